From an optimization exercise on the open Yosys and OpenROAD flow, aimed at small area, a short achievable clock period and few clock cycles; shortcuts taken in it are not production practice. At most, simulation tests tie the RTL to the original design; equivalence was not proved. Order is by start time. A run may have started before the one above it ended, and the first run may already hold edits. Not every run is shown, and edits may drop behaviour that the tests do not exercise. For run 2, only the layout was checked, not whether the RTL still works. Power figures rest on the tool's default switching activity, not on a simulated workload.

==> flow/design.v <==
module regr_solve (
    input  wire                clk,
    input  wire                rst,
    input  wire                start,
    input  wire [16:0]         n_in,
    input  wire [39:0]         sx_in,
    input  wire signed [47:0]  sy_in,
    input  wire [63:0]         sxx_in,
    input  wire signed [71:0]  sxy_in,
    output wire                ready,
    output reg                 done,
    output reg                 degen,
    output reg  signed [81:0]  delta,
    output reg  signed [89:0]  bnum,
    output reg  signed [105:0] b
);
    localparam integer QW = 106;    
    localparam [1:0] S_IDLE = 2'd0, S_PROD = 2'd1, S_DIV = 2'd2, S_SIGN = 2'd3;
    reg [1:0] state;
    reg [16:0]        r_n;
    reg [39:0]        r_sx;
    reg signed [47:0] r_sy;
    reg [63:0]        r_sxx;
    reg signed [71:0] r_sxy;
    wire signed [81:0] p_nsxx  = $signed({65'd0, r_n}) * $signed({18'd0, r_sxx});
    wire signed [81:0] p_sxsx  = $signed({42'd0, r_sx}) * $signed({42'd0, r_sx});
    wire signed [89:0] p_nsxy  = $signed({73'd0, r_n}) * r_sxy;
    wire signed [89:0] p_sxsy  = $signed({50'd0, r_sx}) * r_sy;
    wire signed [81:0] w_delta = p_nsxx - p_sxsx;
    wire signed [89:0] w_bnum  = p_nsxy - p_sxsy;
    reg [QW-1:0] dividend;    
    reg [82:0]   rem;
    reg [6:0]    count;
    reg          neg;
    wire [83:0] rem_sh = {rem, dividend[QW-1]};
    wire [83:0] diff   = rem_sh - {2'b00, delta[81:0]};
    wire        fits   = ~diff[83];
    wire [89:0] bnum_mag = w_bnum[89] ? -w_bnum : w_bnum;
    assign ready = (state == S_IDLE);
    always @(posedge clk) begin
        if (rst) begin
            state <= S_IDLE;
            done  <= 1'b0;
        end else begin
            done <= 1'b0;
            case (state)
                S_IDLE: begin
                    if (start) begin
                        r_n   <= n_in;
                        r_sx  <= sx_in;
                        r_sy  <= sy_in;
                        r_sxx <= sxx_in;
                        r_sxy <= sxy_in;
                        state <= S_PROD;
                    end
                end
                S_PROD: begin
                    delta    <= w_delta;
                    bnum     <= w_bnum;
                    neg      <= w_bnum[89];
                    dividend <= {bnum_mag[89:0], 16'd0};
                    rem      <= 83'd0;
                    count    <= 7'd0;
                    if (w_delta <= 0) begin
                        degen <= 1'b1;
                        done  <= 1'b1;
                        state <= S_IDLE;
                    end else begin
                        degen <= 1'b0;
                        state <= S_DIV;
                    end
                end
                S_DIV: begin
                    rem      <= fits ? diff[82:0] : rem_sh[82:0];
                    dividend <= {dividend[QW-2:0], fits};
                    count    <= count + 7'd1;
                    if (count == QW - 1)
                        state <= S_SIGN;
                end
                S_SIGN: begin
                    b     <= neg ? -$signed(dividend) : $signed(dividend);
                    done  <= 1'b1;
                    state <= S_IDLE;
                end
            endcase
        end
    end
endmodule
==> flow/run.sh <==
#!/bin/bash
# synth_recipe.tcl (not shown) runs the flow's synth.tcl, then flattens the netlist and writes it again
# the make line also repeats each setting of config.mk as NAME=value (left out here)
make -C /OpenROAD-flow-scripts/flow DESIGN_CONFIG=/design/flow/config.mk WORK_HOME=/design/flow/orfs CLKGATE_MAP_FILE= SYNTH_SCRIPT=/design/flow/synth_recipe.tcl finish
==> flow/config.mk <==
export PLATFORM = sky130hd
export DESIGN_NAME = regr_solve
export DESIGN_NICKNAME = regr_solve
export VERILOG_FILES = /design/flow/design.v
export SDC_FILE = /design/flow/constraint.sdc
export NUM_CORES = 4
export LEC_CHECK = 0
export CAP_MARGIN = 20
export CORE_MARGIN = 2
export CORE_UTILIZATION = 40
export SLEW_MARGIN = 20
==> flow/constraint.sdc <==
create_clock -name core_clock -period 20.0 [get_ports {clk}]
set_input_delay 4.0000 -clock core_clock [delete_from_list [all_inputs] [get_ports {clk}]]
set_output_delay 4.0000 -clock core_clock [all_outputs]
set_load 0.01 [all_outputs]
==> impl_metrics.yaml, run 1 <==
yosys:
  yosys.area.top_type: "fa_1"
  yosysTopAreaCellShare: 0.5166
  synth_area_leaders: "fa_1 52%, inv_1 11%, edfxtp_1 9.7%"
  ys_types: 104
  yosysSeqAreaShare: 0.09680
  synth_edf_count: 716
  synthCells: 23490
  synth_area_sq_um: 222700
  synth_most_common_cell: "inv_1"
  async_reset_ff_frac: 0
  synth-seq-cells: 719
  ys.flop_type: "edfxtp_1"
  synth_commonest_cells: "6,355 x inv_1, 5,748 x fa_1, 3,598 x nand2_1"
  syn_avg_cell_area_sq_um: 9.482
  ys_warn_count: 1
floorplanning:
  row_count: 274
  io_pins: 525
  start_util: 0.4008
  dieArea_sq_um: 562800
  core_sq_um: 555700
  die_x_um: 750.2
  die_y_um: 750.2
clock_tree:
  clk_latency_ns: 0.97
  clk_pin_slew_ns: 0.06
  cts_sinks: 719
  cts-resized-gates: 0
  clk_path_buf_depth: 4
  htreeDepth: 3
  post-cts-setup-buffers: 0
  cts-root-buf: "clkbuf_16"
  cts_made_buffers: 103
  cts_tree: "built"
  ctsHoldBuffers: 0
global_routing:
  antenna_found_initial: 73
  grt_pass1_wl_mm: 1090
  grt_max_degree: 163
  grt-ovfl-total: 0
  grt_pass1_vias: 172500
  track_usage: 0.2589
drt:
  wl_met2_mm: 315.5
  routed_wl_mm: 717.5
  wl_per_cell_um: 23.28
  firstDrtPassIters: 6
  routed.top_layer: "met5"
  vias: 158900
  met1_length_mm: 301.3
  wl_met3_mm: 74.55
  drc: 0
  first_iter_violations: 12530
  ant_nets: 0
  post_drt_via_cell_ratio: 5.156
layout:
  fill_cells: 54020
  area_delta_synth_final_pct: 7.293
  final_nets: 30370
  drive_gt1_frac: 0.02558
critical_path:
  crit_type: "reg -> reg"
  end_kind: "flop"
  worstPathArrival_ns: 13.75
  worstSetupStartpointType: "flop"
  critPathMaxStageDelay_ns: 1.17
  slowest_stage: "fa_2"
  crit_fanout: 48
  cp.required_ns: 20.62
sta:
  worst_slew_pin_slew_ns: 1.232
  max-slew-margin-rel: 0.1726
  setup_viol: 0
  period_share: 0.6564
  min_period_ns: 13.13
  setup_tns_ns: 0
  hold_viol_final: 0
  fmax_mhz: 76.17
  slew_violations: 0
  fin_skew_ns: 0.1438
  rsz0062_at_grt: "no"
placed_design:
  gp_congestion: 0.9864
  post-dp-hpwl_mm: 596.9
  io_buffers: 524
hold_path:
  hp-class: "reg -> reg"
flow_run:
  maxCapViolations: 0
status:
  status: "timing/DRC/antenna clean"
-- sequential cells by signal, summed over array words and instances, names as in the netlist, 17 cells and up, named ones only --
signal and flops:
dividend 106, r_sxy 72, delta 82, r_sxx 64
b 106, rem 83, r_sy 48, r_sx 40
bnum 90, r_n 17
-- kinds of logic after synthesis --
family	count (synthesis)	synth area share
and+or+nand+nor	6513	0.1387
xor gates and xnor gates	430	0.01694
buffers and inverters	7540	0.1272
DFF	719	0.09680
muxes	32	0.001539
adders and majority gates	6867	0.5795
AOI/OAI and AO/OA	1386	0.03925
other	2	0.00003372
-- worst paths after layout --
| check | depth (start not counted) | start | to | slack [ns] |
|---|---|---|---|---|
| worst min register to register | 0 | dividend[0] | b[0] | 0.56 |
| worst max-delay path | 33 | r_sx[0] | dividend[102] | 6.87 |
| worst min-delay path | 0 | dividend[0] | b[0] | 0.56 |
| worst max register to register | 33 | r_sx[0] | dividend[102] | 6.87 |
-- cells in the final DEF (no fill, tap or decap), drive strengths merged, types with 43 or more instances in the layout --
master         netlist  routed
a21o               139     139
a21oi              350     350
a31oi               54      54
and2              1861    1861
buf                 57     313
clkbuf            1117     115
clkdlybuf4s50        0     524
clkinv               8      43
edfxtp             716     716
fa                5748    5748
ha                1119    1119
inv               6358    6370
nand2             3598    3598
nand3              155     155
nand4              104     104
nor2               338     338
nor3                99      99
o21ai              430     430
o31ai               53      53
or3                 63      63
xnor2              300     300
xor2               130     130
-- routing by layer --
metal / vias to the layer above / track usage
met5: - / 0
met3: 1093 / 0.07608
met1: 83830 / 0.3553
li1: 67430 / -
met4: 30 / 0.07997
met2: 6508 / 0.3964
-- critical path: cells and delay by family (launching register included) --
kind	cells	cell delay, ns
fa+ha+maj	10	5.96
compound gates	6	2.54
simple gates	8	2.07
buf+inv	9	1.78
flops	1	0.35
-- metrics by stage --
| step | std cells | worst slack [ns] | area, sq um | util | hold slack, ns |
|---|---|---|---|---|---|
| after floorplan | 23490 | 6.542 | 222700 | - | 0.4434 |
| after global placement | 30600 | 6.784 | 235400 | 0.4236 | 0.5278 |
| after detailed placement | 30600 | 7.017 | 235500 | 0.4237 | 0.5384 |
| after CTS | 30780 | 6.955 | 238800 | 0.4298 | 0.5476 |
| after global routing | 30790 | 6.427 | 238900 | 0.4299 | 0.6033 |
| final | 30820 | 6.871 | 239000 | 0.4300 | 0.5647 |
-- area by class of cell --
| cell class | instances | area, sq um | area share |
|---|---|---|---|
| diodes | 30 | 75.07 | 0.0003141 |
| inverters | 6366 | 23900 | 0.09999 |
| clock buffers | 115 | 2665 | 0.01115 |
| flip-flops and latches | 719 | 21560 | 0.09022 |
| multi-input cells | 15230 | 173000 | 0.7238 |
| well taps | 7452 | 9324 | 0.03902 |
| clock inverters | 66 | 694.4 | 0.002906 |
| repair buffers | 837 | 7796 | 0.03262 |
Testbench counts, summed over its fixed seeds: cycles 174,400.
Power of run 1 is not shown: default switching activity piles up to over one toggle a cycle in this logic, so the estimate is an artifact.
==> inputs of run 2 (changes only) <==
==> flow/design.v (replaced) <==
module regr_solve (
    input  wire                clk,
    input  wire                rst,
    input  wire                start,
    input  wire [16:0]         n_in,
    input  wire [39:0]         sx_in,
    input  wire signed [47:0]  sy_in,
    input  wire [63:0]         sxx_in,
    input  wire signed [71:0]  sxy_in,
    output wire                ready,
    output wire                done,
    output wire                degen,
    output wire signed [81:0]  delta,
    output wire signed [89:0]  bnum,
    output wire signed [105:0] b
);
    reg [16:0] r_n;
    reg [39:0] r_sx;
    reg [47:0] r_sy;
    reg [63:0] r_sxx;
    reg [71:0] r_sxy;
    reg [81:0] acc_d;
    reg [89:0] acc_b;
    reg [4:0]  m_j;
    reg        m_run, m_first, m_full;
    wire [39:0] m_or = r_sx | {23'd0, r_n};
    reg  [4:0]  m_top;
    integer t;
    always @* begin
        m_top = 5'd0;
        for (t = 0; t < 40; t = t + 1)
            if (m_or[t]) m_top = (t + 1) >> 1;
    end
    wire [4:0] m_idx = m_first ? m_top : m_j;
    wire [42:0] sx_ext = {2'b00, r_sx, 1'b0};
    wire [18:0] n_ext  = {1'b0, r_n, 1'b0};
    wire [2:0]  tri_s  = sx_ext[{m_idx, 1'b0} +: 3];
    wire [2:0]  tri_n  = (m_idx <= 5'd8) ? n_ext[{m_idx[3:0], 1'b0} +: 3] : 3'b000;
    wire n_one = tri_n[0] ^ tri_n[1];
    wire n_two = (tri_n == 3'b011) | (tri_n == 3'b100);
    wire n_neg = tri_n[2] & ~(tri_n[1] & tri_n[0]);
    wire s_one = tri_s[0] ^ tri_s[1];
    wire s_two = (tri_s == 3'b011) | (tri_s == 3'b100);
    wire s_neg = ~tri_s[2] & (tri_s[1] | tri_s[0]);
    wire [81:0] sxx_e = {18'd0, r_sxx};
    wire [81:0] sx_e  = {42'd0, r_sx};
    wire [89:0] sxy_e = {{18{r_sxy[71]}}, r_sxy};
    wire [89:0] sy_e  = {{42{r_sy[47]}}, r_sy};
    wire [81:0] pd_a = ((n_one ? sxx_e : 82'd0) | (n_two ? {sxx_e[80:0], 1'b0} : 82'd0)) ^ {82{n_neg}};
    wire [81:0] pd_b = ((s_one ? sx_e  : 82'd0) | (s_two ? {sx_e[80:0], 1'b0}  : 82'd0)) ^ {82{s_neg}};
    wire [89:0] pb_a = ((n_one ? sxy_e : 90'd0) | (n_two ? {sxy_e[88:0], 1'b0} : 90'd0)) ^ {90{n_neg}};
    wire [89:0] pb_b = ((s_one ? sy_e  : 90'd0) | (s_two ? {sy_e[88:0], 1'b0}  : 90'd0)) ^ {90{s_neg}};
    wire [81:0] d4   = {(m_first ? 80'd0 : acc_d[79:0]), 1'b0, s_neg};
    wire [89:0] b4   = {(m_first ? 88'd0 : acc_b[87:0]), 1'b0, s_neg};
    wire [81:0] d_s  = d4 ^ pd_a ^ pd_b;
    wire [81:0] d_c  = {(d4[80:0] & pd_a[80:0]) | (d4[80:0] & pd_b[80:0]) | (pd_a[80:0] & pd_b[80:0]), n_neg};
    wire [89:0] b_s  = b4 ^ pb_a ^ pb_b;
    wire [89:0] b_c  = {(b4[88:0] & pb_a[88:0]) | (b4[88:0] & pb_b[88:0]) | (pb_a[88:0] & pb_b[88:0]), n_neg};
    wire [81:0] d_nx = d_s + d_c;
    wire [89:0] b_nx = b_s + b_c;
    reg [81:0]  o_delta;
    reg [89:0]  o_bnum;
    reg [80:0]  rem;
    reg [105:0] dq;        
    reg [6:0]   d_cnt;     
    reg [6:0]   d_skip;    
    reg         d_run, d_sign, o_neg, o_degen, o_done, o_ready;
    wire d_free = ~d_run & ~d_sign;
    wire xfer   = m_full & d_free;
    wire acc_st = start & o_ready;
    wire m_last = m_run & (m_idx == 5'd0);
    wire d_skp  = (d_skip >= 7'd8) & (d_cnt >= 7'd8);
    wire d_last = d_run & ~d_skp & (d_cnt == 7'd2);
    wire m_run_n  = acc_st | (m_run & ~m_last);
    wire m_full_n = (m_full & ~xfer) | m_last;
    wire d_run_n  = (xfer & ~a_degen) | (d_run & ~d_last);
    wire d_sign_n = d_last & o_neg;
    wire rdy_n    = ~m_run_n & (~m_full_n | (~d_run_n & ~d_sign_n));
    wire        a_neg = acc_b[89];
    wire [89:0] a_inv = acc_b ^ {90{a_neg}};
    wire [89:0] a_mag = a_neg ? (~acc_b + 90'd1) : acc_b;
    reg  [6:0]  bl_b, bl_d;
    always @* begin
        bl_b = 7'd0;
        for (t = 0; t < 90; t = t + 1)
            if (a_inv[t]) bl_b = t + 1;
        bl_d = 7'd0;
        for (t = 0; t < 81; t = t + 1)
            if (acc_d[t]) bl_d = t + 1;
    end
    wire [7:0]  k_raw  = 8'd89 + {1'b0, bl_d} - {1'b0, bl_b} - {7'd0, a_neg};
    wire        a_degen = acc_d[81] | (acc_d == 82'd0);
    function [81:0] rstep;    
        input [80:0] r;
        input        bit_in;
        input [81:0] dv;
        reg   [81:0] rs;
        reg   [82:0] diff;
        begin
            rs    = {r, bit_in};
            diff  = {1'b0, rs} - {1'b0, dv};
            rstep = diff[82] ? {1'b0, rs[80:0]} : {1'b1, diff[80:0]};
        end
    endfunction
    wire [81:0] st1 = rstep(rem, dq[105], o_delta);
    wire [81:0] st2 = rstep(st1[80:0], dq[104], o_delta);
    always @(posedge clk) begin
        if (rst) begin
            m_run   <= 1'b0;
            m_full  <= 1'b0;
            d_run   <= 1'b0;
            d_sign  <= 1'b0;
            o_done  <= 1'b0;
            o_ready <= 1'b1;
        end else begin
            m_run   <= m_run_n;
            m_full  <= m_full_n;
            d_run   <= d_run_n;
            d_sign  <= d_sign_n;
            o_ready <= rdy_n;
            if (m_run) begin
                acc_d   <= d_nx;
                acc_b   <= b_nx;
                m_first <= 1'b0;
                m_j     <= m_idx - 5'd1;
            end
            if (acc_st) begin
                r_n     <= n_in;
                r_sx    <= sx_in;
                r_sy    <= sy_in;
                r_sxx   <= sxx_in;
                r_sxy   <= sxy_in;
                m_first <= 1'b1;
            end
            o_done <= 1'b0;
            if (xfer) begin
                o_delta <= acc_d;
                o_bnum  <= acc_b;
                o_neg   <= a_neg;
                o_degen <= a_degen;
                rem     <= 81'd0;
                if (k_raw >= 8'd80) begin
                    dq     <= {a_mag[9:0], 96'd0};
                    rem    <= {1'b0, a_mag[89:10]};
                    d_cnt  <= 7'd26;
                    d_skip <= k_raw[6:0] - 7'd80;
                end else if (k_raw >= 8'd64) begin
                    dq     <= {a_mag[25:0], 80'd0};
                    rem    <= {17'd0, a_mag[89:26]};
                    d_cnt  <= 7'd42;
                    d_skip <= k_raw[6:0] - 7'd64;
                end else begin
                    dq     <= {a_mag, 16'd0};
                    rem    <= 81'd0;
                    d_cnt  <= 7'd106;
                    d_skip <= k_raw[6:0];
                end
                if (a_degen) o_done <= 1'b1;
            end else if (d_run) begin
                if (d_skp) begin
                    rem    <= {rem[72:0], dq[105:98]};
                    dq     <= {dq[97:0], 8'd0};
                    d_skip <= d_skip - 7'd8;
                    d_cnt  <= d_cnt - 7'd8;
                end else begin
                    rem   <= st2[80:0];
                    dq    <= {dq[103:0], st1[81], st2[81]};
                    d_cnt <= d_cnt - 7'd2;
                    if (d_last & ~o_neg) o_done <= 1'b1;
                end
            end else if (d_sign) begin
                dq     <= ~dq + 106'd1;
                o_done <= 1'b1;
            end
        end
    end
    assign ready = o_ready;
    assign done  = o_done;
    assign degen = o_degen;
    assign delta = o_delta;
    assign bnum  = o_bnum;
    assign b     = dq;
endmodule
==> impl_metrics.yaml, run 2 <==
layout:
  area_delta_synth_final_pct: 16.42
  mostFrequentLayoutCells: "792 x edfxtp_1, 596 x nand2_1, 553 x a21oi_1"
  multiInputGateArea_sq_um: 39010
  fill_cells: 15410
  fin_cells: 9531
  final_common_cell: "edfxtp_1"
  top_register: "dq"
  final_nets: 8051
  drive_gt1_frac: 0.05645
  largest_reg_flops: 106
  seqCellArea_sq_um: 23910
  largest_registers: "dq x106, acc_b x90, o_bnum x90"
sta:
  rsz0062_at_grt: "no"
  fmax_mhz: 81.70
  worst_slew_pin_slew_ns: 1.328
  layout_setup_ws_ns: 7.760
  slew_violations: 0
  fin_skew_ns: 0.05134
  max-slew-margin-rel: 0.1117
  setup_tns_ns: 0
  hold_viol_final: 0
  setup_viol: 0
  min_period_ns: 12.24
  period_share: 0.6120
yosys:
  synth_most_common_cell: "edfxtp_1"
  synth-seq-cells: 798
  synthCells: 6907
  ys.flop_type: "edfxtp_1"
  yosysSeqAreaShare: 0.3660
  async_reset_ff_frac: 0
  synth_commonest_cells: "792 x edfxtp_1, 598 x nand2_1, 553 x a21oi_1"
  ys_types: 104
  synth_area_sq_um: 65310
  synth_edf_count: 792
  yosysTopAreaCellShare: 0.3642
  ys_warn_count: 1
  syn_avg_cell_area_sq_um: 9.455
  yosys.area.top_type: "edfxtp_1"
  synth_area_leaders: "edfxtp_1 36%, xnor2_1 7.1%, ha_1 6.9%"
drt:
  drc: 0
  post_drt_via_cell_ratio: 5.916
  first_iter_violations: 6229
  wl_per_cell_um: 25.53
  ant_nets: 0
  routed_wl_mm: 243.3
  vias: 56380
  firstDrtPassIters: 10
power_and_ir_drop:
  internal-power_uw: 5216
  ir_worst_vdd_v: 0.00007793
  power_switching_uw: 4068
  seqPwrFrac: 0.283
  p_per_area_nw_per_um2: 122.1
  leakage_uw: 0.02893
  power_uw: 9284
  combPwrFrac: 0.517
  swShare: 0.4382
  clkPwrFrac: 0.200
critical_path:
  worstSetupStartpointType: "flop"
  worstPathArrival_ns: 12.70
  critical_path_buf_inv_count: 5
  crit_fanout: 54
  cp.required_ns: 20.46
  slowest_stage: "o31ai_1"
  critPathTopFamily: "compound AO/OA/AOI/OAI gates"
  end_kind: "flop"
  crit_type: "reg -> reg"
  critPathMaxStageDelay_ns: 0.95
  path_common_cell: "o21ai_0"
clock_tree:
  clk_pin_slew_ns: 0.07
  clk_latency_ns: 0.77
  cts-root-buf: "clkbuf_16"
  ctsHoldBuffers: 0
  post-cts-setup-buffers: 0
  clk_path_buf_depth: 3
  htreeDepth: 3
  cts_sinks: 798
  cts_tree: "built"
  cts-resized-gates: 0
  cts_made_buffers: 98
floorplanning:
  die_x_um: 408.1
  die_y_um: 408.1
  dieArea_sq_um: 166500
  io_pins: 525
  core_sq_um: 162400
  start_util: 0.4021
  row_count: 148
placed_design:
  gp_congestion: 0.9650
  place_inst: 9345
  place_ws_ns: 7.953
  post-dp-hpwl_mm: 188.5
  io_buffers: 524
flow_run:
  maxCapViolations: 0
global_routing:
  grt_pass1_wl_mm: 357.9
  grt_pass1_vias: 53830
  grt_max_degree: 121
  track_usage: 0.2831
  grt-ovfl-total: 0
  antenna_found_initial: 10
status:
  status: "timing/DRC/antenna clean"
hold_path:
  hp-class: "reg -> reg"
[run 2: final timing paths]
path | from | endpoint | slack, ns | cells after the start
worst max-delay path | r_sx[5] | acc_d[79] | 7.76 | 35
worst max register to register | r_sx[5] | acc_d[79] | 7.76 | 35
worst min-delay path | acc_d[2] | o_delta[2] | 0.48 | 0
worst min register to register | acc_d[2] | o_delta[2] | 0.48 | 0
[run 2: layer usage]
| layer | global-route usage | routed length (um) | up-vias | share of wire |
|---|---|---|---|---|
| met5 | 0.004885 | 120 | - | 0.00049 |
| met4 | 0.1082 | 9409 | 4 | 0.039 |
| met3 | 0.04777 | 18210 | 384 | 0.075 |
| met2 | 0.4399 | 108700 | 2396 | 0.45 |
| met1 | 0.3928 | 106800 | 27410 | 0.44 |
| li1 | - | - | 26190 | - |
[run 2: worst reg2reg max path, delay by kind of cell, from the launching register on]
family | cells | cell delay (ns)
compound gates | 20 | 6.32
xor+xnor | 1 | 0.34
fa+ha+maj | 3 | 1.02
buf+inv | 5 | 2.04
flops | 1 | 0.49
mux | 2 | 0.73
simple gates | 4 | 1.03
[run 2: logic make-up (layout without fill, tap and decap cells)]
logic type | Yosys count | count (layout) | synth area share
simple gates | 2006 | 2006 | 0.1491
mux | 93 | 93 | 0.01594
buf+inv | 652 | 1096 | 0.03910
other cells | 0 | 5 | 0
compound gates | 2098 | 2098 | 0.2099
flops | 798 | 798 | 0.3660
fa+ha+maj | 536 | 536 | 0.1227
xor+xnor | 724 | 724 | 0.09721
[run 2: power by group through the flow]
stage / Clock, uW / Sequential, uW / Combinational, uW
6_report: 1860 / 2630 / 4800
4_1_cts: 1890 / 2620 / 4710
2_1_floorplan: 0 / 2390 / 3440
3_5_place_dp: 0 / 2650 / 4680
3_3_place_gp: 0 / 2650 / 4650
5_1_grt: 1950 / 2650 / 5240
[run 2: layout make-up]
type,count,share of cell area
Inverter,303,0.01526
Timing Repair Buffer,613,0.07799
Antenna cell,5,0.0001646
Clock inverter,67,0.009414
Sequential cell,798,0.3145
Tap cell,2175,0.03579
Multi-Input combinational cell,5457,0.5131
Clock buffer,113,0.03384
[run 2: stage by stage]
stage / hold slack, ns / cell area (sq um) / utilization
finish: 0.4802 / 76030 / 0.4681
CTS: 0.4859 / 75990 / 0.4679
global route: 0.5037 / 76020 / 0.4681
floorplan: 0.4206 / 65310 / -
detailed placement: 0.4644 / 72700 / 0.4477
global placement: 0.4650 / 72670 / 0.4475
==> inputs of run 3 (changes only) <==
==> flow/design.v (replaced) <==
module regr_solve (
    input  wire                clk,
    input  wire                rst,
    input  wire                start,
    input  wire [16:0]         n_in,
    input  wire [39:0]         sx_in,
    input  wire signed [47:0]  sy_in,
    input  wire [63:0]         sxx_in,
    input  wire signed [71:0]  sxy_in,
    output wire                ready,
    output wire                done,
    output wire                degen,
    output wire signed [81:0]  delta,
    output wire signed [89:0]  bnum,
    output wire signed [105:0] b
);
    integer t;
    reg [16:0] r_n;
    reg [39:0] r_sx;
    reg [47:0] r_sy;
    reg [63:0] r_sxx;
    reg [71:0] r_sxy;
    reg [81:0] acc_d;
    reg [89:0] acc_b;
    reg [4:0]  m_j;       
    reg        m_run, m_full;
    wire [39:0] in_or = sx_in | {23'd0, n_in};
    reg  [4:0]  in_top;
    always @* begin
        in_top = 5'd0;
        for (t = 0; t < 40; t = t + 1)
            if (in_or[t]) in_top = (t + 1) >> 1;
    end
    wire [42:0] sx_ext = {2'b00, r_sx, 1'b0};
    wire [18:0] n_ext  = {1'b0, r_n, 1'b0};
    wire [2:0]  tri_s  = sx_ext[{m_j, 1'b0} +: 3];
    wire [2:0]  tri_n  = (m_j <= 5'd8) ? n_ext[{m_j[3:0], 1'b0} +: 3] : 3'b000;
    wire n_one = tri_n[0] ^ tri_n[1];
    wire n_two = (tri_n == 3'b011) | (tri_n == 3'b100);
    wire n_neg = tri_n[2] & ~(tri_n[1] & tri_n[0]);
    wire s_one = tri_s[0] ^ tri_s[1];
    wire s_two = (tri_s == 3'b011) | (tri_s == 3'b100);
    wire s_neg = ~tri_s[2] & (tri_s[1] | tri_s[0]);
    wire [81:0] sxx_e = {18'd0, r_sxx};
    wire [81:0] sx_e  = {42'd0, r_sx};
    wire [89:0] sxy_e = {{18{r_sxy[71]}}, r_sxy};
    wire [89:0] sy_e  = {{42{r_sy[47]}}, r_sy};
    wire [81:0] pd_a = ((n_one ? sxx_e : 82'd0) | (n_two ? {sxx_e[80:0], 1'b0} : 82'd0)) ^ {82{n_neg}};
    wire [81:0] pd_b = ((s_one ? sx_e  : 82'd0) | (s_two ? {sx_e[80:0], 1'b0}  : 82'd0)) ^ {82{s_neg}};
    wire [89:0] pb_a = ((n_one ? sxy_e : 90'd0) | (n_two ? {sxy_e[88:0], 1'b0} : 90'd0)) ^ {90{n_neg}};
    wire [89:0] pb_b = ((s_one ? sy_e  : 90'd0) | (s_two ? {sy_e[88:0], 1'b0}  : 90'd0)) ^ {90{s_neg}};
    wire [81:0] d4   = {acc_d[79:0], 1'b0, s_neg};
    wire [89:0] b4   = {acc_b[87:0], 1'b0, s_neg};
    wire [81:0] d_s  = d4 ^ pd_a ^ pd_b;
    wire [81:0] d_c  = {(d4[80:0] & pd_a[80:0]) | (d4[80:0] & pd_b[80:0]) | (pd_a[80:0] & pd_b[80:0]), n_neg};
    wire [89:0] b_s  = b4 ^ pb_a ^ pb_b;
    wire [89:0] b_c  = {(b4[88:0] & pb_a[88:0]) | (b4[88:0] & pb_b[88:0]) | (pb_a[88:0] & pb_b[88:0]), n_neg};
    wire [81:0] d_nx = d_s + d_c;
    wire [89:0] b_nx = b_s + b_c;
    reg [81:0]  o_delta;
    reg [89:0]  o_bnum;
    reg [80:0]  rem;
    reg [105:0] dq;        
    reg [6:0]   d_cnt;     
    reg [6:0]   d_skip;    
    reg         d_run, d_sign, o_neg, o_degen, o_done, o_ready;
    wire        a_neg = acc_b[89];
    wire [89:0] a_inv = acc_b ^ {90{a_neg}};
    wire [89:0] a_mag = a_inv + {89'd0, a_neg};
    reg  [6:0]  bl_b, bl_d;
    always @* begin
        bl_b = 7'd0;
        for (t = 0; t < 90; t = t + 1)
            if (a_inv[t]) bl_b = t + 1;
        bl_d = 7'd0;
        for (t = 0; t < 81; t = t + 1)
            if (acc_d[t]) bl_d = t + 1;
    end
    wire [7:0]  k_raw   = 8'd89 + {1'b0, bl_d} - {1'b0, bl_b} - {7'd0, a_neg};
    wire        a_degen = acc_d[81] | (acc_d == 82'd0);
    wire [82:0] r4   = {rem, dq[105:104]};
    wire [83:0] df1  = {1'b0, r4} - {2'b00, o_delta};
    wire [83:0] df2  = {1'b0, r4} - {1'b0, o_delta, 1'b0};
    wire [83:0] t3x  = {2'b00, o_delta} ^ {1'b0, o_delta, 1'b0} ^ ~{1'b0, r4};
    wire [83:0] t3c  = {({2'b00, o_delta} & {1'b0, o_delta, 1'b0}) | ({2'b00, o_delta} & ~{1'b0, r4}) |
                        ({1'b0, o_delta, 1'b0} & ~{1'b0, r4})} << 1;
    wire [83:0] t3   = t3x + t3c;
    wire        c1   = ~df1[83];
    wire        c2   = ~df2[83];
    wire        c3   = t3[83];
    wire [80:0] r_nx = c3 ? ~t3[80:0] : c2 ? df2[80:0] : c1 ? df1[80:0] : r4[80:0];
    wire [1:0]  q_nx = {c2, c3 | (c1 & ~c2)};
    wire d_free = ~d_run & ~d_sign;
    wire xfer   = m_full & d_free;
    wire acc_st = start & o_ready;
    wire m_last = m_run & (m_j == 5'd0);
    wire d_skp  = (d_skip >= 7'd8) & (d_cnt >= 7'd8);
    wire d_last = d_run & ~d_skp & (d_cnt == 7'd2);
    wire m_run_n  = acc_st | (m_run & ~m_last);
    wire m_full_n = (m_full & ~xfer) | m_last;
    wire d_run_n  = (xfer & ~a_degen) | (d_run & ~d_last);
    wire d_sign_n = d_last & o_neg;
    wire rdy_n    = ~m_run_n & (~m_full_n | (~d_run_n & ~d_sign_n));
    always @(posedge clk) begin
        if (rst) begin
            m_run   <= 1'b0;
            m_full  <= 1'b0;
            d_run   <= 1'b0;
            d_sign  <= 1'b0;
            o_done  <= 1'b0;
            o_ready <= 1'b1;
        end else begin
            m_run   <= m_run_n;
            m_full  <= m_full_n;
            d_run   <= d_run_n;
            d_sign  <= d_sign_n;
            o_ready <= rdy_n;
            o_done  <= (xfer & a_degen) | (d_last & ~o_neg) | d_sign;
        end
    end
    always @(posedge clk) begin
        if (o_ready) begin
            r_n   <= n_in;
            r_sx  <= sx_in;
            r_sy  <= sy_in;
            r_sxx <= sxx_in;
            r_sxy <= sxy_in;
            m_j   <= in_top;
            acc_d <= 82'd0;
            acc_b <= 90'd0;
        end else if (m_run) begin
            acc_d <= d_nx;
            acc_b <= b_nx;
            m_j   <= m_j - 5'd1;
        end
        if (xfer) begin
            o_delta <= acc_d;
            o_bnum  <= acc_b;
            o_neg   <= a_neg;
            o_degen <= a_degen;
            if (k_raw >= 8'd80) begin
                rem    <= {1'b0, a_mag[89:10]};
                dq     <= {a_mag[9:0], 96'd0};
                d_cnt  <= 7'd26;
                d_skip <= k_raw[6:0] - 7'd80;
            end else if (k_raw >= 8'd64) begin
                rem    <= {17'd0, a_mag[89:26]};
                dq     <= {a_mag[25:0], 80'd0};
                d_cnt  <= 7'd42;
                d_skip <= k_raw[6:0] - 7'd64;
            end else begin
                rem    <= 81'd0;
                dq     <= {a_mag, 16'd0};
                d_cnt  <= 7'd106;
                d_skip <= k_raw[6:0];
            end
        end else if (d_run) begin
            if (d_skp) begin
                rem    <= {rem[72:0], dq[105:98]};
                dq     <= {dq[97:0], 8'd0};
                d_skip <= d_skip - 7'd8;
                d_cnt  <= d_cnt - 7'd8;
            end else begin
                rem   <= r_nx;
                dq    <= {dq[103:0], q_nx};
                d_cnt <= d_cnt - 7'd2;
            end
        end else if (d_sign) begin
            dq <= ~dq + 106'd1;
        end
    end
    assign ready = o_ready;
    assign done  = o_done;
    assign degen = o_degen;
    assign delta = o_delta;
    assign bnum  = o_bnum;
    assign b     = dq;
endmodule
==> impl_metrics.yaml, run 3 <==
critical_path:
  crit_type: "reg -> reg"
  r2r_start: "acc_b[89]"
  path_common_cell: "o21ai_0"
  r2r_slack_ns: 10.46
  slowest_stage: "dfxtp_4"
  crit_fanout: 173
  worst-r2r-cell-count: 34
  r2r_end: "rem[58]"
  critPathMaxStageDelay_ns: 0.87
  worstSetupStartpointType: "flop"
  cp.required_ns: 20.47
  crit_path_start: "acc_b[89]"
  worstPathArrival_ns: 10.01
  end_kind: "flop"
hold_path:
  min_from: "acc_d[53]"
  hp-class: "reg -> reg"
  hold_end: "o_delta[53]"
  hold_path_depth: 0
drt:
  routed_wl_mm: 291.2
  firstDrtPassIters: 10
  drc: 0
  post_drt_via_cell_ratio: 6.070
  vias: 66540
  ant_nets: 0
  wl_per_cell_um: 26.56
  first_iter_violations: 7380
layout:
  mostFrequentLayoutCells: "723 x nor2_1, 654 x a21oi_1, 619 x edfxtp_1"
  multiInputGateArea_sq_um: 47450
  largest_reg_flops: 106
  top_register: "dq"
  seqCellArea_sq_um: 22170
  largest_registers: "dq x106, acc_b x90, o_bnum x90"
  area_delta_synth_final_pct: 15.27
  fill_cells: 17320
  final_nets: 9444
  drive_gt1_frac: 0.05571
  final_common_cell: "nor2_1"
yosys:
  yosysTopAreaCellShare: 0.2548
  synth_edf_count: 619
  yosysSeqAreaShare: 0.3036
  ys_warn_count: 1
  async_reset_ff_frac: 0
  synth_area_sq_um: 72960
  synth_most_common_cell: "nor2_1"
  ys.flop_type: "edfxtp_1"
  syn_avg_cell_area_sq_um: 8.936
  synthCells: 8164
  synth_commonest_cells: "730 x nor2_1, 655 x a21oi_1, 619 x edfxtp_1"
  synth-seq-cells: 797
  synth_area_leaders: "edfxtp_1 25%, ha_1 7.7%, xnor2_1 7.3%"
  ys_types: 90
  yosys.area.top_type: "edfxtp_1"
placed_design:
  gp_congestion: 0.9878
  post-dp-hpwl_mm: 227.8
  io_buffers: 524
clock_tree:
  cts_tree: "built"
  clk_pin_slew_ns: 0.06
  post-cts-setup-buffers: 0
  cts_made_buffers: 96
  ctsHoldBuffers: 0
  cts-resized-gates: 0
  cts-root-buf: "clkbuf_16"
  htreeDepth: 3
  cts_sinks: 797
  clk_latency_ns: 0.81
  clk_path_buf_depth: 3
sta:
  fin_skew_ns: 0.07818
  hold_viol_final: 0
  setup_tns_ns: 0
  fmax_mhz: 104.8
  rsz0062_at_grt: "no"
  worst_slew_pin_slew_ns: 1.243
  period_share: 0.4769
  setup_viol: 0
  min_period_ns: 9.538
  slew_violations: 0
  max-slew-margin-rel: 0.1654
  timing.hold.ws_ns: 0.4948
floorplanning:
  io_pins: 525
  row_count: 156
  start_util: 0.4032
  die_y_um: 431.1
  dieArea_sq_um: 185800
  die_x_um: 431.1
  core_sq_um: 180900
status:
  status: "timing/DRC/antenna clean"
global_routing:
  grt_pass1_wl_mm: 425.2
  antenna_found_initial: 8
  grt-ovfl-total: 0
  grt_max_degree: 174
  track_usage: 0.3044
  grt_pass1_vias: 63140
power_and_ir_drop:
  power_uw: 9417
  ir_worst_vdd_v: 0.0004524
  leakage_uw: 0.03327
  p_per_area_nw_per_um2: 112.0
flow_run:
  maxCapViolations: 0
==> run 3: kinds of logic after synthesis <==
group,Yosys count,synth area share
and+or+nand+nor,2110,0.1371
adders and majority gates,703,0.1469
buffers and inverters,937,0.04853
xor gates and xnor gates,840,0.1008
muxes,256,0.03999
AOI/OAI and AO/OA,2521,0.2230
DFF,797,0.3036
==> run 3: cell type report <==
| type | count | share of cell area |
|---|---|---|
| Clock buffer | 124 | 0.03066 |
| Clock inverter | 57 | 0.007811 |
| Timing Repair Buffer | 659 | 0.07510 |
| Antenna cell | 12 | 0.0003571 |
| Sequential cell | 797 | 0.2636 |
| Inverter | 513 | 0.02300 |
| Tap cell | 2370 | 0.03526 |
| Multi-Input combinational cell | 6430 | 0.5642 |
==> run 3: critical path, delay by kind of cell (launching register included) <==
family,cells,cell delay [ns]
compound gates,17,3.79
flops,1,0.87
fa+ha+maj,4,1.23
xor+xnor,1,0.20
buf+inv,5,1.42
simple gates,7,1.42
==> run 3: worst max path at each step <==
stage	to	slack, ns	depth (start not counted)
finish	rem[58]	10.46	34
global route	rem[43]	9.67	34
CTS	rem[26]	10.65	34
detailed placement	rem[26]	10.73	34
global placement	acc_b[57]	10.90	29
floorplan	ready	10.37	0
==> run 3: report_power, final <==
| part | internal [uW] | leakage [uW] | switching (uW) |
|---|---|---|---|
| combinational | 1960 | 0.0243 | 3520 |
| sequential | 1890 | 0.00742 | 226 |
| clock | 1020 | 0.00156 | 794 |
==> run 3: per-stage QoR <==
step / area [sq um] / std cells / util / worst slack [ns]
detailed placement: 80800 / 10770 / 0.4466 / 10.73
global placement: 80790 / 10770 / 0.4465 / 10.90
floorplan: 72960 / 8164 / - / 10.37
finish: 84100 / 10960 / 0.4648 / 10.46
global route: 84070 / 10950 / 0.4646 / 9.673
CTS: 84040 / 10950 / 0.4645 / 10.65
==> run 3: per-layer routing <==
| layer | part of all wire | global-route usage |
|---|---|---|
| met1 | 0.43 | 0.4254 |
| met2 | 0.43 | 0.4511 |
| met3 | 0.082 | 0.04739 |
| met4 | 0.060 | 0.1629 |
| met5 | 0.000045 | 0 |
Testbench counts for the RTL of run 3, summed over its fixed seeds: cycles 22,737.
==> inputs of run 4 (changes only) <==
==> flow/design.v (replaced) <==
module regr_solve (
    input  wire                clk,
    input  wire                rst,
    input  wire                start,
    input  wire [16:0]         n_in,
    input  wire [39:0]         sx_in,
    input  wire signed [47:0]  sy_in,
    input  wire [63:0]         sxx_in,
    input  wire signed [71:0]  sxy_in,
    output wire                ready,
    output wire                done,
    output wire                degen,
    output wire signed [81:0]  delta,
    output wire signed [89:0]  bnum,
    output wire signed [105:0] b
);
    reg [16:0] r_n;
    reg [39:0] r_sx;
    reg [47:0] r_sy;
    reg [63:0] r_sxx;
    reg [71:0] r_sxy;
    reg [81:0] s_d;         
    reg [82:0] c_d;         
    reg [89:0] s_b, c_b;    
    reg [3:0]  m_i;         
    reg [7:0]  m_k;         
    reg        m_neg, m_degen;
    reg        m_run, m_res, m_prep, m_full;
    wire [44:0] in_ext = {4'd0, sx_in | {23'd0, n_in}, 1'b0};
    wire [4:0]  in_ge  = {|in_ext[44:36], |in_ext[44:28], |in_ext[44:20], |in_ext[44:12], 1'b1};   
    wire [3:0]  in_top = in_ge[4] ? 4'd10 : in_ge[3] ? 4'd8 : in_ge[2] ? 4'd6 : in_ge[1] ? 4'd4 : 4'd2;
    integer t;
    function [2:0] bdec;    
        input [2:0] tr;
        input       flip;
        begin
            bdec[0] = tr[0] ^ tr[1];
            bdec[1] = (tr == 3'b011) | (tr == 3'b100);
            bdec[2] = flip ? (~tr[2] & (tr[1] | tr[0])) : (tr[2] & ~(tr[1] & tr[0]));
        end
    endfunction
    function [11:0] bdec4;
        input [4:0] wn, ws;
        begin
            bdec4 = {bdec(wn[4:2], 1'b0), bdec(wn[2:0], 1'b0),
                     bdec(ws[4:2], 1'b1), bdec(ws[2:0], 1'b1)};
        end
    endfunction
    reg  [11:0] m_dg;
    wire [44:0] sx_ext = {4'd0, r_sx, 1'b0};
    wire [20:0] n_ext  = {3'd0, r_n, 1'b0};
    wire [3:0]  nx_i   = m_i - 4'd1;
    wire [4:0]  nx_ws  = sx_ext[{nx_i, 2'b00} +: 5];
    wire [4:0]  nx_wn  = (nx_i <= 4'd4) ? n_ext[{nx_i[2:0], 2'b00} +: 5] : 5'd0;
    wire [11:0] nx_dg  = bdec4(nx_wn, nx_ws);
    wire [44:0] in_sx  = {4'd0, sx_in, 1'b0};
    wire [20:0] in_n   = {3'd0, n_in, 1'b0};
    reg  [11:0] in_dg;
    always @* begin
        in_dg = bdec4(in_n[12:8], in_sx[12:8]);
        for (t = 4; t <= 10; t = t + 2)
            if (in_ge[t/2 - 1])
                in_dg = bdec4((t <= 4) ? in_n[4*t +: 5] : 5'd0, in_sx[4*t +: 5]);
    end
    wire [2:0] dn1 = m_dg[11:9];
    wire [2:0] dn0 = m_dg[8:6];
    wire [2:0] ds1 = m_dg[5:3];
    wire [2:0] ds0 = m_dg[2:0];
    wire [81:0] sxx_e = {18'd0, r_sxx};
    wire [81:0] sx_e  = {42'd0, r_sx};
    wire [89:0] sxy_e = {{18{r_sxy[71]}}, r_sxy};
    wire [89:0] sy_e  = {{42{r_sy[47]}}, r_sy};
    function [81:0] pp82;
        input [81:0] x;
        input [2:0]  dg;
        begin
            pp82 = ((dg[0] ? x : 82'd0) | (dg[1] ? {x[80:0], 1'b0} : 82'd0)) ^ {82{dg[2]}};
        end
    endfunction
    function [89:0] pp90;
        input [89:0] x;
        input [2:0]  dg;
        begin
            pp90 = ((dg[0] ? x : 90'd0) | (dg[1] ? {x[88:0], 1'b0} : 90'd0)) ^ {90{dg[2]}};
        end
    endfunction
    wire [81:0] pd_a1 = pp82(sxx_e, dn1), pd_a0 = pp82(sxx_e, dn0);
    wire [81:0] pd_b1 = pp82(sx_e,  ds1), pd_b0 = pp82(sx_e,  ds0);
    wire [89:0] pb_a1 = pp90(sxy_e, dn1), pb_a0 = pp90(sxy_e, dn0);
    wire [89:0] pb_b1 = pp90(sy_e,  ds1), pb_b0 = pp90(sy_e,  ds0);
    function [163:0] csa82;    
        input [81:0] x, y, z;
        begin
            csa82 = {(x[80:0] & y[80:0]) | (x[80:0] & z[80:0]) | (y[80:0] & z[80:0]), 1'b0, x ^ y ^ z};
        end
    endfunction
    function [179:0] csa90;
        input [89:0] x, y, z;
        begin
            csa90 = {(x[88:0] & y[88:0]) | (x[88:0] & z[88:0]) | (y[88:0] & z[88:0]), 1'b0, x ^ y ^ z};
        end
    endfunction
    wire [81:0]  d_x  = {s_d[77:0], 1'b0, dn1[2], 1'b0, dn0[2]};
    wire [81:0]  d_y  = {c_d[77:0], 1'b0, ds1[2], 1'b0, ds0[2]};
    wire [163:0] d_1a = csa82(d_x, d_y, {pd_a1[79:0], 2'b00});
    wire [163:0] d_1b = csa82({pd_b1[79:0], 2'b00}, pd_a0, pd_b0);
    wire [163:0] d_2  = csa82(d_1a[81:0], d_1a[163:82], d_1b[81:0]);
    wire [163:0] d_3  = csa82(d_2[81:0], d_2[163:82], d_1b[163:82]);
    wire [89:0]  b_x  = {s_b[85:0], 1'b0, dn1[2], 1'b0, dn0[2]};
    wire [89:0]  b_y  = {c_b[85:0], 1'b0, ds1[2], 1'b0, ds0[2]};
    wire [179:0] b_1a = csa90(b_x, b_y, {pb_a1[87:0], 2'b00});
    wire [179:0] b_1b = csa90({pb_b1[87:0], 2'b00}, pb_a0, pb_b0);
    wire [179:0] b_2  = csa90(b_1a[89:0], b_1a[179:90], b_1b[89:0]);
    wire [179:0] b_3  = csa90(b_2[89:0], b_2[179:90], b_1b[179:90]);
    wire [88:0] b_chg = s_b[88:0] ^ s_b[89:1];
    wire [127:0] lb_x = {39'd0, b_chg};
    wire [63:0] lb_v1;
    wire [63:0] lb_p1;
    assign lb_v1[0] = lb_x[1] | lb_x[0];
    assign lb_p1[0] = lb_x[1];
    assign lb_v1[1] = lb_x[3] | lb_x[2];
    assign lb_p1[1] = lb_x[3];
    assign lb_v1[2] = lb_x[5] | lb_x[4];
    assign lb_p1[2] = lb_x[5];
    assign lb_v1[3] = lb_x[7] | lb_x[6];
    assign lb_p1[3] = lb_x[7];
    assign lb_v1[4] = lb_x[9] | lb_x[8];
    assign lb_p1[4] = lb_x[9];
    assign lb_v1[5] = lb_x[11] | lb_x[10];
    assign lb_p1[5] = lb_x[11];
    assign lb_v1[6] = lb_x[13] | lb_x[12];
    assign lb_p1[6] = lb_x[13];
    assign lb_v1[7] = lb_x[15] | lb_x[14];
    assign lb_p1[7] = lb_x[15];
    assign lb_v1[8] = lb_x[17] | lb_x[16];
    assign lb_p1[8] = lb_x[17];
    assign lb_v1[9] = lb_x[19] | lb_x[18];
    assign lb_p1[9] = lb_x[19];
    assign lb_v1[10] = lb_x[21] | lb_x[20];
    assign lb_p1[10] = lb_x[21];
    assign lb_v1[11] = lb_x[23] | lb_x[22];
    assign lb_p1[11] = lb_x[23];
    assign lb_v1[12] = lb_x[25] | lb_x[24];
    assign lb_p1[12] = lb_x[25];
    assign lb_v1[13] = lb_x[27] | lb_x[26];
    assign lb_p1[13] = lb_x[27];
    assign lb_v1[14] = lb_x[29] | lb_x[28];
    assign lb_p1[14] = lb_x[29];
    assign lb_v1[15] = lb_x[31] | lb_x[30];
    assign lb_p1[15] = lb_x[31];
    assign lb_v1[16] = lb_x[33] | lb_x[32];
    assign lb_p1[16] = lb_x[33];
    assign lb_v1[17] = lb_x[35] | lb_x[34];
    assign lb_p1[17] = lb_x[35];
    assign lb_v1[18] = lb_x[37] | lb_x[36];
    assign lb_p1[18] = lb_x[37];
    assign lb_v1[19] = lb_x[39] | lb_x[38];
    assign lb_p1[19] = lb_x[39];
    assign lb_v1[20] = lb_x[41] | lb_x[40];
    assign lb_p1[20] = lb_x[41];
    assign lb_v1[21] = lb_x[43] | lb_x[42];
    assign lb_p1[21] = lb_x[43];
    assign lb_v1[22] = lb_x[45] | lb_x[44];
    assign lb_p1[22] = lb_x[45];
    assign lb_v1[23] = lb_x[47] | lb_x[46];
    assign lb_p1[23] = lb_x[47];
    assign lb_v1[24] = lb_x[49] | lb_x[48];
    assign lb_p1[24] = lb_x[49];
    assign lb_v1[25] = lb_x[51] | lb_x[50];
    assign lb_p1[25] = lb_x[51];
    assign lb_v1[26] = lb_x[53] | lb_x[52];
    assign lb_p1[26] = lb_x[53];
    assign lb_v1[27] = lb_x[55] | lb_x[54];
    assign lb_p1[27] = lb_x[55];
    assign lb_v1[28] = lb_x[57] | lb_x[56];
    assign lb_p1[28] = lb_x[57];
    assign lb_v1[29] = lb_x[59] | lb_x[58];
    assign lb_p1[29] = lb_x[59];
    assign lb_v1[30] = lb_x[61] | lb_x[60];
    assign lb_p1[30] = lb_x[61];
    assign lb_v1[31] = lb_x[63] | lb_x[62];
    assign lb_p1[31] = lb_x[63];
    assign lb_v1[32] = lb_x[65] | lb_x[64];
    assign lb_p1[32] = lb_x[65];
    assign lb_v1[33] = lb_x[67] | lb_x[66];
    assign lb_p1[33] = lb_x[67];
    assign lb_v1[34] = lb_x[69] | lb_x[68];
    assign lb_p1[34] = lb_x[69];
    assign lb_v1[35] = lb_x[71] | lb_x[70];
    assign lb_p1[35] = lb_x[71];
    assign lb_v1[36] = lb_x[73] | lb_x[72];
    assign lb_p1[36] = lb_x[73];
    assign lb_v1[37] = lb_x[75] | lb_x[74];
    assign lb_p1[37] = lb_x[75];
    assign lb_v1[38] = lb_x[77] | lb_x[76];
    assign lb_p1[38] = lb_x[77];
    assign lb_v1[39] = lb_x[79] | lb_x[78];
    assign lb_p1[39] = lb_x[79];
    assign lb_v1[40] = lb_x[81] | lb_x[80];
    assign lb_p1[40] = lb_x[81];
    assign lb_v1[41] = lb_x[83] | lb_x[82];
    assign lb_p1[41] = lb_x[83];
    assign lb_v1[42] = lb_x[85] | lb_x[84];
    assign lb_p1[42] = lb_x[85];
    assign lb_v1[43] = lb_x[87] | lb_x[86];
    assign lb_p1[43] = lb_x[87];
    assign lb_v1[44] = lb_x[89] | lb_x[88];
    assign lb_p1[44] = lb_x[89];
    assign lb_v1[45] = lb_x[91] | lb_x[90];
    assign lb_p1[45] = lb_x[91];
    assign lb_v1[46] = lb_x[93] | lb_x[92];
    assign lb_p1[46] = lb_x[93];
    assign lb_v1[47] = lb_x[95] | lb_x[94];
    assign lb_p1[47] = lb_x[95];
    assign lb_v1[48] = lb_x[97] | lb_x[96];
    assign lb_p1[48] = lb_x[97];
    assign lb_v1[49] = lb_x[99] | lb_x[98];
    assign lb_p1[49] = lb_x[99];
    assign lb_v1[50] = lb_x[101] | lb_x[100];
    assign lb_p1[50] = lb_x[101];
    assign lb_v1[51] = lb_x[103] | lb_x[102];
    assign lb_p1[51] = lb_x[103];
    assign lb_v1[52] = lb_x[105] | lb_x[104];
    assign lb_p1[52] = lb_x[105];
    assign lb_v1[53] = lb_x[107] | lb_x[106];
    assign lb_p1[53] = lb_x[107];
    assign lb_v1[54] = lb_x[109] | lb_x[108];
    assign lb_p1[54] = lb_x[109];
    assign lb_v1[55] = lb_x[111] | lb_x[110];
    assign lb_p1[55] = lb_x[111];
    assign lb_v1[56] = lb_x[113] | lb_x[112];
    assign lb_p1[56] = lb_x[113];
    assign lb_v1[57] = lb_x[115] | lb_x[114];
    assign lb_p1[57] = lb_x[115];
    assign lb_v1[58] = lb_x[117] | lb_x[116];
    assign lb_p1[58] = lb_x[117];
    assign lb_v1[59] = lb_x[119] | lb_x[118];
    assign lb_p1[59] = lb_x[119];
    assign lb_v1[60] = lb_x[121] | lb_x[120];
    assign lb_p1[60] = lb_x[121];
    assign lb_v1[61] = lb_x[123] | lb_x[122];
    assign lb_p1[61] = lb_x[123];
    assign lb_v1[62] = lb_x[125] | lb_x[124];
    assign lb_p1[62] = lb_x[125];
    assign lb_v1[63] = lb_x[127] | lb_x[126];
    assign lb_p1[63] = lb_x[127];
    wire [31:0] lb_v2;
    wire [63:0] lb_p2;
    assign lb_v2[0] = lb_v1[1] | lb_v1[0];
    assign lb_p2[1:0] = lb_v1[1] ? {1'b1, lb_p1[1:1]} : {1'b0, lb_p1[0:0]};
    assign lb_v2[1] = lb_v1[3] | lb_v1[2];
    assign lb_p2[3:2] = lb_v1[3] ? {1'b1, lb_p1[3:3]} : {1'b0, lb_p1[2:2]};
    assign lb_v2[2] = lb_v1[5] | lb_v1[4];
    assign lb_p2[5:4] = lb_v1[5] ? {1'b1, lb_p1[5:5]} : {1'b0, lb_p1[4:4]};
    assign lb_v2[3] = lb_v1[7] | lb_v1[6];
    assign lb_p2[7:6] = lb_v1[7] ? {1'b1, lb_p1[7:7]} : {1'b0, lb_p1[6:6]};
    assign lb_v2[4] = lb_v1[9] | lb_v1[8];
    assign lb_p2[9:8] = lb_v1[9] ? {1'b1, lb_p1[9:9]} : {1'b0, lb_p1[8:8]};
    assign lb_v2[5] = lb_v1[11] | lb_v1[10];
    assign lb_p2[11:10] = lb_v1[11] ? {1'b1, lb_p1[11:11]} : {1'b0, lb_p1[10:10]};
    assign lb_v2[6] = lb_v1[13] | lb_v1[12];
    assign lb_p2[13:12] = lb_v1[13] ? {1'b1, lb_p1[13:13]} : {1'b0, lb_p1[12:12]};
    assign lb_v2[7] = lb_v1[15] | lb_v1[14];
    assign lb_p2[15:14] = lb_v1[15] ? {1'b1, lb_p1[15:15]} : {1'b0, lb_p1[14:14]};
    assign lb_v2[8] = lb_v1[17] | lb_v1[16];
    assign lb_p2[17:16] = lb_v1[17] ? {1'b1, lb_p1[17:17]} : {1'b0, lb_p1[16:16]};
    assign lb_v2[9] = lb_v1[19] | lb_v1[18];
    assign lb_p2[19:18] = lb_v1[19] ? {1'b1, lb_p1[19:19]} : {1'b0, lb_p1[18:18]};
    assign lb_v2[10] = lb_v1[21] | lb_v1[20];
    assign lb_p2[21:20] = lb_v1[21] ? {1'b1, lb_p1[21:21]} : {1'b0, lb_p1[20:20]};
    assign lb_v2[11] = lb_v1[23] | lb_v1[22];
    assign lb_p2[23:22] = lb_v1[23] ? {1'b1, lb_p1[23:23]} : {1'b0, lb_p1[22:22]};
    assign lb_v2[12] = lb_v1[25] | lb_v1[24];
    assign lb_p2[25:24] = lb_v1[25] ? {1'b1, lb_p1[25:25]} : {1'b0, lb_p1[24:24]};
    assign lb_v2[13] = lb_v1[27] | lb_v1[26];
    assign lb_p2[27:26] = lb_v1[27] ? {1'b1, lb_p1[27:27]} : {1'b0, lb_p1[26:26]};
    assign lb_v2[14] = lb_v1[29] | lb_v1[28];
    assign lb_p2[29:28] = lb_v1[29] ? {1'b1, lb_p1[29:29]} : {1'b0, lb_p1[28:28]};
    assign lb_v2[15] = lb_v1[31] | lb_v1[30];
    assign lb_p2[31:30] = lb_v1[31] ? {1'b1, lb_p1[31:31]} : {1'b0, lb_p1[30:30]};
    assign lb_v2[16] = lb_v1[33] | lb_v1[32];
    assign lb_p2[33:32] = lb_v1[33] ? {1'b1, lb_p1[33:33]} : {1'b0, lb_p1[32:32]};
    assign lb_v2[17] = lb_v1[35] | lb_v1[34];
    assign lb_p2[35:34] = lb_v1[35] ? {1'b1, lb_p1[35:35]} : {1'b0, lb_p1[34:34]};
    assign lb_v2[18] = lb_v1[37] | lb_v1[36];
    assign lb_p2[37:36] = lb_v1[37] ? {1'b1, lb_p1[37:37]} : {1'b0, lb_p1[36:36]};
    assign lb_v2[19] = lb_v1[39] | lb_v1[38];
    assign lb_p2[39:38] = lb_v1[39] ? {1'b1, lb_p1[39:39]} : {1'b0, lb_p1[38:38]};
    assign lb_v2[20] = lb_v1[41] | lb_v1[40];
    assign lb_p2[41:40] = lb_v1[41] ? {1'b1, lb_p1[41:41]} : {1'b0, lb_p1[40:40]};
    assign lb_v2[21] = lb_v1[43] | lb_v1[42];
    assign lb_p2[43:42] = lb_v1[43] ? {1'b1, lb_p1[43:43]} : {1'b0, lb_p1[42:42]};
    assign lb_v2[22] = lb_v1[45] | lb_v1[44];
    assign lb_p2[45:44] = lb_v1[45] ? {1'b1, lb_p1[45:45]} : {1'b0, lb_p1[44:44]};
    assign lb_v2[23] = lb_v1[47] | lb_v1[46];
    assign lb_p2[47:46] = lb_v1[47] ? {1'b1, lb_p1[47:47]} : {1'b0, lb_p1[46:46]};
    assign lb_v2[24] = lb_v1[49] | lb_v1[48];
    assign lb_p2[49:48] = lb_v1[49] ? {1'b1, lb_p1[49:49]} : {1'b0, lb_p1[48:48]};
    assign lb_v2[25] = lb_v1[51] | lb_v1[50];
    assign lb_p2[51:50] = lb_v1[51] ? {1'b1, lb_p1[51:51]} : {1'b0, lb_p1[50:50]};
    assign lb_v2[26] = lb_v1[53] | lb_v1[52];
    assign lb_p2[53:52] = lb_v1[53] ? {1'b1, lb_p1[53:53]} : {1'b0, lb_p1[52:52]};
    assign lb_v2[27] = lb_v1[55] | lb_v1[54];
    assign lb_p2[55:54] = lb_v1[55] ? {1'b1, lb_p1[55:55]} : {1'b0, lb_p1[54:54]};
    assign lb_v2[28] = lb_v1[57] | lb_v1[56];
    assign lb_p2[57:56] = lb_v1[57] ? {1'b1, lb_p1[57:57]} : {1'b0, lb_p1[56:56]};
    assign lb_v2[29] = lb_v1[59] | lb_v1[58];
    assign lb_p2[59:58] = lb_v1[59] ? {1'b1, lb_p1[59:59]} : {1'b0, lb_p1[58:58]};
    assign lb_v2[30] = lb_v1[61] | lb_v1[60];
    assign lb_p2[61:60] = lb_v1[61] ? {1'b1, lb_p1[61:61]} : {1'b0, lb_p1[60:60]};
    assign lb_v2[31] = lb_v1[63] | lb_v1[62];
    assign lb_p2[63:62] = lb_v1[63] ? {1'b1, lb_p1[63:63]} : {1'b0, lb_p1[62:62]};
    wire [15:0] lb_v3;
    wire [47:0] lb_p3;
    assign lb_v3[0] = lb_v2[1] | lb_v2[0];
    assign lb_p3[2:0] = lb_v2[1] ? {1'b1, lb_p2[3:2]} : {1'b0, lb_p2[1:0]};
    assign lb_v3[1] = lb_v2[3] | lb_v2[2];
    assign lb_p3[5:3] = lb_v2[3] ? {1'b1, lb_p2[7:6]} : {1'b0, lb_p2[5:4]};
    assign lb_v3[2] = lb_v2[5] | lb_v2[4];
    assign lb_p3[8:6] = lb_v2[5] ? {1'b1, lb_p2[11:10]} : {1'b0, lb_p2[9:8]};
    assign lb_v3[3] = lb_v2[7] | lb_v2[6];
    assign lb_p3[11:9] = lb_v2[7] ? {1'b1, lb_p2[15:14]} : {1'b0, lb_p2[13:12]};
    assign lb_v3[4] = lb_v2[9] | lb_v2[8];
    assign lb_p3[14:12] = lb_v2[9] ? {1'b1, lb_p2[19:18]} : {1'b0, lb_p2[17:16]};
    assign lb_v3[5] = lb_v2[11] | lb_v2[10];
    assign lb_p3[17:15] = lb_v2[11] ? {1'b1, lb_p2[23:22]} : {1'b0, lb_p2[21:20]};
    assign lb_v3[6] = lb_v2[13] | lb_v2[12];
    assign lb_p3[20:18] = lb_v2[13] ? {1'b1, lb_p2[27:26]} : {1'b0, lb_p2[25:24]};
    assign lb_v3[7] = lb_v2[15] | lb_v2[14];
    assign lb_p3[23:21] = lb_v2[15] ? {1'b1, lb_p2[31:30]} : {1'b0, lb_p2[29:28]};
    assign lb_v3[8] = lb_v2[17] | lb_v2[16];
    assign lb_p3[26:24] = lb_v2[17] ? {1'b1, lb_p2[35:34]} : {1'b0, lb_p2[33:32]};
    assign lb_v3[9] = lb_v2[19] | lb_v2[18];
    assign lb_p3[29:27] = lb_v2[19] ? {1'b1, lb_p2[39:38]} : {1'b0, lb_p2[37:36]};
    assign lb_v3[10] = lb_v2[21] | lb_v2[20];
    assign lb_p3[32:30] = lb_v2[21] ? {1'b1, lb_p2[43:42]} : {1'b0, lb_p2[41:40]};
    assign lb_v3[11] = lb_v2[23] | lb_v2[22];
    assign lb_p3[35:33] = lb_v2[23] ? {1'b1, lb_p2[47:46]} : {1'b0, lb_p2[45:44]};
    assign lb_v3[12] = lb_v2[25] | lb_v2[24];
    assign lb_p3[38:36] = lb_v2[25] ? {1'b1, lb_p2[51:50]} : {1'b0, lb_p2[49:48]};
    assign lb_v3[13] = lb_v2[27] | lb_v2[26];
    assign lb_p3[41:39] = lb_v2[27] ? {1'b1, lb_p2[55:54]} : {1'b0, lb_p2[53:52]};
    assign lb_v3[14] = lb_v2[29] | lb_v2[28];
    assign lb_p3[44:42] = lb_v2[29] ? {1'b1, lb_p2[59:58]} : {1'b0, lb_p2[57:56]};
    assign lb_v3[15] = lb_v2[31] | lb_v2[30];
    assign lb_p3[47:45] = lb_v2[31] ? {1'b1, lb_p2[63:62]} : {1'b0, lb_p2[61:60]};
    wire [7:0] lb_v4;
    wire [31:0] lb_p4;
    assign lb_v4[0] = lb_v3[1] | lb_v3[0];
    assign lb_p4[3:0] = lb_v3[1] ? {1'b1, lb_p3[5:3]} : {1'b0, lb_p3[2:0]};
    assign lb_v4[1] = lb_v3[3] | lb_v3[2];
    assign lb_p4[7:4] = lb_v3[3] ? {1'b1, lb_p3[11:9]} : {1'b0, lb_p3[8:6]};
    assign lb_v4[2] = lb_v3[5] | lb_v3[4];
    assign lb_p4[11:8] = lb_v3[5] ? {1'b1, lb_p3[17:15]} : {1'b0, lb_p3[14:12]};
    assign lb_v4[3] = lb_v3[7] | lb_v3[6];
    assign lb_p4[15:12] = lb_v3[7] ? {1'b1, lb_p3[23:21]} : {1'b0, lb_p3[20:18]};
    assign lb_v4[4] = lb_v3[9] | lb_v3[8];
    assign lb_p4[19:16] = lb_v3[9] ? {1'b1, lb_p3[29:27]} : {1'b0, lb_p3[26:24]};
    assign lb_v4[5] = lb_v3[11] | lb_v3[10];
    assign lb_p4[23:20] = lb_v3[11] ? {1'b1, lb_p3[35:33]} : {1'b0, lb_p3[32:30]};
    assign lb_v4[6] = lb_v3[13] | lb_v3[12];
    assign lb_p4[27:24] = lb_v3[13] ? {1'b1, lb_p3[41:39]} : {1'b0, lb_p3[38:36]};
    assign lb_v4[7] = lb_v3[15] | lb_v3[14];
    assign lb_p4[31:28] = lb_v3[15] ? {1'b1, lb_p3[47:45]} : {1'b0, lb_p3[44:42]};
    wire [3:0] lb_v5;
    wire [19:0] lb_p5;
    assign lb_v5[0] = lb_v4[1] | lb_v4[0];
    assign lb_p5[4:0] = lb_v4[1] ? {1'b1, lb_p4[7:4]} : {1'b0, lb_p4[3:0]};
    assign lb_v5[1] = lb_v4[3] | lb_v4[2];
    assign lb_p5[9:5] = lb_v4[3] ? {1'b1, lb_p4[15:12]} : {1'b0, lb_p4[11:8]};
    assign lb_v5[2] = lb_v4[5] | lb_v4[4];
    assign lb_p5[14:10] = lb_v4[5] ? {1'b1, lb_p4[23:20]} : {1'b0, lb_p4[19:16]};
    assign lb_v5[3] = lb_v4[7] | lb_v4[6];
    assign lb_p5[19:15] = lb_v4[7] ? {1'b1, lb_p4[31:28]} : {1'b0, lb_p4[27:24]};
    wire [1:0] lb_v6;
    wire [11:0] lb_p6;
    assign lb_v6[0] = lb_v5[1] | lb_v5[0];
    assign lb_p6[5:0] = lb_v5[1] ? {1'b1, lb_p5[9:5]} : {1'b0, lb_p5[4:0]};
    assign lb_v6[1] = lb_v5[3] | lb_v5[2];
    assign lb_p6[11:6] = lb_v5[3] ? {1'b1, lb_p5[19:15]} : {1'b0, lb_p5[14:10]};
    wire [0:0] lb_v7;
    wire [6:0] lb_p7;
    assign lb_v7[0] = lb_v6[1] | lb_v6[0];
    assign lb_p7[6:0] = lb_v6[1] ? {1'b1, lb_p6[11:6]} : {1'b0, lb_p6[5:0]};
    wire lb_v = lb_v7[0];
    wire [6:0] lb_p = lb_p7;
    wire [127:0] ld_x = {47'd0, s_d[80:0]};
    wire [63:0] ld_v1;
    wire [63:0] ld_p1;
    assign ld_v1[0] = ld_x[1] | ld_x[0];
    assign ld_p1[0] = ld_x[1];
    assign ld_v1[1] = ld_x[3] | ld_x[2];
    assign ld_p1[1] = ld_x[3];
    assign ld_v1[2] = ld_x[5] | ld_x[4];
    assign ld_p1[2] = ld_x[5];
    assign ld_v1[3] = ld_x[7] | ld_x[6];
    assign ld_p1[3] = ld_x[7];
    assign ld_v1[4] = ld_x[9] | ld_x[8];
    assign ld_p1[4] = ld_x[9];
    assign ld_v1[5] = ld_x[11] | ld_x[10];
    assign ld_p1[5] = ld_x[11];
    assign ld_v1[6] = ld_x[13] | ld_x[12];
    assign ld_p1[6] = ld_x[13];
    assign ld_v1[7] = ld_x[15] | ld_x[14];
    assign ld_p1[7] = ld_x[15];
    assign ld_v1[8] = ld_x[17] | ld_x[16];
    assign ld_p1[8] = ld_x[17];
    assign ld_v1[9] = ld_x[19] | ld_x[18];
    assign ld_p1[9] = ld_x[19];
    assign ld_v1[10] = ld_x[21] | ld_x[20];
    assign ld_p1[10] = ld_x[21];
    assign ld_v1[11] = ld_x[23] | ld_x[22];
    assign ld_p1[11] = ld_x[23];
    assign ld_v1[12] = ld_x[25] | ld_x[24];
    assign ld_p1[12] = ld_x[25];
    assign ld_v1[13] = ld_x[27] | ld_x[26];
    assign ld_p1[13] = ld_x[27];
    assign ld_v1[14] = ld_x[29] | ld_x[28];
    assign ld_p1[14] = ld_x[29];
    assign ld_v1[15] = ld_x[31] | ld_x[30];
    assign ld_p1[15] = ld_x[31];
    assign ld_v1[16] = ld_x[33] | ld_x[32];
    assign ld_p1[16] = ld_x[33];
    assign ld_v1[17] = ld_x[35] | ld_x[34];
    assign ld_p1[17] = ld_x[35];
    assign ld_v1[18] = ld_x[37] | ld_x[36];
    assign ld_p1[18] = ld_x[37];
    assign ld_v1[19] = ld_x[39] | ld_x[38];
    assign ld_p1[19] = ld_x[39];
    assign ld_v1[20] = ld_x[41] | ld_x[40];
    assign ld_p1[20] = ld_x[41];
    assign ld_v1[21] = ld_x[43] | ld_x[42];
    assign ld_p1[21] = ld_x[43];
    assign ld_v1[22] = ld_x[45] | ld_x[44];
    assign ld_p1[22] = ld_x[45];
    assign ld_v1[23] = ld_x[47] | ld_x[46];
    assign ld_p1[23] = ld_x[47];
    assign ld_v1[24] = ld_x[49] | ld_x[48];
    assign ld_p1[24] = ld_x[49];
    assign ld_v1[25] = ld_x[51] | ld_x[50];
    assign ld_p1[25] = ld_x[51];
    assign ld_v1[26] = ld_x[53] | ld_x[52];
    assign ld_p1[26] = ld_x[53];
    assign ld_v1[27] = ld_x[55] | ld_x[54];
    assign ld_p1[27] = ld_x[55];
    assign ld_v1[28] = ld_x[57] | ld_x[56];
    assign ld_p1[28] = ld_x[57];
    assign ld_v1[29] = ld_x[59] | ld_x[58];
    assign ld_p1[29] = ld_x[59];
    assign ld_v1[30] = ld_x[61] | ld_x[60];
    assign ld_p1[30] = ld_x[61];
    assign ld_v1[31] = ld_x[63] | ld_x[62];
    assign ld_p1[31] = ld_x[63];
    assign ld_v1[32] = ld_x[65] | ld_x[64];
    assign ld_p1[32] = ld_x[65];
    assign ld_v1[33] = ld_x[67] | ld_x[66];
    assign ld_p1[33] = ld_x[67];
    assign ld_v1[34] = ld_x[69] | ld_x[68];
    assign ld_p1[34] = ld_x[69];
    assign ld_v1[35] = ld_x[71] | ld_x[70];
    assign ld_p1[35] = ld_x[71];
    assign ld_v1[36] = ld_x[73] | ld_x[72];
    assign ld_p1[36] = ld_x[73];
    assign ld_v1[37] = ld_x[75] | ld_x[74];
    assign ld_p1[37] = ld_x[75];
    assign ld_v1[38] = ld_x[77] | ld_x[76];
    assign ld_p1[38] = ld_x[77];
    assign ld_v1[39] = ld_x[79] | ld_x[78];
    assign ld_p1[39] = ld_x[79];
    assign ld_v1[40] = ld_x[81] | ld_x[80];
    assign ld_p1[40] = ld_x[81];
    assign ld_v1[41] = ld_x[83] | ld_x[82];
    assign ld_p1[41] = ld_x[83];
    assign ld_v1[42] = ld_x[85] | ld_x[84];
    assign ld_p1[42] = ld_x[85];
    assign ld_v1[43] = ld_x[87] | ld_x[86];
    assign ld_p1[43] = ld_x[87];
    assign ld_v1[44] = ld_x[89] | ld_x[88];
    assign ld_p1[44] = ld_x[89];
    assign ld_v1[45] = ld_x[91] | ld_x[90];
    assign ld_p1[45] = ld_x[91];
    assign ld_v1[46] = ld_x[93] | ld_x[92];
    assign ld_p1[46] = ld_x[93];
    assign ld_v1[47] = ld_x[95] | ld_x[94];
    assign ld_p1[47] = ld_x[95];
    assign ld_v1[48] = ld_x[97] | ld_x[96];
    assign ld_p1[48] = ld_x[97];
    assign ld_v1[49] = ld_x[99] | ld_x[98];
    assign ld_p1[49] = ld_x[99];
    assign ld_v1[50] = ld_x[101] | ld_x[100];
    assign ld_p1[50] = ld_x[101];
    assign ld_v1[51] = ld_x[103] | ld_x[102];
    assign ld_p1[51] = ld_x[103];
    assign ld_v1[52] = ld_x[105] | ld_x[104];
    assign ld_p1[52] = ld_x[105];
    assign ld_v1[53] = ld_x[107] | ld_x[106];
    assign ld_p1[53] = ld_x[107];
    assign ld_v1[54] = ld_x[109] | ld_x[108];
    assign ld_p1[54] = ld_x[109];
    assign ld_v1[55] = ld_x[111] | ld_x[110];
    assign ld_p1[55] = ld_x[111];
    assign ld_v1[56] = ld_x[113] | ld_x[112];
    assign ld_p1[56] = ld_x[113];
    assign ld_v1[57] = ld_x[115] | ld_x[114];
    assign ld_p1[57] = ld_x[115];
    assign ld_v1[58] = ld_x[117] | ld_x[116];
    assign ld_p1[58] = ld_x[117];
    assign ld_v1[59] = ld_x[119] | ld_x[118];
    assign ld_p1[59] = ld_x[119];
    assign ld_v1[60] = ld_x[121] | ld_x[120];
    assign ld_p1[60] = ld_x[121];
    assign ld_v1[61] = ld_x[123] | ld_x[122];
    assign ld_p1[61] = ld_x[123];
    assign ld_v1[62] = ld_x[125] | ld_x[124];
    assign ld_p1[62] = ld_x[125];
    assign ld_v1[63] = ld_x[127] | ld_x[126];
    assign ld_p1[63] = ld_x[127];
    wire [31:0] ld_v2;
    wire [63:0] ld_p2;
    assign ld_v2[0] = ld_v1[1] | ld_v1[0];
    assign ld_p2[1:0] = ld_v1[1] ? {1'b1, ld_p1[1:1]} : {1'b0, ld_p1[0:0]};
    assign ld_v2[1] = ld_v1[3] | ld_v1[2];
    assign ld_p2[3:2] = ld_v1[3] ? {1'b1, ld_p1[3:3]} : {1'b0, ld_p1[2:2]};
    assign ld_v2[2] = ld_v1[5] | ld_v1[4];
    assign ld_p2[5:4] = ld_v1[5] ? {1'b1, ld_p1[5:5]} : {1'b0, ld_p1[4:4]};
    assign ld_v2[3] = ld_v1[7] | ld_v1[6];
    assign ld_p2[7:6] = ld_v1[7] ? {1'b1, ld_p1[7:7]} : {1'b0, ld_p1[6:6]};
    assign ld_v2[4] = ld_v1[9] | ld_v1[8];
    assign ld_p2[9:8] = ld_v1[9] ? {1'b1, ld_p1[9:9]} : {1'b0, ld_p1[8:8]};
    assign ld_v2[5] = ld_v1[11] | ld_v1[10];
    assign ld_p2[11:10] = ld_v1[11] ? {1'b1, ld_p1[11:11]} : {1'b0, ld_p1[10:10]};
    assign ld_v2[6] = ld_v1[13] | ld_v1[12];
    assign ld_p2[13:12] = ld_v1[13] ? {1'b1, ld_p1[13:13]} : {1'b0, ld_p1[12:12]};
    assign ld_v2[7] = ld_v1[15] | ld_v1[14];
    assign ld_p2[15:14] = ld_v1[15] ? {1'b1, ld_p1[15:15]} : {1'b0, ld_p1[14:14]};
    assign ld_v2[8] = ld_v1[17] | ld_v1[16];
    assign ld_p2[17:16] = ld_v1[17] ? {1'b1, ld_p1[17:17]} : {1'b0, ld_p1[16:16]};
    assign ld_v2[9] = ld_v1[19] | ld_v1[18];
    assign ld_p2[19:18] = ld_v1[19] ? {1'b1, ld_p1[19:19]} : {1'b0, ld_p1[18:18]};
    assign ld_v2[10] = ld_v1[21] | ld_v1[20];
    assign ld_p2[21:20] = ld_v1[21] ? {1'b1, ld_p1[21:21]} : {1'b0, ld_p1[20:20]};
    assign ld_v2[11] = ld_v1[23] | ld_v1[22];
    assign ld_p2[23:22] = ld_v1[23] ? {1'b1, ld_p1[23:23]} : {1'b0, ld_p1[22:22]};
    assign ld_v2[12] = ld_v1[25] | ld_v1[24];
    assign ld_p2[25:24] = ld_v1[25] ? {1'b1, ld_p1[25:25]} : {1'b0, ld_p1[24:24]};
    assign ld_v2[13] = ld_v1[27] | ld_v1[26];
    assign ld_p2[27:26] = ld_v1[27] ? {1'b1, ld_p1[27:27]} : {1'b0, ld_p1[26:26]};
    assign ld_v2[14] = ld_v1[29] | ld_v1[28];
    assign ld_p2[29:28] = ld_v1[29] ? {1'b1, ld_p1[29:29]} : {1'b0, ld_p1[28:28]};
    assign ld_v2[15] = ld_v1[31] | ld_v1[30];
    assign ld_p2[31:30] = ld_v1[31] ? {1'b1, ld_p1[31:31]} : {1'b0, ld_p1[30:30]};
    assign ld_v2[16] = ld_v1[33] | ld_v1[32];
    assign ld_p2[33:32] = ld_v1[33] ? {1'b1, ld_p1[33:33]} : {1'b0, ld_p1[32:32]};
    assign ld_v2[17] = ld_v1[35] | ld_v1[34];
    assign ld_p2[35:34] = ld_v1[35] ? {1'b1, ld_p1[35:35]} : {1'b0, ld_p1[34:34]};
    assign ld_v2[18] = ld_v1[37] | ld_v1[36];
    assign ld_p2[37:36] = ld_v1[37] ? {1'b1, ld_p1[37:37]} : {1'b0, ld_p1[36:36]};
    assign ld_v2[19] = ld_v1[39] | ld_v1[38];
    assign ld_p2[39:38] = ld_v1[39] ? {1'b1, ld_p1[39:39]} : {1'b0, ld_p1[38:38]};
    assign ld_v2[20] = ld_v1[41] | ld_v1[40];
    assign ld_p2[41:40] = ld_v1[41] ? {1'b1, ld_p1[41:41]} : {1'b0, ld_p1[40:40]};
    assign ld_v2[21] = ld_v1[43] | ld_v1[42];
    assign ld_p2[43:42] = ld_v1[43] ? {1'b1, ld_p1[43:43]} : {1'b0, ld_p1[42:42]};
    assign ld_v2[22] = ld_v1[45] | ld_v1[44];
    assign ld_p2[45:44] = ld_v1[45] ? {1'b1, ld_p1[45:45]} : {1'b0, ld_p1[44:44]};
    assign ld_v2[23] = ld_v1[47] | ld_v1[46];
    assign ld_p2[47:46] = ld_v1[47] ? {1'b1, ld_p1[47:47]} : {1'b0, ld_p1[46:46]};
    assign ld_v2[24] = ld_v1[49] | ld_v1[48];
    assign ld_p2[49:48] = ld_v1[49] ? {1'b1, ld_p1[49:49]} : {1'b0, ld_p1[48:48]};
    assign ld_v2[25] = ld_v1[51] | ld_v1[50];
    assign ld_p2[51:50] = ld_v1[51] ? {1'b1, ld_p1[51:51]} : {1'b0, ld_p1[50:50]};
    assign ld_v2[26] = ld_v1[53] | ld_v1[52];
    assign ld_p2[53:52] = ld_v1[53] ? {1'b1, ld_p1[53:53]} : {1'b0, ld_p1[52:52]};
    assign ld_v2[27] = ld_v1[55] | ld_v1[54];
    assign ld_p2[55:54] = ld_v1[55] ? {1'b1, ld_p1[55:55]} : {1'b0, ld_p1[54:54]};
    assign ld_v2[28] = ld_v1[57] | ld_v1[56];
    assign ld_p2[57:56] = ld_v1[57] ? {1'b1, ld_p1[57:57]} : {1'b0, ld_p1[56:56]};
    assign ld_v2[29] = ld_v1[59] | ld_v1[58];
    assign ld_p2[59:58] = ld_v1[59] ? {1'b1, ld_p1[59:59]} : {1'b0, ld_p1[58:58]};
    assign ld_v2[30] = ld_v1[61] | ld_v1[60];
    assign ld_p2[61:60] = ld_v1[61] ? {1'b1, ld_p1[61:61]} : {1'b0, ld_p1[60:60]};
    assign ld_v2[31] = ld_v1[63] | ld_v1[62];
    assign ld_p2[63:62] = ld_v1[63] ? {1'b1, ld_p1[63:63]} : {1'b0, ld_p1[62:62]};
    wire [15:0] ld_v3;
    wire [47:0] ld_p3;
    assign ld_v3[0] = ld_v2[1] | ld_v2[0];
    assign ld_p3[2:0] = ld_v2[1] ? {1'b1, ld_p2[3:2]} : {1'b0, ld_p2[1:0]};
    assign ld_v3[1] = ld_v2[3] | ld_v2[2];
    assign ld_p3[5:3] = ld_v2[3] ? {1'b1, ld_p2[7:6]} : {1'b0, ld_p2[5:4]};
    assign ld_v3[2] = ld_v2[5] | ld_v2[4];
    assign ld_p3[8:6] = ld_v2[5] ? {1'b1, ld_p2[11:10]} : {1'b0, ld_p2[9:8]};
    assign ld_v3[3] = ld_v2[7] | ld_v2[6];
    assign ld_p3[11:9] = ld_v2[7] ? {1'b1, ld_p2[15:14]} : {1'b0, ld_p2[13:12]};
    assign ld_v3[4] = ld_v2[9] | ld_v2[8];
    assign ld_p3[14:12] = ld_v2[9] ? {1'b1, ld_p2[19:18]} : {1'b0, ld_p2[17:16]};
    assign ld_v3[5] = ld_v2[11] | ld_v2[10];
    assign ld_p3[17:15] = ld_v2[11] ? {1'b1, ld_p2[23:22]} : {1'b0, ld_p2[21:20]};
    assign ld_v3[6] = ld_v2[13] | ld_v2[12];
    assign ld_p3[20:18] = ld_v2[13] ? {1'b1, ld_p2[27:26]} : {1'b0, ld_p2[25:24]};
    assign ld_v3[7] = ld_v2[15] | ld_v2[14];
    assign ld_p3[23:21] = ld_v2[15] ? {1'b1, ld_p2[31:30]} : {1'b0, ld_p2[29:28]};
    assign ld_v3[8] = ld_v2[17] | ld_v2[16];
    assign ld_p3[26:24] = ld_v2[17] ? {1'b1, ld_p2[35:34]} : {1'b0, ld_p2[33:32]};
    assign ld_v3[9] = ld_v2[19] | ld_v2[18];
    assign ld_p3[29:27] = ld_v2[19] ? {1'b1, ld_p2[39:38]} : {1'b0, ld_p2[37:36]};
    assign ld_v3[10] = ld_v2[21] | ld_v2[20];
    assign ld_p3[32:30] = ld_v2[21] ? {1'b1, ld_p2[43:42]} : {1'b0, ld_p2[41:40]};
    assign ld_v3[11] = ld_v2[23] | ld_v2[22];
    assign ld_p3[35:33] = ld_v2[23] ? {1'b1, ld_p2[47:46]} : {1'b0, ld_p2[45:44]};
    assign ld_v3[12] = ld_v2[25] | ld_v2[24];
    assign ld_p3[38:36] = ld_v2[25] ? {1'b1, ld_p2[51:50]} : {1'b0, ld_p2[49:48]};
    assign ld_v3[13] = ld_v2[27] | ld_v2[26];
    assign ld_p3[41:39] = ld_v2[27] ? {1'b1, ld_p2[55:54]} : {1'b0, ld_p2[53:52]};
    assign ld_v3[14] = ld_v2[29] | ld_v2[28];
    assign ld_p3[44:42] = ld_v2[29] ? {1'b1, ld_p2[59:58]} : {1'b0, ld_p2[57:56]};
    assign ld_v3[15] = ld_v2[31] | ld_v2[30];
    assign ld_p3[47:45] = ld_v2[31] ? {1'b1, ld_p2[63:62]} : {1'b0, ld_p2[61:60]};
    wire [7:0] ld_v4;
    wire [31:0] ld_p4;
    assign ld_v4[0] = ld_v3[1] | ld_v3[0];
    assign ld_p4[3:0] = ld_v3[1] ? {1'b1, ld_p3[5:3]} : {1'b0, ld_p3[2:0]};
    assign ld_v4[1] = ld_v3[3] | ld_v3[2];
    assign ld_p4[7:4] = ld_v3[3] ? {1'b1, ld_p3[11:9]} : {1'b0, ld_p3[8:6]};
    assign ld_v4[2] = ld_v3[5] | ld_v3[4];
    assign ld_p4[11:8] = ld_v3[5] ? {1'b1, ld_p3[17:15]} : {1'b0, ld_p3[14:12]};
    assign ld_v4[3] = ld_v3[7] | ld_v3[6];
    assign ld_p4[15:12] = ld_v3[7] ? {1'b1, ld_p3[23:21]} : {1'b0, ld_p3[20:18]};
    assign ld_v4[4] = ld_v3[9] | ld_v3[8];
    assign ld_p4[19:16] = ld_v3[9] ? {1'b1, ld_p3[29:27]} : {1'b0, ld_p3[26:24]};
    assign ld_v4[5] = ld_v3[11] | ld_v3[10];
    assign ld_p4[23:20] = ld_v3[11] ? {1'b1, ld_p3[35:33]} : {1'b0, ld_p3[32:30]};
    assign ld_v4[6] = ld_v3[13] | ld_v3[12];
    assign ld_p4[27:24] = ld_v3[13] ? {1'b1, ld_p3[41:39]} : {1'b0, ld_p3[38:36]};
    assign ld_v4[7] = ld_v3[15] | ld_v3[14];
    assign ld_p4[31:28] = ld_v3[15] ? {1'b1, ld_p3[47:45]} : {1'b0, ld_p3[44:42]};
    wire [3:0] ld_v5;
    wire [19:0] ld_p5;
    assign ld_v5[0] = ld_v4[1] | ld_v4[0];
    assign ld_p5[4:0] = ld_v4[1] ? {1'b1, ld_p4[7:4]} : {1'b0, ld_p4[3:0]};
    assign ld_v5[1] = ld_v4[3] | ld_v4[2];
    assign ld_p5[9:5] = ld_v4[3] ? {1'b1, ld_p4[15:12]} : {1'b0, ld_p4[11:8]};
    assign ld_v5[2] = ld_v4[5] | ld_v4[4];
    assign ld_p5[14:10] = ld_v4[5] ? {1'b1, ld_p4[23:20]} : {1'b0, ld_p4[19:16]};
    assign ld_v5[3] = ld_v4[7] | ld_v4[6];
    assign ld_p5[19:15] = ld_v4[7] ? {1'b1, ld_p4[31:28]} : {1'b0, ld_p4[27:24]};
    wire [1:0] ld_v6;
    wire [11:0] ld_p6;
    assign ld_v6[0] = ld_v5[1] | ld_v5[0];
    assign ld_p6[5:0] = ld_v5[1] ? {1'b1, ld_p5[9:5]} : {1'b0, ld_p5[4:0]};
    assign ld_v6[1] = ld_v5[3] | ld_v5[2];
    assign ld_p6[11:6] = ld_v5[3] ? {1'b1, ld_p5[19:15]} : {1'b0, ld_p5[14:10]};
    wire [0:0] ld_v7;
    wire [6:0] ld_p7;
    assign ld_v7[0] = ld_v6[1] | ld_v6[0];
    assign ld_p7[6:0] = ld_v6[1] ? {1'b1, ld_p6[11:6]} : {1'b0, ld_p6[5:0]};
    wire ld_v = ld_v7[0];
    wire [6:0] ld_p = ld_p7;
    wire        p_neg = s_b[89];
    wire [7:0]  p_k   = (lb_v ? 8'd89 - {1'b0, lb_p} : 8'd90) + {1'b0, ld_p} - {7'd0, p_neg};
    reg [81:0]  o_delta;
    reg [82:0]  o_d3;      
    reg [89:0]  o_bnum;
    reg [81:0]  rem;       
    reg [105:0] dq;        
    reg [5:0]   d_cnt;     
    reg         d_run, d_sign, o_neg, o_degen, o_done, o_ready;
    reg  [2:0]  d_pos;     
    wire [2:0]  x_f  = {m_k[2:1], 1'b0};
    wire [96:0] x_m  = {7'd0, c_b} << x_f;
    wire        x_12 = m_k >= 8'd96;
    wire        x_11 = ~x_12 & (m_k >= 8'd88);
    wire        x_10 = ~x_12 & ~x_11 & (m_k >= 8'd80);
    wire        x_9  = ~x_12 & ~x_11 & ~x_10 & (m_k >= 8'd72);
    wire        x_0  = m_k < 8'd72;
    wire [187:0] x_pair = (x_0  ? {75'd0, x_m, 16'd0} : 188'd0)
                        | (x_9  ? {3'd0, x_m, 88'd0}  : 188'd0)
                        | (x_10 ? {x_m[91:0], 96'd0}  : 188'd0)
                        | (x_11 ? {x_m[83:0], 104'd0} : 188'd0)
                        | (x_12 ? {x_m[75:0], 112'd0} : 188'd0);
    wire [5:0]  x_cnt = (x_12 ? 6'd5 : x_11 ? 6'd9 : x_10 ? 6'd13 : x_9 ? 6'd17 : 6'd53) - {4'd0, m_k[2:1]};
    wire [84:0] n_d   = {3'd0, o_delta};
    wire [84:0] n_d3  = {2'd0, o_d3};
    wire [84:0] n_a   = {{2{rem[81]}}, rem, dq[105]};
    wire [84:0] n_b   = {rem[81], rem, dq[105:104]};
    wire [84:0] n_w1  = n_a + (n_d ^ {85{d_pos[0]}}) + {84'd0, d_pos[0]};
    wire [84:0] n_vm  = n_b + (d_pos[1] ? ~n_d3 : n_d) + {84'd0, d_pos[1]};    
    wire [84:0] n_vp  = n_b + (d_pos[2] ? ~n_d : n_d3) + {84'd0, d_pos[2]};    
    wire        n_q1  = ~n_w1[84];
    wire [84:0] n_w2  = (n_vm & {85{n_q1}}) | (n_vp & {85{~n_q1}});
    wire        n_q2  = ~n_w2[84];
    wire d_free = ~d_run & ~d_sign;
    wire xfer   = m_full & d_free;
    wire acc_st = start & o_ready;
    wire m_last = m_run & (m_i == 4'd0);
    wire d_last = d_run & (d_cnt == 6'd1);
    wire m_run_n  = acc_st | (m_run & ~m_last);
    wire m_res_n  = m_last;
    wire m_prep_n = m_res;
    wire m_full_n = (m_full & ~xfer) | m_prep;
    wire d_run_n  = (xfer & ~m_degen) | (d_run & ~d_last);
    wire d_sign_n = d_last & o_neg;
    wire rdy_n    = ~m_run_n & ~m_res_n & ~m_prep_n & (~m_full_n | (~d_run_n & ~d_sign_n));
    always @(posedge clk) begin
        if (rst) begin
            m_run   <= 1'b0;
            m_res   <= 1'b0;
            m_prep  <= 1'b0;
            m_full  <= 1'b0;
            d_run   <= 1'b0;
            d_sign  <= 1'b0;
            o_done  <= 1'b0;
            o_ready <= 1'b1;
        end else begin
            m_run   <= m_run_n;
            m_res   <= m_res_n;
            m_prep  <= m_prep_n;
            m_full  <= m_full_n;
            d_run   <= d_run_n;
            d_sign  <= d_sign_n;
            o_ready <= rdy_n;
            o_done  <= (xfer & m_degen) | (d_last & ~o_neg) | d_sign;
        end
    end
    always @(posedge clk) begin
        if (o_ready) begin
            r_n   <= n_in;
            r_sx  <= sx_in;
            r_sy  <= sy_in;
            r_sxx <= sxx_in;
            r_sxy <= sxy_in;
            m_i   <= in_top;
            m_dg  <= in_dg;
            s_d   <= 82'd0;
            c_d   <= 83'd0;
            s_b   <= 90'd0;
            c_b   <= 90'd0;
        end else if (m_run) begin
            s_d   <= d_3[81:0];
            c_d   <= {1'b0, d_3[163:82]};
            s_b   <= b_3[89:0];
            c_b   <= b_3[179:90];
            m_i   <= nx_i;
            m_dg  <= nx_dg;
        end else if (m_res) begin
            s_d   <= s_d + c_d[81:0];
            s_b   <= s_b + c_b;
        end else if (m_prep) begin
            c_b     <= p_neg ? ~s_b + 90'd1 : s_b;
            c_d     <= {1'b0, s_d} + {s_d, 1'b0};
            m_neg   <= p_neg;
            m_degen <= s_d[81] | ~ld_v;
            m_k     <= p_k;
        end
        if (xfer) begin
            o_delta <= s_d;
            o_d3    <= c_d;
            o_bnum  <= s_b;
            o_neg   <= m_neg;
            o_degen <= m_degen;
            rem     <= x_pair[187:106];
            d_pos   <= 3'b111;
            dq      <= x_pair[105:0];
            d_cnt   <= x_cnt;
        end else if (d_run) begin
            rem   <= n_w2[81:0];
            d_pos <= ~n_w2[84:82];
            dq    <= {dq[103:0], n_q1, n_q2};
            d_cnt <= d_cnt - 6'd1;
        end else if (d_sign) begin
            dq <= ~dq + 106'd1;
        end
    end
    assign ready = o_ready;
    assign done  = o_done;
    assign degen = o_degen;
    assign delta = o_delta;
    assign bnum  = o_bnum;
    assign b     = dq;
endmodule
==> impl_metrics.yaml, run 4 <==
status:
  status: "timing/DRC/antenna clean"
yosys:
  synth-seq-cells: 1073
  async_reset_ff_frac: 0
  synth_fa_ha_area_frac: 0.2014
  synth_comb_area_leader: "compound AO/OA/AOI/OAI gates"
  ys_types: 103
  synth_mux_area_frac: 0.02398
  synth_compound_area_frac: 0.2230
  ys.flop_type: "edfxtp_1"
  yosys.area.top_type: "edfxtp_1"
  synth_xor_xnor_area_share: 0.09083
  synthSimpleGateAreaFrac: 0.1229
  synth_area_sq_um: 106100
  synth_most_common_cell: "inv_1"
  synth_area_leaders: "edfxtp_1 20%, fa_1 12%, ha_1 8.2%"
  synth_commonest_cells: "1,175 x inv_1, 1,123 x a21oi_1, 988 x nor2_1"
  yosysSeqAreaShare: 0.2702
  yosysTopAreaCellShare: 0.2030
  syn_avg_cell_area_sq_um: 8.687
  synth_edf_count: 717
  ys_warn_count: 1
  synthCells: 12210
clock_tree:
  clk_path_buf_depth: 4
  cts_made_buffers: 149
  cts-resized-gates: 0
  cts-root-buf: "clkbuf_16"
  htreeDepth: 4
  ctsHoldBuffers: 0
  cts_tree: "built"
  post-cts-setup-buffers: 0
  clk_latency_ns: 0.86
  clk_pin_slew_ns: 0.06
  cts_sinks: 1073
global_routing:
  grt_pass1_wl_mm: 652.7
  grt-ovfl-total: 0
  antenna_found_initial: 44
  grt_pass1_vias: 94120
  grt_max_degree: 202
  track_usage: 0.3238
layout:
  top_register: "dq"
  fill_cells: 25790
  area_delta_synth_final_pct: 12.85
  final_common_cell: "inv_1"
  fin_cells: 16010
  mostFrequentLayoutCells: "1,171 x inv_1, 1,119 x a21oi_1, 982 x nor2_1"
  drive_gt1_frac: 0.04705
  final_nets: 13910
  largest_reg_flops: 106
drt:
  wl_per_cell_um: 28.03
  drc: 0
  ant_nets: 0
  firstDrtPassIters: 8
  vias: 97060
  routed_wl_mm: 448.7
  post_drt_via_cell_ratio: 6.063
  first_iter_violations: 12250
floorplanning:
  io_pins: 525
  core_sq_um: 264400
  die_y_um: 518.9
  row_count: 189
  die_x_um: 518.9
  start_util: 0.4012
  dieArea_sq_um: 269300
critical_path:
  worst-r2r-cell-count: 16
  crit_fanout: 10
  slowest_stage: "or4_1"
  critPathTopFamily: "simple AND/OR/NAND/NOR gates"
  crit_type: "in -> reg"
  worstSetupEndpoint: "m_dg[1]"
  critical_path_buf_inv_count: 1
  worstSetupStartpointType: "primary input"
  end_kind: "flop"
  crit_path_start: "sx_in[35]"
  worstPathArrival_ns: 7.30
  path_common_cell: "nor2_1"
  r2r_slack_ns: 13.36
  cp.required_ns: 20.65
  cp_cell_sequence: "clkdlybuf4s50_1 -> or4_1 -> nor2_1 -> nand2_1 -> nor2_1 -> and4_1 -> nor3_1 -> a221oi_1 -> a21oi_1 -> o22ai_1"
  r2r_end: "rem[81]"
  cp_num_cells: 10
  r2r_start: "d_pos[1]"
  critPathMaxStageDelay_ns: 0.63
sta:
  min_period_ns: 6.653
  hold_viol_final: 0
  max-slew-margin-rel: 0.1058
  fin_skew_ns: 0.05970
  setup_viol: 0
  worst_slew_pin_slew_ns: 1.341
  rsz0062_at_grt: "no"
  layout_setup_ws_ns: 13.35
  period_share: 0.3326
  fmax_mhz: 150.3
  setup_tns_ns: 0
  slew_violations: 0
hold_path:
  hp-class: "reg -> reg"
power_and_ir_drop:
  leakage_uw: 0.04738
  power_uw: 13660
  p_per_area_nw_per_um2: 114.2
  ir_worst_vdd_v: 0.0001811
flow_run:
  maxCapViolations: 0
placed_design:
  place_inst: 15730
  io_buffers: 524
  post-dp-hpwl_mm: 356.0
  gp_congestion: 1.016
  place_ws_ns: 12.60
run 4: cell count changes after synthesis, moves of 205 or more:
cell,delta
fa_1,+379
clkbuf_1,+245
ha_1,+244
inv_1,+663
nor2_1,+258
xor2_1,+205
nand2_1,+464
a22oi_1,+239
a21oi_1,+468
run 4: worst min-delay path by stage:
stage / startpoint / to / slack, ns / depth (start not counted)
after global placement: m_neg / o_neg / 0.41 / 0
after detailed placement: m_neg / o_neg / 0.41 / 0
after global routing: m_neg / o_neg / 0.44 / 0
after CTS: m_neg / o_neg / 0.42 / 0
final: m_neg / o_neg / 0.43 / 0
after floorplan: m_neg / o_neg / 0.40 / 0
run 4: layout make-up:
class,count,area [sq um],share of cell area
multi-input cells,9230,70430,0.5884
flip-flops and latches,1073,28680,0.2396
repair buffers,707,6704,0.05601
inverters,1183,4469,0.03734
well taps,3533,4420,0.03693
clock buffers,195,4118,0.03440
clock inverters,67,824.5,0.006889
diodes,21,52.55,0.0004390
run 4: routing by layer:
layer	up-vias	wire, um	global-route usage	part of all wire
met5	-	224	0	0.00050
met4	30	17080	0.1075	0.038
met3	655	47700	0.08160	0.11
met2	4851	184300	0.4646	0.41
met1	47810	199400	0.4702	0.44
li1	43710	-	-	-
run 4: per-stage QoR:
step / cell area [sq um] / hold WS [ns] / utilization
2_1_floorplan: 106100 / 0.4003 / -
3_3_place_gp: 114700 / 0.4085 / 0.4337
3_5_place_dp: 114700 / 0.4105 / 0.4338
4_1_cts: 119600 / 0.4241 / 0.4525
5_1_grt: 119700 / 0.4437 / 0.4526
6_report: 119700 / 0.4258 / 0.4527
run 4: logic make-up after synthesis:
kind of cell    after synthesis
simple gates               2888
xor+xnor                   1100
flops                      1073
compound gates             3690
mux                         226
buf+inv                    1907
fa+ha+maj                  1326
run 4: power breakdown:
part	total [uW]	switching (uW)	internal [uW]
sequential	3100	443	2660
clock	2810	1140	1670
combinational	7750	4720	3040
Testbench counts for the RTL of run 4, summed over its fixed seeds: cycles 18,645.
==> inputs of run 5 (changes only) <==
--- a/flow/design.v
+++ b/flow/design.v
@@ -26,10 +26,9 @@
     reg [7:0]  m_k;         
     reg        m_neg, m_degen;
     reg        m_run, m_res, m_prep, m_full;
-    wire [44:0] in_ext = {4'd0, sx_in | {23'd0, n_in}, 1'b0};
-    wire [4:0]  in_ge  = {|in_ext[44:36], |in_ext[44:28], |in_ext[44:20], |in_ext[44:12], 1'b1};   
+    wire [39:0] in_or  = sx_in | {23'd0, n_in};
+    wire [4:0]  in_ge  = {|in_or[39:33], |in_or[39:25], |in_or[39:17], |in_or[39:9], 1'b1};
     wire [3:0]  in_top = in_ge[4] ? 4'd10 : in_ge[3] ? 4'd8 : in_ge[2] ? 4'd6 : in_ge[1] ? 4'd4 : 4'd2;
-    integer t;
     function [2:0] bdec;    
         input [2:0] tr;
         input       flip;
@@ -53,15 +52,11 @@
     wire [4:0]  nx_ws  = sx_ext[{nx_i, 2'b00} +: 5];
     wire [4:0]  nx_wn  = (nx_i <= 4'd4) ? n_ext[{nx_i[2:0], 2'b00} +: 5] : 5'd0;
     wire [11:0] nx_dg  = bdec4(nx_wn, nx_ws);
-    wire [44:0] in_sx  = {4'd0, sx_in, 1'b0};
-    wire [20:0] in_n   = {3'd0, n_in, 1'b0};
-    reg  [11:0] in_dg;
-    always @* begin
-        in_dg = bdec4(in_n[12:8], in_sx[12:8]);
-        for (t = 4; t <= 10; t = t + 2)
-            if (in_ge[t/2 - 1])
-                in_dg = bdec4((t <= 4) ? in_n[4*t +: 5] : 5'd0, in_sx[4*t +: 5]);
-    end
+    wire [1:0]  in_ws  = in_ge[4] ? {1'b0, sx_in[39]} : in_ge[3] ? sx_in[32:31] : in_ge[2] ? sx_in[24:23] :
+                         in_ge[1] ? sx_in[16:15] : sx_in[8:7];
+    wire [1:0]  in_wn  = in_ge[4] | in_ge[3] | in_ge[2] ? 2'b00 : in_ge[1] ? n_in[16:15] : n_in[8:7];
+    wire [11:0] in_dg  = {3'b000, 1'b0, in_wn[1] & in_wn[0], in_wn[1] ^ in_wn[0],
+                          3'b000, in_ws[1] | in_ws[0], in_ws[1] & in_ws[0], in_ws[1] ^ in_ws[0]};
     wire [2:0] dn1 = m_dg[11:9];
     wire [2:0] dn0 = m_dg[8:6];
     wire [2:0] ds1 = m_dg[5:3];
@@ -656,6 +651,7 @@
     wire ld_v = ld_v7[0];
     wire [6:0] ld_p = ld_p7;
     wire        p_neg = s_b[89];
+    wire [82:0] p_dsum = {1'b0, s_d} + (m_res ? {1'b0, c_d[81:0]} : {s_d, 1'b0});
     wire [7:0]  p_k   = (lb_v ? 8'd89 - {1'b0, lb_p} : 8'd90) + {1'b0, ld_p} - {7'd0, p_neg};
     reg [81:0]  o_delta;
     reg [82:0]  o_d3;      
@@ -742,11 +738,11 @@
             m_i   <= nx_i;
             m_dg  <= nx_dg;
         end else if (m_res) begin
-            s_d   <= s_d + c_d[81:0];
+            s_d   <= p_dsum[81:0];
             s_b   <= s_b + c_b;
         end else if (m_prep) begin
             c_b     <= p_neg ? ~s_b + 90'd1 : s_b;
-            c_d     <= {1'b0, s_d} + {s_d, 1'b0};
+            c_d     <= p_dsum;
             m_neg   <= p_neg;
             m_degen <= s_d[81] | ~ld_v;
             m_k     <= p_k;
==> flow/flow/run.sh (new file) <==
#!/bin/bash
# The standard layout (standard.sh, unchanged synthesis and steps), with the
# ports buffered by buf_2 cells instead of the buffer that buffer_ports picks
# on its own. Each tool's output goes to the logs that standard.sh keeps;
# standard.sh's own output goes to standard.log.
set -e
export BUFFER_PORTS_ARGS="-buffer_cell sky130_fd_sc_hd__buf_2"
bash standard.sh > standard.log 2>&1
==> flow/standard.sh (new file) <==
#!/bin/bash
# synth_recipe.tcl (not shown) runs the flow's synth.tcl, then flattens the netlist and writes it again
# the make line also repeats each setting of config.mk as NAME=value (left out here)
make -C /OpenROAD-flow-scripts/flow DESIGN_CONFIG=/design/flow/config.mk WORK_HOME=/design/flow/orfs CLKGATE_MAP_FILE= SYNTH_SCRIPT=/design/flow/synth_recipe.tcl "${@:-finish}"
--- a/flow/config.mk
+++ b/flow/config.mk
@@ -7,5 +7,5 @@
 export LEC_CHECK = 0
 export CAP_MARGIN = 20
 export CORE_MARGIN = 2
-export CORE_UTILIZATION = 40
+export CORE_UTILIZATION = 55
 export SLEW_MARGIN = 20
removed: flow/run.sh
==> impl_metrics.yaml, run 5 <==
placed_design:
  post-dp-hpwl_mm: 324.0
  gp_congestion: 1.067
  place_ws_ns: 12.98
  io_buffers: 524
yosys:
  yosys.area.top_type: "edfxtp_1"
  synth-seq-cells: 1073
  synth_commonest_cells: "1,089 x a21oi_1, 1,063 x nand2_1, 1,047 x inv_1"
  syn_avg_cell_area_sq_um: 8.724
  yosysTopAreaCellShare: 0.2098
  ys_types: 101
  synth_edf_count: 710
  async_reset_ff_frac: 0
  yosysSeqAreaShare: 0.2813
  ys_warn_count: 1
  synth_most_common_cell: "a21oi_1"
  synth_area_leaders: "edfxtp_1 21%, fa_1 12%, dfxtp_1 7.2%"
  synthCells: 11650
  synth_area_sq_um: 101600
  ys.flop_type: "edfxtp_1"
sta:
  fmax_mhz: 155.9
  period_share: 0.3208
  min_period_ns: 6.415
  fin_skew_ns: 0.03349
  slew_violations: 0
  max-slew-margin-rel: 0.09299
  hold_viol_final: 0
  setup_viol: 0
  layout_setup_ws_ns: 13.58
  rsz0062_at_grt: "no"
  setup_tns_ns: 0
  worst_slew_pin_slew_ns: 1.361
layout:
  multiInputGateArea_sq_um: 66530
  largest_reg_flops: 106
  final_common_cell: "a21oi_1"
  drive_gt1_frac: 0.09105
  mostFrequentLayoutCells: "1,087 x a21oi_1, 1,060 x nand2_1, 1,039 x inv_1"
  final_nets: 13170
  fill_cells: 15820
  seqCellArea_sq_um: 28630
  top_register: "dq"
  area_delta_synth_final_pct: 8.544
hold_path:
  hold_path_depth: 0
  hp-class: "reg -> reg"
critical_path:
  cp_cell_sequence: "inv_4 -> nor2_1 -> a21oi_1 -> fa_1 -> inv_1 -> fa_1 -> a211oi_1 -> o21ai_1 -> a31oi_1 -> nor3_1 -> o211ai_1 -> a31oi_1 -> a221oi_1 -> o21ai_1 -> a21oi_1 -> o22ai_1 -> a21o_1"
  worst-r2r-cell-count: 17
  end_kind: "flop"
  crit_type: "reg -> reg"
  critPathMaxStageDelay_ns: 0.98
  worstSetupStartpointType: "flop"
  cp.required_ns: 20.56
  worstPathArrival_ns: 6.98
  crit_fanout: 39
  slowest_stage: "a221oi_1"
drt:
  first_iter_violations: 13990
  ant_nets: 0
  routed_wl_mm: 411.5
  drc: 0
  post_drt_via_cell_ratio: 6.635
  vias: 94920
  firstDrtPassIters: 8
  wl_per_cell_um: 28.77
global_routing:
  grt_max_degree: 179
  grt_pass1_wl_mm: 597.4
  grt_pass1_vias: 89050
  grt-ovfl-total: 0
  antenna_found_initial: 21
  track_usage: 0.4280
clock_tree:
  htreeDepth: 4
  ctsHoldBuffers: 0
  cts-root-buf: "clkbuf_16"
  cts-resized-gates: 0
  clk_pin_slew_ns: 0.07
  cts_sinks: 1073
  clk_latency_ns: 0.81
  post-cts-setup-buffers: 0
  clk_path_buf_depth: 3
  cts_tree: "built"
  cts_made_buffers: 130
floorplanning:
  die_x_um: 433.8
  die_y_um: 433.8
  core_sq_um: 183300
  dieArea_sq_um: 188200
  row_count: 157
  start_util: 0.5544
  io_pins: 525
status:
  status: "timing/DRC/antenna clean"
power_and_ir_drop:
  leakage_uw: 0.04449
  ir_worst_vdd_v: 0.00008734
  p_per_area_nw_per_um2: 88.54
flow_run:
  maxCapViolations: 0
==> run 5: changes by cell type in the layout (fill, tap and decap cells not counted), sizes merged, moves of 32 or more <==
cell,delta
a21oi,-34
buf,+503
clkbuf,-32
clkdlybuf4s50,-524
ha,-138
inv,-131
nand2,+110
nor2,-96
o21ai,-76
xnor2,-40
xor2,-42
==> run 5: critical path: cells and delay by family (launching register included) <==
kind / cells / cell delay [ns]
simple gates: 2 / 0.31
buf+inv: 2 / 0.40
fa+ha+maj: 2 / 0.64
compound gates: 11 / 4.37
flops: 1 / 0.36
==> run 5: logic make-up (layout without fill, tap and decap cells) <==
kind of cell / Yosys count / in the layout / synth area share
buffers and inverters: 1781 / 1972 / 0.06603
DFF: 1073 / 1073 / 0.2813
muxes: 222 / 222 / 0.02431
AOI/OAI and AO/OA: 3462 / 3462 / 0.2181
other: 0 / 3 / 0
and+or+nand+nor: 2905 / 2905 / 0.1295
xor gates and xnor gates: 1018 / 1018 / 0.08774
adders and majority gates: 1187 / 1187 / 0.1930
==> run 5: cell type report <==
cell class / instances / share of cell area
clock buffers: 162 / 0.03162
repair buffers: 687 / 0.03532
inverters: 1051 / 0.03604
diodes: 3 / 0.00006806
well taps: 2464 / 0.02795
clock inverters: 72 / 0.006284
flip-flops and latches: 1073 / 0.2596
multi-input cells: 8794 / 0.6032
==> run 5: path summary, 6_finish.rpt <==
check	start	end	slack [ns]
worst min-delay path	c_d[81]	o_d3[81]	0.47
worst max register to register	d_pos[2]	dq[0]	13.58
worst min register to register	c_d[81]	o_d3[81]	0.47
worst max-delay path	d_pos[2]	dq[0]	13.58
==> run 5: routing by layer <==
metal,global-route usage,wire [um],vias up
li1,-,-,41540
met1,0.6101,166200,45980
met2,0.5703,161500,6532
met3,0.1433,58890,860
met4,0.2196,24900,12
met5,0,120,-
==> run 5: per-stage QoR <==
step                std cells  hold slack, ns  power, uW    util  instance area [sq um]
detailed placement      14070          0.4370       7236  0.5789                 106100
floorplan               11650          0.4003       5859       -                 101600
CTS                     14300          0.4561       9634  0.6017                 110300
global route            14300          0.4826      10290  0.6018                 110300
global placement        14070          0.4347       7125  0.5787                 106100
finish                  14310          0.4668       9765  0.6018                 110300
==> run 5: power by group <==
part           total [uW]  leakage (uW)  internal [uW]  switching (uW)
Clock                2400       0.00202           1350            1050
Sequential           2800       0.00974           2550             248
Combinational        4570        0.0327           1720            2850
Testbench counts for the RTL of run 5, summed over its fixed seeds: cycles 18,823.
==> inputs of run 6 (changes only) <==
--- a/flow/design.v
+++ b/flow/design.v
@@ -52,11 +52,18 @@
     wire [4:0]  nx_ws  = sx_ext[{nx_i, 2'b00} +: 5];
     wire [4:0]  nx_wn  = (nx_i <= 4'd4) ? n_ext[{nx_i[2:0], 2'b00} +: 5] : 5'd0;
     wire [11:0] nx_dg  = bdec4(nx_wn, nx_ws);
-    wire [1:0]  in_ws  = in_ge[4] ? {1'b0, sx_in[39]} : in_ge[3] ? sx_in[32:31] : in_ge[2] ? sx_in[24:23] :
-                         in_ge[1] ? sx_in[16:15] : sx_in[8:7];
-    wire [1:0]  in_wn  = in_ge[4] | in_ge[3] | in_ge[2] ? 2'b00 : in_ge[1] ? n_in[16:15] : n_in[8:7];
-    wire [11:0] in_dg  = {3'b000, 1'b0, in_wn[1] & in_wn[0], in_wn[1] ^ in_wn[0],
-                          3'b000, in_ws[1] | in_ws[0], in_ws[1] & in_ws[0], in_ws[1] ^ in_ws[0]};
+    function [11:0] fdec;
+        input [1:0] wn, ws;
+        begin
+            fdec = {3'b000, 1'b0, wn[1] & wn[0], wn[1] ^ wn[0],
+                    3'b000, ws[1] | ws[0], ws[1] & ws[0], ws[1] ^ ws[0]};
+        end
+    endfunction
+    wire [11:0] in_dg = (in_ge[4]              ? fdec(2'b00, {1'b0, sx_in[39]}) : 12'd0)
+                      | (in_ge[3] & ~in_ge[4]  ? fdec(2'b00, sx_in[32:31])      : 12'd0)
+                      | (in_ge[2] & ~in_ge[3]  ? fdec(2'b00, sx_in[24:23])      : 12'd0)
+                      | (in_ge[1] & ~in_ge[2]  ? fdec(n_in[16:15], sx_in[16:15]) : 12'd0)
+                      | (~in_ge[1]             ? fdec(n_in[8:7], sx_in[8:7])    : 12'd0);
     wire [2:0] dn1 = m_dg[11:9];
     wire [2:0] dn0 = m_dg[8:6];
     wire [2:0] ds1 = m_dg[5:3];
@@ -724,8 +731,6 @@
             r_sy  <= sy_in;
             r_sxx <= sxx_in;
             r_sxy <= sxy_in;
-            m_i   <= in_top;
-            m_dg  <= in_dg;
             s_d   <= 82'd0;
             c_d   <= 83'd0;
             s_b   <= 90'd0;
@@ -735,8 +740,6 @@
             c_d   <= {1'b0, d_3[163:82]};
             s_b   <= b_3[89:0];
             c_b   <= b_3[179:90];
-            m_i   <= nx_i;
-            m_dg  <= nx_dg;
         end else if (m_res) begin
             s_d   <= p_dsum[81:0];
             s_b   <= s_b + c_b;
@@ -747,21 +750,20 @@
             m_degen <= s_d[81] | ~ld_v;
             m_k     <= p_k;
         end
+        m_i  <= o_ready ? in_top : nx_i;
+        m_dg <= o_ready ? in_dg : nx_dg;
+        rem   <= xfer ? x_pair[187:106] : n_w2[81:0];
+        d_pos <= xfer ? 3'b111 : ~n_w2[84:82];
+        d_cnt <= xfer ? x_cnt : d_cnt - 6'd1;
         if (xfer) begin
             o_delta <= s_d;
             o_d3    <= c_d;
             o_bnum  <= s_b;
             o_neg   <= m_neg;
             o_degen <= m_degen;
-            rem     <= x_pair[187:106];
-            d_pos   <= 3'b111;
             dq      <= x_pair[105:0];
-            d_cnt   <= x_cnt;
         end else if (d_run) begin
-            rem   <= n_w2[81:0];
-            d_pos <= ~n_w2[84:82];
             dq    <= {dq[103:0], n_q1, n_q2};
-            d_cnt <= d_cnt - 6'd1;
         end else if (d_sign) begin
             dq <= ~dq + 106'd1;
         end
==> impl_metrics.yaml, run 6 <==
layout:
  largest_reg_flops: 106
  post-route-util: 0.6017
  final_nets: 13020
  final_common_cell: "nand2_1"
  drive_gt1_frac: 0.09214
  area_delta_synth_final_pct: 8.919
  fill_cells: 15860
  mostFrequentLayoutCells: "1,058 x nand2_1, 1,050 x a21oi_1, 1,021 x inv_1"
  top_register: "dq"
clock_tree:
  cts_sinks: 1073
  htreeDepth: 4
  cts_made_buffers: 134
  cts-resized-gates: 0
  clk_latency_ns: 0.82
  cts-root-buf: "clkbuf_16"
  clk_pin_slew_ns: 0.06
  post-cts-setup-buffers: 0
  ctsHoldBuffers: 0
  clk_path_buf_depth: 3
  cts_tree: "built"
critical_path:
  worstSetupStartpointType: "flop"
  cp.required_ns: 20.64
  crit_type: "reg -> reg"
  crit_path_start: "m_res"
  end_kind: "flop"
  r2r_start: "m_res"
  worstPathArrival_ns: 6.94
  crit_fanout: 74
global_routing:
  antenna_found_initial: 22
  track_usage: 0.4151
  grt_pass1_vias: 87670
  grt-ovfl-total: 0
  grt_pass1_wl_mm: 576.7
  grt_max_degree: 205
floorplanning:
  core_sq_um: 180500
  start_util: 0.5524
  io_pins: 525
  die_x_um: 429.8
  die_y_um: 429.8
  dieArea_sq_um: 184800
  row_count: 156
sta:
  setup_viol: 0
  hold_viol_final: 0
  period_share: 0.3152
  fin_skew_ns: 0.03352
  min_period_ns: 6.304
  worst_slew_pin_slew_ns: 1.325
  rsz0062_at_grt: "no"
  max-slew-margin-rel: 0.1169
  slew_violations: 0
  setup_tns_ns: 0
  fmax_mhz: 158.6
yosys:
  ys.flop_type: "edfxtp_1"
  synthCells: 11510
  async_reset_ff_frac: 0
  synth_edf_count: 613
  ys_warn_count: 1
  synth_area_sq_um: 99730
  ys_types: 95
  syn_avg_cell_area_sq_um: 8.665
  yosysTopAreaCellShare: 0.1846
  synth_area_leaders: "edfxtp_1 18%, fa_1 13%, dfxtp_1 9.2%"
  yosys.area.top_type: "edfxtp_1"
  yosysSeqAreaShare: 0.2769
  synth-seq-cells: 1073
  synth_commonest_cells: "1,061 x nand2_1, 1,051 x a21oi_1, 1,027 x inv_1"
  synth_most_common_cell: "nand2_1"
power_and_ir_drop:
  power_switching_uw: 6870
  leakage_uw: 0.04446
  clkPwrFrac: 0.181
  seqPwrFrac: 0.216
  combPwrFrac: 0.603
  ir_worst_vdd_v: 0.0001846
  internal-power_uw: 7441
  p_per_area_nw_per_um2: 131.7
  swShare: 0.4800
hold_path:
  min_from: "m_neg"
  hp-class: "reg -> reg"
drt:
  post_drt_via_cell_ratio: 6.530
  drc: 0
  vias: 91920
  ant_nets: 0
  firstDrtPassIters: 9
  first_iter_violations: 12950
  wl_per_cell_um: 27.96
  routed_wl_mm: 393.5
status:
  status: "timing/DRC/antenna clean"
placed_design:
  post-dp-hpwl_mm: 308.9
  io_buffers: 524
  gp_congestion: 1.071
flow_run:
  maxCapViolations: 0
## run 6: final timing paths
| path | cells past startpoint | slack, ns | end |
|---|---|---|---|
| min | 0 | 0.44 | o_neg |
| max | 18 | 13.70 | c_d[76] |
| min reg2reg | 0 | 0.44 | o_neg |
| max reg2reg | 18 | 13.70 | c_d[76] |
## run 6: kinds of logic after synthesis
| family | count (synthesis) | synth area share |
|---|---|---|
| flip-flops | 1073 | 0.2769 |
| multiplexers | 186 | 0.02113 |
| buffers and inverters | 1756 | 0.06620 |
| XOR/XNOR | 1046 | 0.09186 |
| AO/OA/AOI/OAI | 3330 | 0.2140 |
| AND/OR/NAND/NOR | 2925 | 0.1324 |
| adder cells (fa/ha/maj) | 1194 | 0.1975 |
## run 6: final cells by class
class | instances | area, sq um | area share
tap | 2370 | 2965 | 0.02730
clock inverter | 75 | 837.1 | 0.007706
timing repair buffer | 665 | 3719 | 0.03423
clock buffer | 175 | 3816 | 0.03513
multi-input combinational | 8681 | 65710 | 0.6049
antenna | 8 | 20.02 | 0.0001843
inverter | 1030 | 3894 | 0.03584
sequential | 1073 | 27670 | 0.2547
## run 6: stage by stage
step	hold WS, ns	setup WS, ns	cells	cell area, sq um	total power (uW)
3_5_place_dp	0.4237	13.81	13820	103900	11500
2_1_floorplan	0.4003	10.37	11510	99730	9080
3_3_place_gp	0.4214	13.88	13820	103900	11420
5_1_grt	0.4388	13.29	14070	108600	15260
6_report	0.4371	13.70	14080	108600	14310
4_1_cts	0.4341	13.77	14070	108600	14120
## run 6: layer usage
layer / global-route usage / vias up / share of wire / wire (um)
li1: - / 40870 / - / -
met1: 0.5879 / 44510 / 0.41 / 161000
met2: 0.5727 / 5694 / 0.40 / 158100
met3: 0.1181 / 842 / 0.13 / 50380
met4: 0.2161 / 8 / 0.061 / 23940
met5: 0 / - / 0.00020 / 80
## run 6: power groups by stage
stage	Clock, uW	Combinational, uW	Sequential (uW)
global placement	0	8310	3110
finish	2590	8630	3090
global route	2680	9480	3100
detailed placement	0	8390	3110
CTS	2600	8460	3060
floorplan	0	6220	2860
## run 6: worst max-delay path: stages, from the launching register on
cell and delay, ns:
dfxtp_4 0.50, buf_4 0.63, buf_4 0.69, nand2_1 0.12, and2_1 0.21, fa_1 0.40, nor2b_1 0.21, o31a_1 0.25
o21ai_0 0.20, o41a_1 0.42, o31a_1 0.37, o21ai_0 0.24, a21oi_1 0.20, o41ai_2 0.63, a21boi_0 0.29, o21a_1 0.26
o21ai_0 0.19, xnor2_1 0.17, o22ai_1 0.11
Testbench counts for the RTL of run 6, summed over its fixed seeds: cycles 18,823.
==> inputs of run 7 (changes only) <==
--- a/flow/design.v
+++ b/flow/design.v
@@ -667,7 +667,7 @@
     reg [105:0] dq;        
     reg [5:0]   d_cnt;     
     reg         d_run, d_sign, o_neg, o_degen, o_done, o_ready;
-    reg  [2:0]  d_pos;     
+    reg  [5:0]  d_pos;     
     wire [2:0]  x_f  = {m_k[2:1], 1'b0};
     wire [96:0] x_m  = {7'd0, c_b} << x_f;
     wire        x_12 = m_k >= 8'd96;
@@ -681,16 +681,17 @@
                         | (x_11 ? {x_m[83:0], 104'd0} : 188'd0)
                         | (x_12 ? {x_m[75:0], 112'd0} : 188'd0);
     wire [5:0]  x_cnt = (x_12 ? 6'd5 : x_11 ? 6'd9 : x_10 ? 6'd13 : x_9 ? 6'd17 : 6'd53) - {4'd0, m_k[2:1]};
-    wire [84:0] n_d   = {3'd0, o_delta};
-    wire [84:0] n_d3  = {2'd0, o_d3};
-    wire [84:0] n_a   = {{2{rem[81]}}, rem, dq[105]};
-    wire [84:0] n_b   = {rem[81], rem, dq[105:104]};
-    wire [84:0] n_w1  = n_a + (n_d ^ {85{d_pos[0]}}) + {84'd0, d_pos[0]};
-    wire [84:0] n_vm  = n_b + (d_pos[1] ? ~n_d3 : n_d) + {84'd0, d_pos[1]};    
-    wire [84:0] n_vp  = n_b + (d_pos[2] ? ~n_d : n_d3) + {84'd0, d_pos[2]};    
-    wire        n_q1  = ~n_w1[84];
-    wire [84:0] n_w2  = (n_vm & {85{n_q1}}) | (n_vp & {85{~n_q1}});
-    wire        n_q2  = ~n_w2[84];
+    wire [87:0] n_d   = {6'd0, o_delta};
+    wire [87:0] n_d3  = {5'd0, o_d3};
+    wire [87:0] n_a   = {{5{rem[81]}}, rem, dq[105]} ^ {88{d_pos[0]}};
+    wire [87:0] n_b   = {{4{rem[81]}}, rem, dq[105:104]} ^ {88{d_pos[0]}};
+    wire [87:0] n_s1  = n_a + n_d;
+    wire [87:0] n_sm  = n_b + (d_pos[1] ? n_d3 : n_d);    
+    wire [87:0] n_sp  = n_b + (d_pos[2] ? n_d : n_d3);    
+    wire        n_q1  = ~(n_s1[87] ^ d_pos[5]);
+    wire [87:0] n_ss  = (n_sm & {88{n_q1}}) | (n_sp & {88{~n_q1}});
+    wire [87:0] n_w2  = n_ss ^ {{6{d_pos[5]}}, {41{d_pos[4]}}, {41{d_pos[3]}}};
+    wire        n_q2  = ~n_w2[87];
     wire d_free = ~d_run & ~d_sign;
     wire xfer   = m_full & d_free;
     wire acc_st = start & o_ready;
@@ -753,7 +754,7 @@
         m_i  <= o_ready ? in_top : nx_i;
         m_dg <= o_ready ? in_dg : nx_dg;
         rem   <= xfer ? x_pair[187:106] : n_w2[81:0];
-        d_pos <= xfer ? 3'b111 : ~n_w2[84:82];
+        d_pos <= xfer ? 6'b111111 : ~n_w2[87:82];
         d_cnt <= xfer ? x_cnt : d_cnt - 6'd1;
         if (xfer) begin
             o_delta <= s_d;
==> impl_metrics.yaml, run 7 <==
sta:
  period_share: 0.3653
  max-slew-margin-rel: 0.1287
  fmax_mhz: 136.9
  min_period_ns: 7.306
  setup_viol: 0
  fin_skew_ns: 0.03821
  hold_viol_final: 0
  setup_tns_ns: 0
  slew_violations: 0
  rsz0062_at_grt: "no"
  worst_slew_pin_slew_ns: 1.293
placed_design:
  place_area_sq_um: 106600
  place_inst: 14090
  gp_congestion: 1.026
  io_buffers: 524
  post-dp-hpwl_mm: 317.0
yosys:
  ys.flop_type: "edfxtp_1"
  syn_avg_cell_area_sq_um: 8.775
  yosysTopAreaCellShare: 0.1803
  async_reset_ff_frac: 0
  synth_area_sq_um: 102100
  synth_most_common_cell: "inv_1"
  ys_types: 93
  synth_commonest_cells: "1,029 x inv_1, 1,023 x a21oi_1, 950 x nand2_1"
  synth_area_leaders: "edfxtp_1 18%, fa_1 12%, dfxtp_1 9.1%"
  yosysSeqAreaShare: 0.2710
  synthCells: 11640
  yosys.area.top_type: "edfxtp_1"
  ys_warn_count: 1
  synth-seq-cells: 1076
  synth_edf_count: 613
clock_tree:
  cts_sinks: 1076
  ctsHoldBuffers: 0
  cts_tree: "built"
  clk_latency_ns: 0.83
  cts-resized-gates: 0
  clk_path_buf_depth: 3
  clk_pin_slew_ns: 0.06
  post-cts-setup-buffers: 0
  htreeDepth: 4
  cts_made_buffers: 134
  cts-root-buf: "clkbuf_16"
power_and_ir_drop:
  combPwrFrac: 0.658
  p_per_area_nw_per_um2: 147.0
  seqPwrFrac: 0.187
  leakage_uw: 0.04606
  power_uw: 16350
  internal-power_uw: 8255
  clkPwrFrac: 0.155
  ir_worst_vdd_v: 0.0001338
  power_switching_uw: 8095
  swShare: 0.4951
critical_path:
  end_kind: "flop"
  cp.required_ns: 20.64
  crit_fanout: 65
  worstPathArrival_ns: 7.95
  crit_type: "reg -> reg"
  worstSetupStartpointType: "flop"
  r2r_slack_ns: 12.69
  r2r_start: "d_pos[0]"
  crit_path_start: "d_pos[0]"
global_routing:
  grt_pass1_vias: 89270
  track_usage: 0.4175
  grt_max_degree: 218
  grt_use_met1: 0.5866
  grt_use_met2: 0.5767
  grt_util_met3: 0.1261
  grt-busiest-layer: "met1"
  grt_pass1_wl_mm: 594.0
  antenna_found_initial: 27
  grt-ovfl-total: 0
floorplanning:
  die_y_um: 434.9
  start_util: 0.5518
  die_x_um: 434.9
  io_pins: 525
  row_count: 158
  core_sq_um: 185000
  dieArea_sq_um: 189100
drt:
  vias: 94230
  first_iter_violations: 13740
  ant_nets: 0
  post_drt_via_cell_ratio: 6.563
  firstDrtPassIters: 9
  drc: 0
  routed_wl_mm: 406.9
  wl_per_cell_um: 28.34
layout:
  final_nets: 13180
  area_delta_synth_final_pct: 8.888
  top_register: "dq"
  final_common_cell: "inv_1"
  drive_gt1_frac: 0.1065
  post-route-util: 0.6009
  mostFrequentLayoutCells: "1,027 x inv_1, 1,021 x a21oi_1, 948 x nand2_1"
  largest_reg_flops: 106
  fin_area_sq_um: 111200
  fill_cells: 16190
  fin_cells: 14360
flow_run:
  maxCapViolations: 0
status:
  status: "timing/DRC/antenna clean"
hold_path:
  hp-class: "reg -> reg"
  min_from: "c_d[82]"
[run 7: changes by cell type in the layout (fill, tap and decap cells not counted), moves of 56 or more]
cell      previous run  this run
mux2_2              46       216
o21ai_0            592       536
a21o_1             207       315
a211oi_1           105       180
a221oi_1           145        83
and3_1             165        71
nand2_1           1058       948
[run 7: cell families (layout without fill, tap and decap cells)]
logic type               Yosys count  count (layout)  share of synthesized area
AO/OA/AOI/OAI                   3336            3336                     0.2098
AND/OR/NAND/NOR                 2777            2777                     0.1233
buffers and inverters           1750            1973                    0.06444
adder cells (fa/ha/maj)         1191            1191                     0.1924
XOR/XNOR                        1095            1095                    0.09392
flip-flops                      1076            1076                     0.2710
multiplexers                     411             411                    0.04514
other                              0              19                          0
[run 7: worst paths after layout]
kind / depth (start not counted) / to
worst min-delay path: 0 / o_d3[82]
worst max-delay path: 17 / rem[76]
worst min register to register: 0 / o_d3[82]
worst max register to register: 17 / rem[76]
[run 7: layout make-up]
class                      instances  area, sq um  area share
timing repair buffer             689         3894     0.03502
inverter                        1036         3914     0.03520
multi-input combinational       8810        68000      0.6115
clock buffer                     175         3650     0.03283
tap                             2480         3103     0.02791
sequential                      1076        27750      0.2495
clock inverter                    73        837.1    0.007528
antenna                           19        47.55   0.0004276
[run 7: worst max-delay path, cell delays in order (launching register included)]
cell and delay [ns]:
dfxtp_4 0.41, buf_4 0.67, buf_4 0.69, xor2_1 0.35
ha_1 0.32, a21o_1 0.18, a21o_1 0.16, a21oi_1 0.22
o21ai_0 0.13, a211oi_1 0.44, o221ai_1 0.32, mux2i_1 0.25
nor2_4 0.81, buf_4 0.76, nand2_1 0.55, a2111oi_0 0.46
a211oi_1 0.10, a21boi_0 0.14
[run 7: stage by stage]
step | setup slack (ns) | hold WS [ns]
after floorplan | 10.37 | 0.4003
after global routing | 12.55 | 0.4697
final | 12.69 | 0.4654
after CTS | 12.88 | 0.4503
after global placement | 12.91 | 0.4319
after detailed placement | 12.94 | 0.4366
[run 7: routing by layer]
layer	wire length, um	up-vias	share of wire
li1	-	41500	-
met3	53640	812	0.13
met2	163300	5923	0.40
met4	25160	10	0.062
met5	62	-	0.00015
met1	164700	45990	0.40
[run 7: power by group through the flow]
| stage | clock (uW) | combinational [uW] | sequential, uW |
|---|---|---|---|
| finish | 2530 | 10800 | 3060 |
| CTS | 2550 | 10500 | 3040 |
| global route | 2630 | 11700 | 3070 |
| global placement | 0 | 10300 | 3090 |
| floorplan | 0 | 7730 | 2850 |
| detailed placement | 0 | 10400 | 3080 |
Testbench counts for the RTL of run 7, summed over its fixed seeds: cycles 18,823.

[afterwards: timing with drivers on the ports]
How much do the figures lean on ideal ports? The routed layouts below were timed once more, with nothing changed but the port constraints. Step 1 sets driving cells, clkbuf_16 on the clock port and buf_2 on the other inputs (assumed; they add their load-dependent delay and slew). Step 2, shift: input delay + t, output delay - t, t = (earliest + latest rising clock arrival at the registers) / 2. This alone moves slack from input paths to output paths. Three values: ideal, step 1, step 2; two values: the first two.
| run | shift t [ns] | slack for setup (ns) | slew at the worst register clock pin (ns) | pins driven straight from the clock port |
|---|---|---|---|---|
| run 1 | 1.018 | 6.871 / 6.871 / 6.871 | 0.07 / 0.07 | 1 |
| run 2 | 0.829 | 7.760 / 7.760 / 7.760 | 0.08 / 0.08 | 1 |
| run 3 | 0.863 | 10.462 / 10.462 / 10.462 | 0.07 / 0.07 | 1 |
| run 4 | 0.926 | 13.347 / 13.359 / 12.493 | 0.07 / 0.07 | 1 |
| run 5 | 0.891 | 13.585 / 13.585 / 12.848 | 0.07 / 0.07 | 1 |
| run 6 | 0.906 | 13.696 / 13.696 / 13.696 | 0.07 / 0.07 | 1 |
| run 7 | 0.909 | 12.694 / 12.694 / 12.694 | 0.07 / 0.07 | 1 |
After both steps every run listed still meets setup and hold. For run 4, which loses most, drivers alone change the setup slack by +0.012 ns; drivers and shift together by -0.854 ns.
